From an optimization exercise on the open Yosys and OpenROAD flow, aimed at small area, a short achievable clock period and few clock cycles per item; shortcuts taken in it are not production practice. Function was checked by simulation only, so behaviour that the tests miss may differ from the original. Order is by start time. A run may have started before the one above it ended, and the first run may already hold edits. Some runs may be left out. An edit can pass the tests and still lose a function that they never use.

===== flow/constraint.sdc =====
create_clock -name core_clock -period 16.0 [get_ports {clk}]
set_input_delay 3.2000 -clock core_clock [delete_from_list [all_inputs] [get_ports {clk}]]
set_output_delay 3.2000 -clock core_clock [all_outputs]
set_load 0.01 [all_outputs]

===== flow/design.v =====
module sha256_lane (
    input  wire         clk,
    input  wire         rst,           
    input  wire         in_valid,
    output wire         in_ready,
    input  wire         in_first,
    input  wire [511:0] in_block,      
    output reg          out_valid,
    output wire [255:0] out_digest     
);
    localparam [1:0] S_IDLE  = 2'd0,
                     S_RUN   = 2'd1,
                     S_FINAL = 2'd2;
    reg [1:0]  state;
    reg [5:0]  round;
    reg [31:0] h0, h1, h2, h3, h4, h5, h6, h7;
    reg [31:0] a, b, c, d, e, f, g, h;
    reg [31:0] w [0:15];
    reg [31:0] k_t;
    always @(*) begin
        case (round)
            6'd0:  k_t = 32'h428a2f98; 6'd1:  k_t = 32'h71374491;
            6'd2:  k_t = 32'hb5c0fbcf; 6'd3:  k_t = 32'he9b5dba5;
            6'd4:  k_t = 32'h3956c25b; 6'd5:  k_t = 32'h59f111f1;
            6'd6:  k_t = 32'h923f82a4; 6'd7:  k_t = 32'hab1c5ed5;
            6'd8:  k_t = 32'hd807aa98; 6'd9:  k_t = 32'h12835b01;
            6'd10: k_t = 32'h243185be; 6'd11: k_t = 32'h550c7dc3;
            6'd12: k_t = 32'h72be5d74; 6'd13: k_t = 32'h80deb1fe;
            6'd14: k_t = 32'h9bdc06a7; 6'd15: k_t = 32'hc19bf174;
            6'd16: k_t = 32'he49b69c1; 6'd17: k_t = 32'hefbe4786;
            6'd18: k_t = 32'h0fc19dc6; 6'd19: k_t = 32'h240ca1cc;
            6'd20: k_t = 32'h2de92c6f; 6'd21: k_t = 32'h4a7484aa;
            6'd22: k_t = 32'h5cb0a9dc; 6'd23: k_t = 32'h76f988da;
            6'd24: k_t = 32'h983e5152; 6'd25: k_t = 32'ha831c66d;
            6'd26: k_t = 32'hb00327c8; 6'd27: k_t = 32'hbf597fc7;
            6'd28: k_t = 32'hc6e00bf3; 6'd29: k_t = 32'hd5a79147;
            6'd30: k_t = 32'h06ca6351; 6'd31: k_t = 32'h14292967;
            6'd32: k_t = 32'h27b70a85; 6'd33: k_t = 32'h2e1b2138;
            6'd34: k_t = 32'h4d2c6dfc; 6'd35: k_t = 32'h53380d13;
            6'd36: k_t = 32'h650a7354; 6'd37: k_t = 32'h766a0abb;
            6'd38: k_t = 32'h81c2c92e; 6'd39: k_t = 32'h92722c85;
            6'd40: k_t = 32'ha2bfe8a1; 6'd41: k_t = 32'ha81a664b;
            6'd42: k_t = 32'hc24b8b70; 6'd43: k_t = 32'hc76c51a3;
            6'd44: k_t = 32'hd192e819; 6'd45: k_t = 32'hd6990624;
            6'd46: k_t = 32'hf40e3585; 6'd47: k_t = 32'h106aa070;
            6'd48: k_t = 32'h19a4c116; 6'd49: k_t = 32'h1e376c08;
            6'd50: k_t = 32'h2748774c; 6'd51: k_t = 32'h34b0bcb5;
            6'd52: k_t = 32'h391c0cb3; 6'd53: k_t = 32'h4ed8aa4a;
            6'd54: k_t = 32'h5b9cca4f; 6'd55: k_t = 32'h682e6ff3;
            6'd56: k_t = 32'h748f82ee; 6'd57: k_t = 32'h78a5636f;
            6'd58: k_t = 32'h84c87814; 6'd59: k_t = 32'h8cc70208;
            6'd60: k_t = 32'h90befffa; 6'd61: k_t = 32'ha4506ceb;
            6'd62: k_t = 32'hbef9a3f7; default: k_t = 32'hc67178f2;
        endcase
    end
    wire [31:0] s1    = {e[5:0], e[31:6]} ^ {e[10:0], e[31:11]} ^ {e[24:0], e[31:25]};
    wire [31:0] ch    = (e & f) ^ (~e & g);
    wire [31:0] t1    = h + s1 + ch + k_t + w[0];
    wire [31:0] s0    = {a[1:0], a[31:2]} ^ {a[12:0], a[31:13]} ^ {a[21:0], a[31:22]};
    wire [31:0] maj   = (a & b) ^ (a & c) ^ (b & c);
    wire [31:0] t2    = s0 + maj;
    wire [31:0] ms0   = {w[1][6:0], w[1][31:7]} ^ {w[1][17:0], w[1][31:18]} ^ (w[1] >> 3);
    wire [31:0] ms1   = {w[14][16:0], w[14][31:17]} ^ {w[14][18:0], w[14][31:19]} ^ (w[14] >> 10);
    wire [31:0] w_new = ms1 + w[9] + ms0 + w[0];
    assign in_ready   = (state == S_IDLE);
    assign out_digest = {h0, h1, h2, h3, h4, h5, h6, h7};
    integer i;
    always @(posedge clk) begin
        if (rst) begin
            state     <= S_IDLE;
            round     <= 6'd0;
            out_valid <= 1'b0;
        end else begin
            out_valid <= 1'b0;
            case (state)
                S_IDLE: begin
                    if (in_valid) begin
                        for (i = 0; i < 16; i = i + 1)
                            w[i] <= in_block[511 - 32*i -: 32];
                        if (in_first) begin
                            h0 <= 32'h6a09e667; h1 <= 32'hbb67ae85;
                            h2 <= 32'h3c6ef372; h3 <= 32'ha54ff53a;
                            h4 <= 32'h510e527f; h5 <= 32'h9b05688c;
                            h6 <= 32'h1f83d9ab; h7 <= 32'h5be0cd19;
                            a  <= 32'h6a09e667; b  <= 32'hbb67ae85;
                            c  <= 32'h3c6ef372; d  <= 32'ha54ff53a;
                            e  <= 32'h510e527f; f  <= 32'h9b05688c;
                            g  <= 32'h1f83d9ab; h  <= 32'h5be0cd19;
                        end else begin
                            a <= h0; b <= h1; c <= h2; d <= h3;
                            e <= h4; f <= h5; g <= h6; h <= h7;
                        end
                        round <= 6'd0;
                        state <= S_RUN;
                    end
                end
                S_RUN: begin
                    h <= g;
                    g <= f;
                    f <= e;
                    e <= d + t1;
                    d <= c;
                    c <= b;
                    b <= a;
                    a <= t1 + t2;
                    for (i = 0; i < 15; i = i + 1)
                        w[i] <= w[i+1];
                    w[15] <= w_new;
                    round <= round + 6'd1;
                    if (round == 6'd63)
                        state <= S_FINAL;
                end
                S_FINAL: begin
                    h0 <= h0 + a; h1 <= h1 + b; h2 <= h2 + c; h3 <= h3 + d;
                    h4 <= h4 + e; h5 <= h5 + f; h6 <= h6 + g; h7 <= h7 + h;
                    out_valid <= 1'b1;
                    state     <= S_IDLE;
                end
                default: state <= S_IDLE;
            endcase
        end
    end
endmodule

===== flow/run.sh =====
#!/bin/bash
# synth_recipe.tcl (not shown) runs the flow's synth.tcl, then flattens the netlist and writes it again
# the make line also repeats each setting of config.mk as NAME=value (left out here)
make -C /OpenROAD-flow-scripts/flow DESIGN_CONFIG=/design/flow/config.mk WORK_HOME=/design/flow/orfs CLKGATE_MAP_FILE= SYNTH_SCRIPT=/design/flow/synth_recipe.tcl finish

===== flow/config.mk =====
export PLATFORM = sky130hd
export DESIGN_NAME = sha256_lane
export DESIGN_NICKNAME = sha256_lane
export VERILOG_FILES = /design/flow/design.v
export SDC_FILE = /design/flow/constraint.sdc
export NUM_CORES = 4
export LEC_CHECK = 0
export CAP_MARGIN = 20
export CORE_MARGIN = 2
export CORE_UTILIZATION = 40
export PLACE_DENSITY = 0.6
export SLEW_MARGIN = 20

==> summary.md, run 1 <==
| Metric | Value |
|---|---|
| Clock tree from TritonCTS | done |
| Slack of the worst reg-to-reg path | 7.68 ns |
| Placement Rows | 156 |
| Count of H-tree levels built during CTS | 4 |
| Category of the worst setup path capture point | flop |
| Initial core utilization | around 40% |
| Top cells by area, synth | edfxtp_1 42%, nand2_1 9.8%, ha_1 6.7% |
| Routed Antenna Nets | 0 |
| Worst EP required | ~17 ns |
| TritonRoute pass-1 iters | 6 |
| Fin cells | ~11000 |
| Post-route cell area | 0.0865 mm^2 |
| Hold bufs inserted after CTS | 0 |
| Final core utilization | between 40% and 50% |
| DRC Markers | 0 |
| Most used cell along the critical path | a21oi_1 |
| Worst r2r src | e[13]$_DFFE_PP_ |
| Post-CTS setup buffers | 0 |
| Reg2Reg Capture Point | a[29]$_DFFE_PP_ |
| Share of flip-flops with an asynchronous set or reset | 0% |
| Count of flip-flops with a built-in enable after synthesis | 1024 |
| Yosys reg bits | ~1100 |
| Depth of the worst register-to-register path | 35 |
| Post-CTS resize count | 0 |
| Number of DRC markers after the initial detailed-route iteration | 6832 |
| Synth top area share | 42.5% |
| Max-slew violation total from the final report | 0 |
| Path class of the lowest-slack min-delay path | reg -> reg |
| Area post-placement | about 0.082 mm^2 |
| Max-capacitance violation count | 0 |
| Endpoints failing setup | 0 |
| Number of flip-flops under the largest register name | 512 |
| GP Congestion | 0.982 |
| Number of hold violations in the final report | 0 |
| Post-synthesis net count | roughly 9000 |
| Commonest cells post-synth | 1893 x nand2_1, 1024 x edfxtp_1, 565 x a21oi_1 |
| Accumulated negative setup slack | 0 ns |
| Final Routed Wirelength | 288 mm |
| Post-route clock skew | 0.0199 ns |
| Result of the run | finished clean |
| Synth warn | 2 |
| Drt via density | ~5.6 |
| Clock insertion delay at the later pin of the skew report | 0.79 ns |
| Cell at the root of the clock tree | clkbuf_16 |
| Max-slew headroom | ~25% |
| Die extent in x | between 400 and 500 um |
| Cell count after synthesis | 7892 |
| Final layout net count | roughly 9600 |
| Top register by number of flip-flops | w |
| Clock buffer count from CTS | 134 |
| Total standard cell area after synthesis | 0.0724 mm^2 |
| Congestion Overflow GR | 0 |
| Worst Path Max Fanout | 8 |
| Actual transition at the worst max-transition pin | ~1.1 ns |
| Area growth syn-to-layout | 19.4% |
| Clock-pin slew on the worst setup and hold paths | 0.06 ns |
| Kind of start point of the critical path | flop |
| Die Span Y | 429 um |
| Final routed wire length divided by cell count | 26.4 um |
| Largest stage delay, worst path | 0.53 ns |
| Share of the yosys chip area belonging to registers | 43.6% |
| Ratio of final minimum period to clock period | 52.0% |
| Via Count | 61409 |
| Min Clock Period, post-route | about 8.3 ns |
| Critical path arrival | 8.83 ns |
| Number of primary I/O pins | 774 |
| Core box area | 0.180 mm^2 |
| Die ar. | 0.184 mm^2 |
| Most common flop cell mapped by yosys | edfxtp_1 |
| Maximum achievable frequency | between 0.1 and 0.15 GHz |
| Category of the critical setup timing path | reg -> reg |
| Vias in the first global route | around 59000 |
| Count of different cell masters after synthesis | 88 |
| Slowest-stage cell, CP | edfxtp_1 |
| Maximum number of pins on one net before global-route repair | 165 |
| PortBufs | just under 800 |
| Critical Path End | a[29]$_DFFE_PP_ |
| Sinks on the clock net | 1065 |
| Antenna violations before repair | 28 |
| Startpoint of the worst setup timing path | e[13]$_DFFE_PP_ |
| First-pass GRT wire length | 411 mm |
| Average cell area after synthesis | 9.17 um^2 |
| Fraction of layout instances using a drive strength above 1 | 3.89% |
| Maximum buffer depth of the clock tree | 3 |
| Cells after DPL | 10686 |
| GRT Resource Usage Total | 30.4% |
| HPWL after detailed placement | 222 mm |
| Source of the worst hold timing path | w[15][20]$_DFFE_PP_ |
| Largest area contributor in the netlist | edfxtp_1 |
| RSZ-0062 raised after global routing | no |
| Top-count cell post-synth | nand2_1 |
==> layout by cell type, fill, tap and decap left out, types with 27 or more instances in the layout <==
cell type,synthesis,final
o21ai_0,492,492
a21oi_1,565,565
nand3b_1,30,30
a31oi_1,44,44
nor2_1,514,512
a211oi_1,49,49
nand3_1,78,78
fa_1,195,195
nor2b_1,56,55
nand2_1,1893,1892
edfxtp_1,1024,1024
o21a_1,54,54
xor2_1,182,182
o21ai_1,31,30
nor3_1,152,151
clkbuf_16,0,140
dfxtp_1,41,41
mux2_2,28,28
o21bai_1,43,43
and3_1,28,28
nand2b_1,162,161
o31ai_1,35,35
a21o_1,196,196
xnor2_1,374,374
clkinv_1,3,27
inv_1,426,425
clkdlybuf4s50_1,0,772
buf_4,0,57
ha_1,389,389
==> through the flow <==
step | setup slack (ns) | hold slack [ns]
2_1_floorplan | 0.137 | 0.466
3_3_place_gp | 7.70 | 0.489
3_5_place_dp | 7.77 | 0.493
4_1_cts | 7.73 | 0.504
5_1_grt | 7.11 | 0.524
6_report | 7.68 | 0.505
==> per-layer routing <==
| metal | GRT usage, % | wire (um) | vias to the layer above |
|---|---|---|---|
| li1 | - | - | 28439 |
| met1 | 39.1 | 116000 | 29782 |
| met2 | 49.4 | 135000 | 2641 |
| met3 | 5.24 | 21200 | 523 |
| met4 | 15.3 | 15900 | 24 |
| met5 | 0 | 177 | - |
==> logic make-up after synthesis <==
group,count (synthesis),share of synthesized area [%]
and+or+nand+nor,3040,17.7
AOI/OAI and AO/OA,1744,14.6
DFF,1065,43.6
buffers and inverters,844,4.38
adders and majority gates,587,12.2
xor gates and xnor gates,557,6.75
muxes,55,0.826
==> worst min path at each step <==
stage                            end  slack [ns]  cells after the start
2_1_floorplan  state[1]$_SDFFE_PP0P_        0.47                      2
3_3_place_gp      w[11][6]$_DFFE_PP_        0.49                      2
3_5_place_dp     w[11][19]$_DFFE_PP_        0.49                      2
4_1_cts           w[5][16]$_DFFE_PP_        0.50                      2
5_1_grt           w[3][15]$_DFFE_PP_        0.52                      2
6_report         w[14][20]$_DFFE_PP_        0.50                      2
==> cell type report <==
class	instances	area, um^2
antenna	14	35.0
clock buffer	163	3590
clock inverter	72	638
fill	17176	93900
inverter	430	1610
multi-input combinational	5983	37700
sequential	1065	31600
tap	2370	2970
timing repair buffer	838	8320
==> critical path: cells and delay by family (launching register included) <==
family | cells | cell delay (ns)
AND/OR/NAND/NOR | 3 | 0.63
XOR/XNOR | 4 | 0.84
AO/OA/AOI/OAI | 17 | 3.12
adder cells (fa/ha/maj) | 6 | 2.62
flip-flops | 1 | 0.53
buffers and inverters | 5 | 0.29
Testbench counts, summed over its fixed seeds: cycles 25,352, blocks 384.
Power of run 1 is not shown: default switching activity piles up to over one toggle a cycle in this logic, so the estimate is an artifact.
==> inputs of run 2 (changes only) <==
==> flow/design.v (replaced) <==
module sha256_lane (
    input  wire         clk,
    input  wire         rst,           
    input  wire         in_valid,
    output wire         in_ready,
    input  wire         in_first,
    input  wire [511:0] in_block,      
    output reg          out_valid,
    output wire [255:0] out_digest     
);
    localparam [31:0] IV0 = 32'h6a09e667, IV1 = 32'hbb67ae85,
                      IV2 = 32'h3c6ef372, IV3 = 32'ha54ff53a,
                      IV4 = 32'h510e527f, IV5 = 32'h9b05688c,
                      IV6 = 32'h1f83d9ab, IV7 = 32'h5be0cd19;
    localparam [31:0] K0  = 32'h428a2f98;
    reg        run;         
    reg        fin;         
    reg        rdy;         
    reg  [2:0] idl;         
    reg  [5:0] kidx;        
    reg        first;       
    reg [31:0] a, b, c, d, e, f, g, h;
    reg [31:0] hk;          
    reg [31:0] w [0:15];    
    reg [31:0] x0, x1, x2, x3, y0, y1, y2, y3;
    reg [31:0] k_n;
    always @(*) begin
        case (kidx)
            6'd0:  k_n = 32'h428a2f98; 6'd1:  k_n = 32'h71374491;
            6'd2:  k_n = 32'hb5c0fbcf; 6'd3:  k_n = 32'he9b5dba5;
            6'd4:  k_n = 32'h3956c25b; 6'd5:  k_n = 32'h59f111f1;
            6'd6:  k_n = 32'h923f82a4; 6'd7:  k_n = 32'hab1c5ed5;
            6'd8:  k_n = 32'hd807aa98; 6'd9:  k_n = 32'h12835b01;
            6'd10: k_n = 32'h243185be; 6'd11: k_n = 32'h550c7dc3;
            6'd12: k_n = 32'h72be5d74; 6'd13: k_n = 32'h80deb1fe;
            6'd14: k_n = 32'h9bdc06a7; 6'd15: k_n = 32'hc19bf174;
            6'd16: k_n = 32'he49b69c1; 6'd17: k_n = 32'hefbe4786;
            6'd18: k_n = 32'h0fc19dc6; 6'd19: k_n = 32'h240ca1cc;
            6'd20: k_n = 32'h2de92c6f; 6'd21: k_n = 32'h4a7484aa;
            6'd22: k_n = 32'h5cb0a9dc; 6'd23: k_n = 32'h76f988da;
            6'd24: k_n = 32'h983e5152; 6'd25: k_n = 32'ha831c66d;
            6'd26: k_n = 32'hb00327c8; 6'd27: k_n = 32'hbf597fc7;
            6'd28: k_n = 32'hc6e00bf3; 6'd29: k_n = 32'hd5a79147;
            6'd30: k_n = 32'h06ca6351; 6'd31: k_n = 32'h14292967;
            6'd32: k_n = 32'h27b70a85; 6'd33: k_n = 32'h2e1b2138;
            6'd34: k_n = 32'h4d2c6dfc; 6'd35: k_n = 32'h53380d13;
            6'd36: k_n = 32'h650a7354; 6'd37: k_n = 32'h766a0abb;
            6'd38: k_n = 32'h81c2c92e; 6'd39: k_n = 32'h92722c85;
            6'd40: k_n = 32'ha2bfe8a1; 6'd41: k_n = 32'ha81a664b;
            6'd42: k_n = 32'hc24b8b70; 6'd43: k_n = 32'hc76c51a3;
            6'd44: k_n = 32'hd192e819; 6'd45: k_n = 32'hd6990624;
            6'd46: k_n = 32'hf40e3585; 6'd47: k_n = 32'h106aa070;
            6'd48: k_n = 32'h19a4c116; 6'd49: k_n = 32'h1e376c08;
            6'd50: k_n = 32'h2748774c; 6'd51: k_n = 32'h34b0bcb5;
            6'd52: k_n = 32'h391c0cb3; 6'd53: k_n = 32'h4ed8aa4a;
            6'd54: k_n = 32'h5b9cca4f; 6'd55: k_n = 32'h682e6ff3;
            6'd56: k_n = 32'h748f82ee; 6'd57: k_n = 32'h78a5636f;
            6'd58: k_n = 32'h84c87814; 6'd59: k_n = 32'h8cc70208;
            6'd60: k_n = 32'h90befffa; 6'd61: k_n = 32'ha4506ceb;
            6'd62: k_n = 32'hbef9a3f7; default: k_n = 32'hc67178f2;
        endcase
    end
    wire [31:0] s1  = {e[5:0], e[31:6]} ^ {e[10:0], e[31:11]} ^ {e[24:0], e[31:25]};
    wire [31:0] ch  = (e & f) | (~e & g);
    wire [31:0] s0  = {a[1:0], a[31:2]} ^ {a[12:0], a[31:13]} ^ {a[21:0], a[31:22]};
    wire [31:0] maj = (a & b) | (a & c) | (b & c);
    wire [31:0] ep_s = d ^ hk ^ w[0];
    wire [31:0] ec1  = ((d & hk) | (d & w[0]) | (hk & w[0])) << 1;
    wire [31:0] eq_s = ep_s ^ ec1 ^ s1;
    wire [31:0] eq_c = ((ep_s & ec1) | (ep_s & s1) | (ec1 & s1)) << 1;
    wire [31:0] er_s = eq_s ^ eq_c ^ ch;
    wire [31:0] er_c = ((eq_s & eq_c) | (eq_s & ch) | (eq_c & ch)) << 1;
    wire [31:0] e_new = er_s + er_c;
    wire [31:0] ap_s = hk ^ w[0] ^ s1;
    wire [31:0] ap_c = ((hk & w[0]) | (hk & s1) | (w[0] & s1)) << 1;
    wire [31:0] aq_s = ch ^ s0 ^ maj;
    wire [31:0] aq_c = ((ch & s0) | (ch & maj) | (s0 & maj)) << 1;
    wire [31:0] ar_s = ap_s ^ ap_c ^ aq_s;
    wire [31:0] ar_c = ((ap_s & ap_c) | (ap_s & aq_s) | (ap_c & aq_s)) << 1;
    wire [31:0] at_s = ar_s ^ ar_c ^ aq_c;
    wire [31:0] at_c = ((ar_s & ar_c) | (ar_s & aq_c) | (ar_c & aq_c)) << 1;
    wire [31:0] a_new = at_s + at_c;
    wire [31:0] ms0  = {w[1][6:0], w[1][31:7]} ^ {w[1][17:0], w[1][31:18]} ^ (w[1] >> 3);
    wire [31:0] ms1  = {w[14][16:0], w[14][31:17]} ^ {w[14][18:0], w[14][31:19]} ^ (w[14] >> 10);
    wire [31:0] wp_s = w[0] ^ w[9] ^ ms0;
    wire [31:0] wp_c = ((w[0] & w[9]) | (w[0] & ms0) | (w[9] & ms0)) << 1;
    wire [31:0] wq_s = wp_s ^ wp_c ^ ms1;
    wire [31:0] wq_c = ((wp_s & wp_c) | (wp_s & ms1) | (wp_c & ms1)) << 1;
    wire [31:0] w_new = wq_s + wq_c;
    wire        ff    = fin | (run & ((kidx[5:1] == 5'b11111) | (kidx == 6'd0)));
    wire        useiv = first & ff;
    reg  [31:0] iva, ive;
    always @(*) begin
        if (fin) begin
            iva = IV0; ive = IV4;
        end else begin
            case (kidx[1:0])
                2'b10:   begin iva = IV3; ive = IV7; end
                2'b11:   begin iva = IV2; ive = IV6; end
                default: begin iva = IV1; ive = IV5; end
            endcase
        end
    end
    wire        live  = run | fin;
    wire [31:0] sum_x = (useiv ? iva : x3) + (live ? a : 32'd0);
    wire [31:0] sum_y = (useiv ? ive : y3) + (live ? e : 32'd0);
    wire        shift = ff | rdy | (|idl);
    wire        load  = fin | rdy;
    wire [31:0] hsrc  = load ? y2 : g;
    wire [31:0] hk_n  = hsrc + k_n;
    assign in_ready   = load;
    assign out_digest = {x0, x1, x2, x3, y0, y1, y2, y3};
    integer i;
    always @(posedge clk) begin
        if (rst) begin
            run       <= 1'b0;
            fin       <= 1'b0;
            rdy       <= 1'b1;
            idl       <= 3'd0;
            kidx      <= 6'd0;
            out_valid <= 1'b0;
        end else begin
            out_valid <= fin;
            idl       <= {idl[1:0], 1'b0};
            if (run) begin
                if (kidx == 6'd0) begin
                    run <= 1'b0;
                    fin <= 1'b1;
                end else
                    kidx <= kidx + 6'd1;
            end
            if (load & ~in_valid) begin
                fin    <= 1'b0;
                rdy    <= 1'b0;
                idl[0] <= 1'b1;
            end
            if (idl[2])
                rdy <= 1'b1;
            if (load & in_valid) begin
                run   <= 1'b1;
                fin   <= 1'b0;
                rdy   <= 1'b0;
                kidx  <= 6'd1;
                first <= in_first;
            end
        end
        if (shift) begin
            x0 <= sum_x; x1 <= x0; x2 <= x1; x3 <= x2;
            y0 <= sum_y; y1 <= y0; y2 <= y1; y3 <= y2;
        end
        if (load) begin
            for (i = 0; i < 16; i = i + 1)
                w[i] <= in_block[511 - 32*i -: 32];
            if (in_first) begin
                a <= IV0; b <= IV1; c <= IV2; d <= IV3;
                e <= IV4; f <= IV5; g <= IV6; h <= IV7;
                hk <= IV7 + K0;
            end else begin
                a <= sum_x; b <= x0; c <= x1; d <= x2;
                e <= sum_y; f <= y0; g <= y1; h <= y2;
                hk <= hk_n;
            end
        end else begin
            for (i = 0; i < 15; i = i + 1)
                w[i] <= w[i+1];
            w[15] <= w_new;
            a <= a_new; b <= a; c <= b; d <= c;
            e <= e_new; f <= e; g <= f; h <= g;
            hk <= hk_n;
        end
    end
endmodule
==> summary.md, run 2 <==
| Metric | Value |
|---|---|
| Result of the run | finished clean |
| Share of the yosys chip area belonging to registers | 41.9% |
| Yosys reg bits | 1038 |
| HPWL after detailed placement | 187 mm |
| Drt via density | 5.35 |
| Critical-path cell list | clkinv_1 > ha_1 > nand3_1 > a21boi_2 > o21ai_4 > buf_4 > nor4_2 > nor2_1 > ha_1 > a211oi_1 > o21ai_1 > a31oi_1 > o41ai_2 > a221oi_2 > a31oi_1 > a221oi_2 > mux2i_1 > nand4_1 > a22o_1 |
| Number of hold violations in the final report | 0 |
| Critical Path End | a[31]$_DFF_P_ |
| Count of flip-flops with a built-in enable after synthesis | 257 |
| Antenna violations before repair | 14 |
| Congestion Overflow GR | 0 |
| Area post-placement | 0.0649 mm^2 |
| First-pass GRT wire length | 326 mm |
| Worst Path Max Fanout | 45 |
| Most common cell after layout, fill and taps aside | nand2_1 |
| Highest-count cells in the layout ignoring fill and taps | 2104 x nand2_1, 778 x dfxtp_1, 772 x clkdlybuf4s50_1 |
| Number of flip-flops under the largest register name | 512 |
| Worst EP required | 16.67 ns |
| Via Count | roughly 47000 |
| Post-route clock skew | 0.0760 ns |
| Cell count after synthesis | 6333 |
| Post-route cell area | 0.0687 mm^2 |
| Hold bufs inserted after CTS | 0 |
| Critical path arrival | 7.61 ns |
| Final Routed Wirelength | 234 mm |
| Share of flip-flops with an asynchronous set or reset | 0% |
| Startpoint of the worst setup timing path | kidx[1]$_SDFFE_PP0P_ |
| Depth of the worst register-to-register path | 19 |
| Clock-pin slew on the worst setup and hold paths | 0.07 ns |
| Max-slew headroom | 23.2% |
| Average cell area after synthesis | 8.80 um^2 |
| Most common flop cell mapped by yosys | dfxtp_1 |
| Top cells by area, synth | dfxtp_1 28%, nand2_1 14%, edfxtp_1 14% |
| Buffers & Inverters on Critical Path | 2 |
| Kind of start point of the critical path | flop |
| DRC Markers | 0 |
| Worst r2r src | kidx[1]$_SDFFE_PP0P_ |
| Synth top area share | 28.1% |
| GP Congestion | 0.966 |
| Accumulated negative setup slack | 0 ns |
| Initial core utilization | 40.4% |
| Maximum achievable frequency | ~0.14 GHz |
| Total standard cell area after synthesis | about 0.056 mm^2 |
| Path class of the lowest-slack min-delay path | reg -> reg |
| Cell type group with the largest total delay on the critical path | compound AO/OA/AOI/OAI gates |
| Clock insertion delay at the later pin of the skew report | 0.77 ns |
| Maximum buffer depth of the clock tree | 3 |
| Largest stage delay, worst path | a little under 0.8 ns |
| Top-count cell post-synth | nand2_1 |
| Die extent in x | between 300 and 400 um |
| Clock buffer count from CTS | 112 |
| Category of the worst setup path capture point | flop |
| Sinks on the clock net | between 1000 and 1500 |
| Max-capacitance violation count | 0 |
| Number of DRC markers after the initial detailed-route iteration | approximately 5200 |
| Die ar. | 0.142 mm^2 |
| Core box area | 0.138 mm^2 |
| Endpoints failing setup | 0 |
| Fin cells | 8830 |
| RSZ-0062 raised after global routing | no |
| Post-synthesis net count | between 7000 and 8000 |
| Min Clock Period, post-route | 6.94 ns |
| Slowest-stage cell, CP | dfxtp_1 |
| Clock tree from TritonCTS | done |
| Number of stages on the worst setup path | 19 |
| Reg2Reg Capture Point | a[31]$_DFF_P_ |
| Max-slew violation total from the final report | 0 |
| GRT Resource Usage Total | 32.0% |
| Area of the multi-input gates | 0.0297 mm^2 |
| Category of the critical setup timing path | reg -> reg |
| Count of H-tree levels built during CTS | 3 |
| Commonest cells post-synth | 2105 x nand2_1, 781 x dfxtp_1, 359 x inv_1 |
| Count of different cell masters after synthesis | 84 |
| Fraction of layout instances using a drive strength above 1 | 4.37% |
| FILL cells | 13101 |
| Synth warn | 2 |
| Maximum number of pins on one net before global-route repair | 229 |
| Area of all sequential standard cells | around 0.023 mm^2 |
| Routed Antenna Nets | 0 |
| Area growth syn-to-layout | 23.3% |
| Final core utilization | 49.8% |
| Slack of the worst reg-to-reg path | 9.06 ns |
| Actual transition at the worst max-transition pin | 1.15 ns |
| Cells after DPL | around 8600 |
| Final layout net count | 7942 |
| PortBufs | 773 |
| Die Span Y | 377 um |
| Post-CTS resize count | 0 |
| Ratio of final minimum period to clock period | 43.4% |
| Number of primary I/O pins | 774 |
| Top register by number of flip-flops | w |
| Largest area contributor in the netlist | dfxtp_1 |
| Vias in the first global route | 44372 |
| Cell at the root of the clock tree | clkbuf_16 |
| Final routed wire length divided by cell count | 26.5 um |
| Placement Rows | 136 |
| TritonRoute pass-1 iters | 7 |
| Post-CTS setup buffers | 0 |
## run 2: cell types whose count changed in the layout (fill, tap and decap cells not counted), sizes merged, moves of 175 or more
cell and delta:
dfxtp +740, a21oi -351, nor2 -330, edfxtp -767, ha -175, nand2 +212, o21ai -223
## run 2: cell type report
cell class	count	share of cell area, %
Multi-Input combinational cell	4590	43.3
Sequential cell	1038	34.0
Timing Repair Buffer	828	11.9
Clock buffer	153	4.58
Tap cell	1794	3.27
Inverter	362	1.99
Clock inverter	57	0.913
Antenna cell	8	0.0291
## run 2: worst reg2reg max path, stage by stage (launching register included)
cell and delay [ns]:
dfxtp_1 0.79, clkinv_1 0.66, ha_1 0.58, nand3_1 0.32
a21boi_2 0.18, o21ai_4 0.16, buf_4 0.55, nor4_2 0.16
nor2_1 0.21, ha_1 0.28, a211oi_1 0.40, o21ai_1 0.19
a31oi_1 0.40, o41ai_2 0.16, a221oi_2 0.57, a31oi_1 0.28
a221oi_2 0.45, mux2i_1 0.24, nand4_1 0.12, a22o_1 0.22
## run 2: through the flow
step | hold WS, ns | setup WS, ns
2_1_floorplan | 0.392 | 8.23
3_3_place_gp | 0.396 | 9.25
3_5_place_dp | 0.397 | 9.26
4_1_cts | 0.369 | 9.26
5_1_grt | 0.377 | 8.68
6_report | 0.390 | 9.06
## run 2: cell families after synthesis
family | share of synthesized area (%)
flops | 41.9
simple gates | 19.7
fa+ha+maj | 15.4
mux | 1.04
compound gates | 10.6
buf+inv | 4.76
xor+xnor | 6.57
## run 2: worst min path at each step
stage | end | slack [ns] | start | depth (start not counted)
2_1_floorplan | w[10][0]$_DFF_P_ | 0.39 | w[11][0]$_DFF_P_ | 2
3_3_place_gp | w[4][17]$_DFF_P_ | 0.40 | w[5][17]$_DFF_P_ | 2
3_5_place_dp | w[2][25]$_DFF_P_ | 0.40 | w[3][25]$_DFF_P_ | 2
4_1_cts | w[2][7]$_DFF_P_ | 0.37 | w[3][7]$_DFF_P_ | 2
5_1_grt | w[2][7]$_DFF_P_ | 0.38 | w[3][7]$_DFF_P_ | 2
6_report | w[2][7]$_DFF_P_ | 0.39 | w[3][7]$_DFF_P_ | 2
## run 2: metal layers
metal | wire length [um] | vias to the layer above | track usage [%]
met4 | 7820 | 2 | 9.68
met2 | 103000 | 2044 | 48.6
li1 | - | 21792 | -
met1 | 104000 | 23108 | 46.5
met3 | 18200 | 297 | 5.17
met5 | 16 | - | 0
Testbench counts for the RTL of run 2, summed over its fixed seeds: cycles 24,976, blocks 384.
Power of run 2 is left out for the same reason.
==> inputs of run 3 (changes only) <==
--- a/flow/design.v
+++ b/flow/design.v
@@ -15,10 +15,13 @@
     localparam [31:0] K0  = 32'h428a2f98;
     reg        run;         
     reg        fin;         
-    reg        rdy;         
+    reg        ld;          
     reg  [2:0] idl;         
     reg  [5:0] kidx;        
     reg        first;       
+    reg        live;        
+    reg        shift;       
+    reg  [3:0] ivs;         
     reg [31:0] a, b, c, d, e, f, g, h;
     reg [31:0] hk;          
     reg [31:0] w [0:15];    
@@ -87,62 +90,45 @@
     wire [31:0] wq_s = wp_s ^ wp_c ^ ms1;
     wire [31:0] wq_c = ((wp_s & wp_c) | (wp_s & ms1) | (wp_c & ms1)) << 1;
     wire [31:0] w_new = wq_s + wq_c;
-    wire        ff    = fin | (run & ((kidx[5:1] == 5'b11111) | (kidx == 6'd0)));
-    wire        useiv = first & ff;
-    reg  [31:0] iva, ive;
-    always @(*) begin
-        if (fin) begin
-            iva = IV0; ive = IV4;
-        end else begin
-            case (kidx[1:0])
-                2'b10:   begin iva = IV3; ive = IV7; end
-                2'b11:   begin iva = IV2; ive = IV6; end
-                default: begin iva = IV1; ive = IV5; end
-            endcase
-        end
-    end
-    wire        live  = run | fin;
-    wire [31:0] sum_x = (useiv ? iva : x3) + (live ? a : 32'd0);
-    wire [31:0] sum_y = (useiv ? ive : y3) + (live ? e : 32'd0);
-    wire        shift = ff | rdy | (|idl);
-    wire        load  = fin | rdy;
+    wire [31:0] xsel  = ivs[3] ? IV3 : ivs[2] ? IV2 : ivs[1] ? IV1 : ivs[0] ? IV0 : x3;
+    wire [31:0] ysel  = ivs[3] ? IV7 : ivs[2] ? IV6 : ivs[1] ? IV5 : ivs[0] ? IV4 : y3;
+    wire [31:0] sum_x = xsel + (live ? a : 32'd0);
+    wire [31:0] sum_y = ysel + (live ? e : 32'd0);
+    wire        load  = ld;
     wire [31:0] hsrc  = load ? y2 : g;
     wire [31:0] hk_n  = hsrc + k_n;
     assign in_ready   = load;
     assign out_digest = {x0, x1, x2, x3, y0, y1, y2, y3};
+    wire        acc   = ld & in_valid;
+    wire        last  = (kidx == 6'd0);             
+    wire        ff_n  = run & ((kidx[5:2] == 4'b1111 & kidx[1:0] != 2'b00) | last);
     integer i;
     always @(posedge clk) begin
         if (rst) begin
             run       <= 1'b0;
             fin       <= 1'b0;
-            rdy       <= 1'b1;
+            ld        <= 1'b1;
             idl       <= 3'd0;
             kidx      <= 6'd0;
+            live      <= 1'b0;
+            shift     <= 1'b1;
+            ivs       <= 4'd0;
             out_valid <= 1'b0;
         end else begin
             out_valid <= fin;
-            idl       <= {idl[1:0], 1'b0};
-            if (run) begin
-                if (kidx == 6'd0) begin
-                    run <= 1'b0;
-                    fin <= 1'b1;
-                end else
-                    kidx <= kidx + 6'd1;
-            end
-            if (load & ~in_valid) begin
-                fin    <= 1'b0;
-                rdy    <= 1'b0;
-                idl[0] <= 1'b1;
-            end
-            if (idl[2])
-                rdy <= 1'b1;
-            if (load & in_valid) begin
-                run   <= 1'b1;
-                fin   <= 1'b0;
-                rdy   <= 1'b0;
+            run       <= acc | (run & ~last);
+            fin       <= run & last;
+            ld        <= (run & last) | idl[2];
+            idl       <= {idl[1:0], ld & ~in_valid};
+            live      <= acc | run;
+            shift     <= ff_n | idl[2] | (|idl[1:0]) | (ld & ~in_valid);
+            ivs       <= {4{first}} & {run & (kidx == 6'd61), run & (kidx == 6'd62),
+                                       run & (kidx == 6'd63), run & last};
+            if (acc) begin
                 kidx  <= 6'd1;
                 first <= in_first;
-            end
+            end else if (run & ~last)
+                kidx  <= kidx + 6'd1;
         end
         if (shift) begin
             x0 <= sum_x; x1 <= x0; x2 <= x1; x3 <= x2;
==> flow/flow/run.sh (new file) <==
#!/bin/bash
# The standard layout (standard.sh, unchanged synthesis), with two
# differences in how the layout is made:
#  - the timing repair steps aim for a setup slack margin well above zero,
#    so that the achieved period is pushed down;
#  - the port buffers that global placement inserts use the smallest buffer
#    (buf_1) instead of the delay cell buffer_ports picks by default.
set -euo pipefail
export SETUP_SLACK_MARGIN=11
export BUFFER_PORTS_ARGS="-buffer_cell sky130_fd_sc_hd__buf_1"
bash standard.sh > standard.log 2>&1
==> flow/standard.sh (new file) <==
#!/bin/bash
# synth_recipe.tcl (not shown) runs the flow's synth.tcl, then flattens the netlist and writes it again
# the make line also repeats each setting of config.mk as NAME=value (left out here)
make -C /OpenROAD-flow-scripts/flow DESIGN_CONFIG=/design/flow/config.mk WORK_HOME=/design/flow/orfs CLKGATE_MAP_FILE= SYNTH_SCRIPT=/design/flow/synth_recipe.tcl "${@:-finish}"
removed: flow/run.sh
==> summary.md, run 3 <==
| Metric | Value |
|---|---|
| Result of the run | finished clean |
| Max-slew violation total from the final report | 0 |
| Largest family of logic cells by synthesized area | adder cells |
| First-pass GRT wire length | 299 mm |
| Number of stages on the worst setup path | 14 |
| Routed Antenna Nets | 0 |
| Worst EP required | 16.58 ns |
| Fraction of layout instances using a drive strength above 1 | 17.6% |
| Sinks on the clock net | 1044 |
| Share of flip-flops with an asynchronous set or reset | 0% |
| Average cell area after synthesis | 11.0 um^2 |
| Critical-path cell list | mux2i_1 > fa_1 > fa_1 > inv_1 > fa_1 > ha_1 > nor2b_1 > o21ai_0 > nand2b_1 > or3_1 > o211ai_1 > mux2i_1 > a2111oi_2 > a311o_1 |
| RSZ-0062 raised after global routing | yes |
| Number of hold violations in the final report | 0 |
| Maximum achievable frequency | 0.197 GHz |
| Ratio of final minimum period to clock period | 31.7% |
| Critical path arrival | 5.65 ns |
| Max-slew headroom | between 20% and 30% |
| Buffers & Inverters on Critical Path | 1 |
| Count of different cell masters after synthesis | between 70 and 80 |
| Hold bufs inserted after CTS | 0 |
| Top register by number of flip-flops | w |
| Count of H-tree levels built during CTS | 3 |
| Number of flip-flops under the largest register name | 512 |
| Critical Path End | a[30]$_DFF_P_ |
| Worst r2r src | e[24]$_DFF_P_ |
| Path class of the lowest-slack min-delay path | reg -> reg |
| Die ar. | 0.140 mm^2 |
| Antenna violations before repair | 16 |
| Number of primary I/O pins | 774 |
| Cell count after synthesis | 4957 |
| Total standard cell area after synthesis | around 0.055 mm^2 |
| Largest area contributor in the netlist | dfxtp_1 |
| Cell type group with the largest total delay on the critical path | adder cells |
| Core box area | 0.136 mm^2 |
| Mux cell area share after synthesis | between 10% and 20% |
| HPWL after detailed placement | 173 mm |
| Synth top area share | 28.8% |
| Most common flop cell mapped by yosys | dfxtp_1 |
| Cell at the root of the clock tree | clkbuf_16 |
| Initial core utilization | 40.4% |
| Maximum buffer depth of the clock tree | 3 |
| Most used cell along the critical path | fa_1 |
| Accumulated negative setup slack | 0 ns |
| XOR/XNOR Fraction of Synth Area | 6.70% |
| Highest-count cells in the layout ignoring fill and taps | 773 x buf_1, 711 x dfxtp_1, 534 x mux2_2 |
| Clock tree from TritonCTS | done |
| Min Clock Period, post-route | 5.07 ns |
| FILL cells | around 13000 |
| Congestion Overflow GR | 0 |
| Max-capacitance violation count | 0 |
| Depth of the worst register-to-register path | 14 |
| Number of DRC markers after the initial detailed-route iteration | around 4100 |
| Simple-gate share of the synthesized area | 6.61% |
| Area post-placement | a little under 0.06 mm^2 |
| Category of the worst setup path capture point | flop |
| Startpoint of the worst setup timing path | e[24]$_DFF_P_ |
| Largest stage delay, worst path | roughly 0.82 ns |
| Clock-pin slew on the worst setup and hold paths | 0.07 ns |
| Area growth syn-to-layout | 17.4% |
| Clock buffer count from CTS | between 100 and 150 |
| Yosys reg bits | 1044 |
| Final layout net count | 6667 |
| Post-synthesis share of cell area spent on full adders, half adders and majority gates | 15.6% |
| Top-count cell post-synth | dfxtp_1 |
| Minimum setup slack in the final design | ~11 ns |
| Top cells by area, synth | dfxtp_1 29%, edfxtp_1 14%, mux2_2 11% |
| Synth warn | 2 |
| Category of the critical setup timing path | reg -> reg |
| GP Congestion | 0.981 |
| Endpoints failing setup | 0 |
| Most common cell after layout, fill and taps aside | buf_1 |
| Slack of the worst reg-to-reg path | 10.93 ns |
| DRC Markers | 0 |
| Clock insertion delay at the later pin of the skew report | roughly 0.75 ns |
| Die extent in x | 374 um |
| Worst Path Max Fanout | 6 |
| Drt via density | 5.45 |
| Post-route cell area | 0.0643 mm^2 |
| Maximum number of pins on one net before global-route repair | approximately 180 |
| GRT Resource Usage Total | 30.0% |
| Compound-Gate Fraction of Synth Area | approximately an eighth |
| Vias in the first global route | 39657 |
| Post-synthesis net count | around 6000 |
| Actual transition at the worst max-transition pin | ~1.1 ns |
| Placement Setup Slack | 9.92 ns |
| Commonest cells post-synth | 787 x dfxtp_1, 538 x mux2_2, 375 x inv_1 |
| Share of the yosys chip area belonging to registers | 42.9% |
| Via Count | 41093 |
| Die Span Y | 374 um |
| PortBufs | between 700 and 800 |
| Reg2Reg Capture Point | a[30]$_DFF_P_ |
| Count of flip-flops with a built-in enable after synthesis | 257 |
| TritonRoute pass-1 iters | 5 |
| Final routed wire length divided by cell count | between 20 and 30 um |
| Kind of start point of the critical path | flop |
| Slowest-stage cell, CP | mux2i_1 |
| Final Routed Wirelength | about 220 mm |
| Placement Rows | between 100 and 150 |
| Post-route clock skew | 0.0728 ns |
-- run 3: cell types whose count changed after synthesis, sizes merged, moves of 72 or more --
cell    previous run  this run
nand3b            76         3
nand2           2105       240
clkbuf           315       243
mux2              26       538
o22a               4        99
o21ai            300       215
-- run 3: how the worst min path moves through the flow --
stage	start	to	slack, ns	cells after the start
finish	w[7][6]$_DFF_P_	w[6][6]$_DFF_P_	0.45	1
global route	w[6][11]$_DFF_P_	w[5][11]$_DFF_P_	0.46	1
CTS	f[16]$_DFF_P_	g[16]$_DFF_P_	0.45	1
detailed placement	w[6][22]$_DFF_P_	w[5][22]$_DFF_P_	0.44	1
global placement	idl[2]$_SDFF_PP0_	ld$_SDFF_PP1_	0.43	2
floorplan	fin$_SDFF_PP0_	out_valid$_SDFF_PP0_	0.41	1
-- run 3: timing repair --
item / CTS / global route
resized for setup: 136 / 94
pin swaps: 21 / 18
setup buffers: 18 / 20
setup endpoints to repair: 126 / 99
-- run 3: area by class of cell --
class | count | area [um^2] | share of cell area, %
diodes | 6 | 15.0 | 0.0233
clock buffers | 156 | 3270 | 5.09
clock inverters | 49 | 632 | 0.983
inverters | 381 | 1450 | 2.25
multi-input cells | 3269 | 29500 | 45.9
flip-flops and latches | 1044 | 23600 | 36.7
well taps | 1781 | 2230 | 3.47
repair buffers | 852 | 3600 | 5.59
-- run 3: stage by stage --
| step | hold slack (ns) | util, % | instances |
|---|---|---|---|
| 5_1_grt | 0.457 | 47.4 | 7534 |
| 6_report | 0.446 | 47.4 | 7538 |
| 3_3_place_gp | 0.434 | 43.7 | 7289 |
| 2_1_floorplan | 0.414 | - | 4957 |
| 4_1_cts | 0.445 | 47.0 | 7512 |
| 3_5_place_dp | 0.440 | 43.7 | 7289 |
-- run 3: cells by family after synthesis --
| kind of cell | count (synthesis) |
|---|---|
| muxes | 563 |
| buffers and inverters | 644 |
| DFF | 1044 |
| AOI/OAI and AO/OA | 986 |
| and+or+nand+nor | 783 |
| adders and majority gates | 518 |
| xor gates and xnor gates | 419 |
-- run 3: per-layer routing --
layer / track usage [%] / routed length [um]
met5: 0 / 14
met4: 8.91 / 6480
met1: 45.0 / 101000
met3: 6.03 / 17500
met2: 43.2 / 91600
Testbench counts for the RTL of run 3, summed over its fixed seeds: cycles 24,976, blocks 384.
Power of run 3 is left out for the same reason.
==> inputs of run 4 (changes only) <==
--- a/flow/design.v
+++ b/flow/design.v
@@ -21,6 +21,7 @@
     reg        first;       
     reg        live;        
     reg        shift;       
+    reg        nld, nshift;
     reg  [3:0] ivs;         
     reg [31:0] a, b, c, d, e, f, g, h;
     reg [31:0] hk;          
@@ -67,13 +68,6 @@
     wire [31:0] ch  = (e & f) | (~e & g);
     wire [31:0] s0  = {a[1:0], a[31:2]} ^ {a[12:0], a[31:13]} ^ {a[21:0], a[31:22]};
     wire [31:0] maj = (a & b) | (a & c) | (b & c);
-    wire [31:0] ep_s = d ^ hk ^ w[0];
-    wire [31:0] ec1  = ((d & hk) | (d & w[0]) | (hk & w[0])) << 1;
-    wire [31:0] eq_s = ep_s ^ ec1 ^ s1;
-    wire [31:0] eq_c = ((ep_s & ec1) | (ep_s & s1) | (ec1 & s1)) << 1;
-    wire [31:0] er_s = eq_s ^ eq_c ^ ch;
-    wire [31:0] er_c = ((eq_s & eq_c) | (eq_s & ch) | (eq_c & ch)) << 1;
-    wire [31:0] e_new = er_s + er_c;
     wire [31:0] ap_s = hk ^ w[0] ^ s1;
     wire [31:0] ap_c = ((hk & w[0]) | (hk & s1) | (w[0] & s1)) << 1;
     wire [31:0] aq_s = ch ^ s0 ^ maj;
@@ -83,6 +77,11 @@
     wire [31:0] at_s = ar_s ^ ar_c ^ aq_c;
     wire [31:0] at_c = ((ar_s & ar_c) | (ar_s & aq_c) | (ar_c & aq_c)) << 1;
     wire [31:0] a_new = at_s + at_c;
+    wire [31:0] eq_s = ap_s ^ ap_c ^ ch;
+    wire [31:0] eq_c = ((ap_s & ap_c) | (ap_s & ch) | (ap_c & ch)) << 1;
+    wire [31:0] er_s = eq_s ^ eq_c ^ d;
+    wire [31:0] er_c = ((eq_s & eq_c) | (eq_s & d) | (eq_c & d)) << 1;
+    wire [31:0] e_new = er_s + er_c;
     wire [31:0] ms0  = {w[1][6:0], w[1][31:7]} ^ {w[1][17:0], w[1][31:18]} ^ (w[1] >> 3);
     wire [31:0] ms1  = {w[14][16:0], w[14][31:17]} ^ {w[14][18:0], w[14][31:19]} ^ (w[14] >> 10);
     wire [31:0] wp_s = w[0] ^ w[9] ^ ms0;
@@ -94,10 +93,17 @@
     wire [31:0] ysel  = ivs[3] ? IV7 : ivs[2] ? IV6 : ivs[1] ? IV5 : ivs[0] ? IV4 : y3;
     wire [31:0] sum_x = xsel + (live ? a : 32'd0);
     wire [31:0] sum_y = ysel + (live ? e : 32'd0);
-    wire        load  = ld;
-    wire [31:0] hsrc  = load ? y2 : g;
+    wire [31:0] hsrc  = ({32{ld}} & y2) | ({32{nld}} & g);
     wire [31:0] hk_n  = hsrc + k_n;
-    assign in_ready   = load;
+    wire        ldf   = ld & in_first;
+    wire        ldx   = ld & ~in_first;
+    wire [31:0] mf    = {32{ldf}};
+    wire [31:0] mx    = {32{ldx}};
+    wire [31:0] mn    = {32{nld}};
+    wire [31:0] ml    = {32{ld}};
+    wire [31:0] ms    = {32{shift}};
+    wire [31:0] mh    = {32{nshift}};
+    assign in_ready   = ld;
     assign out_digest = {x0, x1, x2, x3, y0, y1, y2, y3};
     wire        acc   = ld & in_valid;
     wire        last  = (kidx == 6'd0);             
@@ -108,10 +114,12 @@
             run       <= 1'b0;
             fin       <= 1'b0;
             ld        <= 1'b1;
+            nld       <= 1'b0;
             idl       <= 3'd0;
             kidx      <= 6'd0;
             live      <= 1'b0;
             shift     <= 1'b1;
+            nshift    <= 1'b0;
             ivs       <= 4'd0;
             out_valid <= 1'b0;
         end else begin
@@ -119,9 +127,11 @@
             run       <= acc | (run & ~last);
             fin       <= run & last;
             ld        <= (run & last) | idl[2];
+            nld       <= ~((run & last) | idl[2]);
             idl       <= {idl[1:0], ld & ~in_valid};
             live      <= acc | run;
             shift     <= ff_n | idl[2] | (|idl[1:0]) | (ld & ~in_valid);
+            nshift    <= ~(ff_n | idl[2] | (|idl[1:0]) | (ld & ~in_valid));
             ivs       <= {4{first}} & {run & (kidx == 6'd61), run & (kidx == 6'd62),
                                        run & (kidx == 6'd63), run & last};
             if (acc) begin
@@ -130,29 +140,21 @@
             end else if (run & ~last)
                 kidx  <= kidx + 6'd1;
         end
-        if (shift) begin
-            x0 <= sum_x; x1 <= x0; x2 <= x1; x3 <= x2;
-            y0 <= sum_y; y1 <= y0; y2 <= y1; y3 <= y2;
-        end
-        if (load) begin
-            for (i = 0; i < 16; i = i + 1)
-                w[i] <= in_block[511 - 32*i -: 32];
-            if (in_first) begin
-                a <= IV0; b <= IV1; c <= IV2; d <= IV3;
-                e <= IV4; f <= IV5; g <= IV6; h <= IV7;
-                hk <= IV7 + K0;
-            end else begin
-                a <= sum_x; b <= x0; c <= x1; d <= x2;
-                e <= sum_y; f <= y0; g <= y1; h <= y2;
-                hk <= hk_n;
-            end
-        end else begin
-            for (i = 0; i < 15; i = i + 1)
-                w[i] <= w[i+1];
-            w[15] <= w_new;
-            a <= a_new; b <= a; c <= b; d <= c;
-            e <= e_new; f <= e; g <= f; h <= g;
-            hk <= hk_n;
-        end
+        x0 <= (ms & sum_x) | (mh & x0); x1 <= (ms & x0) | (mh & x1);
+        x2 <= (ms & x1) | (mh & x2);    x3 <= (ms & x2) | (mh & x3);
+        y0 <= (ms & sum_y) | (mh & y0); y1 <= (ms & y0) | (mh & y1);
+        y2 <= (ms & y1) | (mh & y2);    y3 <= (ms & y2) | (mh & y3);
+        for (i = 0; i < 15; i = i + 1)
+            w[i] <= (ml & in_block[511 - 32*i -: 32]) | (mn & w[i+1]);
+        w[15] <= (ml & in_block[31:0]) | (mn & w_new);
+        a <= (mf & IV0) | (mx & sum_x) | (mn & a_new);
+        b <= (mf & IV1) | (mx & x0)    | (mn & a);
+        c <= (mf & IV2) | (mx & x1)    | (mn & b);
+        d <= (mf & IV3) | (mx & x2)    | (mn & c);
+        e <= (mf & IV4) | (mx & sum_y) | (mn & e_new);
+        f <= (mf & IV5) | (mx & y0)    | (mn & e);
+        g <= (mf & IV6) | (mx & y1)    | (mn & f);
+        h <= (mf & IV7) | (mx & y2)    | (mn & g);
+        hk <= ({32{ldf}} & (IV7 + K0)) | ({32{~ldf}} & hk_n);
     end
 endmodule
--- a/flow/config.mk
+++ b/flow/config.mk
@@ -8,5 +8,7 @@
 export CAP_MARGIN = 20
 export CORE_MARGIN = 2
 export CORE_UTILIZATION = 40
+export CTS_CLUSTER_DIAMETER = 80
+export CTS_CLUSTER_SIZE = 25
 export PLACE_DENSITY = 0.6
 export SLEW_MARGIN = 20
==> summary.md, run 4 <==
| Metric | Value |
|---|---|
| HPWL after detailed placement | 184 mm |
| Share of the yosys chip area belonging to registers | 38.6% |
| Critical path arrival | 5.69 ns |
| Initial core utilization | 40.2% |
| Share of flip-flops with an asynchronous set or reset | 0% |
| Actual transition at the worst max-transition pin | 1.17 ns |
| Most common flop cell mapped by yosys | dfxtp_1 |
| Cell type group with the largest total delay on the critical path | adder cells |
| Top cells by area, synth | dfxtp_1 39%, a22o_1 14%, fa_1 9.2% |
| Yosys reg bits | 1046 |
| Clock tree from TritonCTS | done |
| Antenna violations before repair | 17 |
| Worst Path Max Fanout | 4 |
| Sinks on the clock net | approximately 1000 |
| First-pass GRT wire length | 320 mm |
| Average cell area after synthesis | just under 10 um^2 |
| Post-route clock skew | 0.0385 ns |
| Maximum achievable frequency | 0.197 GHz |
| Count of different cell masters after synthesis | 95 |
| Kind of start point of the critical path | flop |
| Number of primary I/O pins | 774 |
| Clock-pin slew on the worst setup and hold paths | 0.09 ns |
| Synth top area share | 38.6% |
| Die extent in x | between 300 and 400 um |
| Slowest-stage cell, CP | or4_1 |
| Core box area | 0.135 mm^2 |
| Count of H-tree levels built during CTS | 3 |
| Number of DRC markers after the initial detailed-route iteration | approximately 5100 |
| Most used cell along the critical path | fa_1 |
| PortBufs | 773 |
| FILL cells | 13112 |
| Via Count | 46381 |
| Ratio of final minimum period to clock period | between 30% and 40% |
| Max-slew headroom | between 20% and 30% |
| Endpoints failing setup | 0 |
| Total standard cell area after synthesis | 0.0542 mm^2 |
| Clock insertion delay at the later pin of the skew report | 0.74 ns |
| Cell at the root of the clock tree | clkbuf_16 |
| Maximum number of pins on one net before global-route repair | 217 |
| Area of the multi-input gates | 0.0313 mm^2 |
| Cell count after synthesis | 5593 |
| Min Clock Period, post-route | 5.08 ns |
| Buffers & Inverters on Critical Path | 3 |
| Critical-path cell list | buf_12 > xnor2_2 > xnor2_2 > fa_1 > inv_2 > fa_1 > fa_1 > inv_1 > ha_4 > and3_4 > a221o_1 > a21oi_4 > o21ai_4 > a41oi_2 > o21ai_4 > a2111oi_4 > or4_1 > o211ai_1 |
| Final routed wire length divided by cell count | slightly below 30 um |
| Fraction of layout instances using a drive strength above 1 | 6.83% |
| GP Congestion | 0.996 |
| Top register by number of flip-flops | w |
| Cells after DPL | 7783 |
| Area post-placement | 0.0582 mm^2 |
| Result of the run | finished clean |
| Area growth syn-to-layout | 14.5% |
| Commonest cells post-synth | 1045 x dfxtp_1, 841 x a22o_1, 431 x nand2_1 |
| Hold bufs inserted after CTS | 0 |
| TritonRoute pass-1 iters | 5 |
| Most common cell after layout, fill and taps aside | dfxtp_1 |
| Fin cells | 7938 |
| Number of flip-flops under the largest register name | ~500 |
| RSZ-0062 raised after global routing | yes |
| Worst EP required | 16.61 ns |
| Minimum setup slack in the final design | 10.92 ns |
| Synth warn | 2 |
| Final Routed Wirelength | roughly 230 mm |
| Congestion Overflow GR | 0 |
| GRT Resource Usage Total | around a third |
| Top-count cell post-synth | dfxtp_1 |
| Category of the worst setup path capture point | flop |
| Clock buffer count from CTS | 67 |
| Die ar. | 0.138 mm^2 |
| Max-slew violation total from the final report | 0 |
| Max-capacitance violation count | 0 |
| Drt via density | 5.84 |
| Placement Rows | between 100 and 150 |
| Post-synthesis net count | approximately 6600 |
| Path class of the lowest-slack min-delay path | reg -> reg |
| Largest stage delay, worst path | 0.55 ns |
| DRC Markers | 0 |
| Largest area contributor in the netlist | dfxtp_1 |
| Accumulated negative setup slack | 0 ns |
| Area of all sequential standard cells | between 0.02 and 0.025 mm^2 |
| Number of hold violations in the final report | 0 |
| Placement Setup Slack | 10.17 ns |
| Maximum buffer depth of the clock tree | 3 |
| Highest-count cells in the layout ignoring fill and taps | 983 x dfxtp_1, 841 x a22o_1, 772 x buf_1 |
| Vias in the first global route | 42966 |
| Routed Antenna Nets | 0 |
| Post-route cell area | 0.0621 mm^2 |
| Final layout net count | 7086 |
| Category of the critical setup timing path | reg -> reg |
| Count of flip-flops with a built-in enable after synthesis | 1 |
| Die Span Y | 372 um |
-- run 4: cell types whose count changed after synthesis, moves of 31 or more --
cell      change
a21o_1       +37
a22o_1      +768
clkbuf_1    +132
dfxtp_1     +258
edfxtp_1    -256
fa_1         -31
inv_1        -38
mux2_2      -533
nand2_1     +191
o21ai_0     +128
o22a_1       -99
xnor2_1      -36
-- run 4: worst paths after layout --
| kind | slack [ns] | from | end | depth (start not counted) |
|---|---|---|---|---|
| setup / recovery | 10.92 | e[2]$_DFF_P_ | e[29]$_DFF_P_ | 18 |
| hold / removal | 0.42 | w[15][17]$_DFF_P_ | w[14][17]$_DFF_P_ | 1 |
| setup reg to reg | 10.92 | e[2]$_DFF_P_ | e[29]$_DFF_P_ | 18 |
| hold reg to reg | 0.42 | w[15][17]$_DFF_P_ | w[14][17]$_DFF_P_ | 1 |
-- run 4: layout make-up --
| class | count | share of cell area (%) |
|---|---|---|
| multi-input cells | 3802 | 50.5 |
| clock buffers | 71 | 2.74 |
| diodes | 11 | 0.0444 |
| clock inverters | 42 | 1.23 |
| inverters | 341 | 2.08 |
| repair buffers | 844 | 5.80 |
| flip-flops and latches | 1046 | 34.0 |
| well taps | 1781 | 3.59 |
-- run 4: kinds of logic (layout without fill, tap and decap cells) --
kind of cell	Yosys count	count (layout)	synth area share (%)
adders and majority gates	480	480	14.5
DFF	1046	1046	38.6
AOI/OAI and AO/OA	1893	1893	25.9
other	0	11	0
muxes	51	51	1.14
and+or+nand+nor	977	977	8.21
buffers and inverters	745	1298	5.16
xor gates and xnor gates	401	401	6.48
-- run 4: through the flow --
stage / util, % / hold slack [ns]
2_1_floorplan: - / 0.398
4_1_cts: 45.4 / 0.423
3_3_place_gp: 43.1 / 0.418
3_5_place_dp: 43.1 / 0.421
5_1_grt: 46.0 / 0.438
6_report: 46.0 / 0.416
-- run 4: metal layers --
layer | wire (um) | part of all wire, % | up-vias | track usage, %
li1 | - | - | 20890 | -
met1 | 102000 | 44 | 22959 | 45.9
met2 | 103000 | 44 | 2166 | 48.4
met3 | 19900 | 8.5 | 356 | 5.97
met4 | 9120 | 3.9 | 10 | 11.7
met5 | 57 | 0.024 | - | 0
-- run 4: repair_timing --
action / in CTS / in global routing
setup buffers: 13 / 17
pin swaps: 10 / 34
resized for setup: 133 / 120
endpoints found under the hold margin: 0 / 0
gates cloned: 0 / 0
endpoints found under the setup margin: 54 / 47
Testbench counts for the RTL of run 4, summed over its fixed seeds: cycles 24,976, blocks 384.
Power of run 4 is left out for the same reason.
==> inputs of run 5 (changes only) <==
--- a/flow/design.v
+++ b/flow/design.v
@@ -23,13 +23,18 @@
     reg        shift;       
     reg        nld, nshift;
     reg  [3:0] ivs;         
+    wire        acc   = ld & in_valid;
+    wire        last  = (kidx == 6'd0);             
+    wire        ff_n  = run & ((kidx[5:2] == 4'b1111 & kidx[1:0] != 2'b00) | last);
     reg [31:0] a, b, c, d, e, f, g, h;
     reg [31:0] hk;          
     reg [31:0] w [0:15];    
     reg [31:0] x0, x1, x2, x3, y0, y1, y2, y3;
-    reg [31:0] k_n;
+    reg  [31:0] kq;
+    wire [5:0]  kidx_nx = (run & ~last) ? kidx + 6'd1 : 6'd0;
+    reg  [31:0] k_n;
     always @(*) begin
-        case (kidx)
+        case (kidx_nx)
             6'd0:  k_n = 32'h428a2f98; 6'd1:  k_n = 32'h71374491;
             6'd2:  k_n = 32'hb5c0fbcf; 6'd3:  k_n = 32'he9b5dba5;
             6'd4:  k_n = 32'h3956c25b; 6'd5:  k_n = 32'h59f111f1;
@@ -64,14 +69,16 @@
             6'd62: k_n = 32'hbef9a3f7; default: k_n = 32'hc67178f2;
         endcase
     end
-    wire [31:0] s1  = {e[5:0], e[31:6]} ^ {e[10:0], e[31:11]} ^ {e[24:0], e[31:25]};
+    wire [31:0] e6  = {e[5:0], e[31:6]}, e11 = {e[10:0], e[31:11]}, e25 = {e[24:0], e[31:25]};
+    wire [31:0] a2  = {a[1:0], a[31:2]}, a13 = {a[12:0], a[31:13]}, a22 = {a[21:0], a[31:22]};
+    wire [31:0] s1  = e6 ^ e11 ^ e25;
     wire [31:0] ch  = (e & f) | (~e & g);
-    wire [31:0] s0  = {a[1:0], a[31:2]} ^ {a[12:0], a[31:13]} ^ {a[21:0], a[31:22]};
+    wire [31:0] s0  = a2 ^ a13 ^ a22;
     wire [31:0] maj = (a & b) | (a & c) | (b & c);
-    wire [31:0] ap_s = hk ^ w[0] ^ s1;
-    wire [31:0] ap_c = ((hk & w[0]) | (hk & s1) | (w[0] & s1)) << 1;
-    wire [31:0] aq_s = ch ^ s0 ^ maj;
-    wire [31:0] aq_c = ((ch & s0) | (ch & maj) | (s0 & maj)) << 1;
+    wire [31:0] ap_s = (hk ^ e6) ^ (w[0] ^ e11) ^ e25;
+    wire [31:0] ap_c = ((s1 & (hk | w[0])) | (~s1 & (hk & w[0]))) << 1;
+    wire [31:0] aq_s = (ch ^ a2) ^ (maj ^ a13) ^ a22;
+    wire [31:0] aq_c = ((s0 & (ch | maj)) | (~s0 & (ch & maj))) << 1;
     wire [31:0] ar_s = ap_s ^ ap_c ^ aq_s;
     wire [31:0] ar_c = ((ap_s & ap_c) | (ap_s & aq_s) | (ap_c & aq_s)) << 1;
     wire [31:0] at_s = ar_s ^ ar_c ^ aq_c;
@@ -94,7 +101,7 @@
     wire [31:0] sum_x = xsel + (live ? a : 32'd0);
     wire [31:0] sum_y = ysel + (live ? e : 32'd0);
     wire [31:0] hsrc  = ({32{ld}} & y2) | ({32{nld}} & g);
-    wire [31:0] hk_n  = hsrc + k_n;
+    wire [31:0] hk_n  = hsrc + kq;
     wire        ldf   = ld & in_first;
     wire        ldx   = ld & ~in_first;
     wire [31:0] mf    = {32{ldf}};
@@ -105,9 +112,6 @@
     wire [31:0] mh    = {32{nshift}};
     assign in_ready   = ld;
     assign out_digest = {x0, x1, x2, x3, y0, y1, y2, y3};
-    wire        acc   = ld & in_valid;
-    wire        last  = (kidx == 6'd0);             
-    wire        ff_n  = run & ((kidx[5:2] == 4'b1111 & kidx[1:0] != 2'b00) | last);
     integer i;
     always @(posedge clk) begin
         if (rst) begin
@@ -117,6 +121,7 @@
             nld       <= 1'b0;
             idl       <= 3'd0;
             kidx      <= 6'd0;
+            kq        <= K0;
             live      <= 1'b0;
             shift     <= 1'b1;
             nshift    <= 1'b0;
@@ -134,6 +139,7 @@
             nshift    <= ~(ff_n | idl[2] | (|idl[1:0]) | (ld & ~in_valid));
             ivs       <= {4{first}} & {run & (kidx == 6'd61), run & (kidx == 6'd62),
                                        run & (kidx == 6'd63), run & last};
+            kq        <= acc ? 32'h71374491 : k_n;
             if (acc) begin
                 kidx  <= 6'd1;
                 first <= in_first;
--- a/flow/flow/run.sh
+++ b/flow/flow/run.sh
@@ -6,6 +6,6 @@
 #  - the port buffers that global placement inserts use the smallest buffer
 #    (buf_1) instead of the delay cell buffer_ports picks by default.
 set -euo pipefail
-export SETUP_SLACK_MARGIN=11
+export SETUP_SLACK_MARGIN=11.25
 export BUFFER_PORTS_ARGS="-buffer_cell sky130_fd_sc_hd__buf_1"
 bash standard.sh > standard.log 2>&1
==> summary.md, run 5 <==
| Metric | Value |
|---|---|
| Max-capacitance violation count | 0 |
| Clock tree from TritonCTS | done |
| Hold Crit Endpoint | w[14][20]$_DFF_P_ |
| Slowest-stage cell, CP | dfxtp_1 |
| Number of flip-flops under the largest register name | about 500 |
| Initial core utilization | a little over 40% |
| Endpoints failing setup | 0 |
| Actual transition at the worst max-transition pin | 1.17 ns |
| First-pass GRT wire length | 329 mm |
| Path class of the lowest-slack min-delay path | reg -> reg |
| Critical path arrival | about 1.5 ns |
| Final core utilization | 46.4% |
| Maximum achievable frequency | 0.211 GHz |
| DRC Markers | 0 |
| Cell depth of the worst hold path | 1 |
| Post-synthesis net count | 6577 |
| Reg2Reg Capture Point | e[31]$_DFF_P_ |
| Minimum setup slack in the final design | 11.26 ns |
| HPWL after detailed placement | 185 mm |
| Source of the worst hold timing path | w[15][20]$_DFF_P_ |
| Kind of start point of the critical path | flop |
| Worst Path Max Fanout | 4 |
| Share of the yosys chip area belonging to registers | just under 40% |
| Ratio of final minimum period to clock period | between 20 and 30% |
| Placement Setup Slack | 10.18 ns |
| Post-route clock skew | ~0.062 ns |
| Maximum number of pins on one net before global-route repair | 251 |
| Share of flip-flops with an asynchronous set or reset | 0% |
| Count of H-tree levels built during CTS | 3 |
| Count of different cell masters after synthesis | 92 |
| Yosys reg bits | ~1100 |
| Largest family of logic cells by synthesized area | compound AO/OA/AOI/OAI gates |
| Highest-count cells in the layout ignoring fill and taps | 1009 x dfxtp_1, 841 x a22o_1, 772 x buf_1 |
| Category of the worst setup path capture point | output pin |
| Depth of the worst register-to-register path | 13 |
| Compound-Gate Fraction of Synth Area | 25.7% |
| Commonest cells post-synth | 1077 x dfxtp_1, 841 x a22o_1, 495 x nand2_1 |
| Final Routed Wirelength | 237 mm |
| Result of the run | finished clean |
| Number of DRC markers after the initial detailed-route iteration | 6393 |
| Die ar. | 0.140 mm^2 |
| Sinks on the clock net | 1078 |
| Final layout net count | 7100 |
| Accumulated negative setup slack | 0 ns |
| Worst EP required | between 10 and 15 ns |
| Count of flip-flops with a built-in enable after synthesis | 1 |
| Most common cell after layout, fill and taps aside | dfxtp_1 |
| Clock insertion delay at the later pin of the skew report | roughly 0.7 ns |
| Final routed wire length divided by cell count | about 29 um |
| Synth top area share | 39.4% |
| Buffers & Inverters on Critical Path | 1 |
| Antenna violations before repair | 28 |
| RSZ-0062 raised after global routing | yes |
| Total standard cell area after synthesis | 0.0547 mm^2 |
| Critical-path cell list | buf_1 |
| Die extent in x | 374 um |
| Cell at the root of the clock tree | clkbuf_16 |
| Category of the critical setup timing path | reg -> out |
| Simple-gate share of the synthesized area | 9.05% |
| Drt via density | 5.95 |
| Post-synthesis share of cell area spent on full adders, half adders and majority gates | 12.6% |
| XOR/XNOR Fraction of Synth Area | 8.45% |
| TritonRoute pass-1 iters | 6 |
| Top register by number of flip-flops | w |
| Cell type group with the largest total delay on the critical path | flip-flops |
| Min Clock Period, post-route | between 4 and 5 ns |
| Cell count after synthesis | 5666 |
| Fraction of layout instances using a drive strength above 1 | a little under 9% |
| Max-slew violation total from the final report | 0 |
| Most common flop cell mapped by yosys | dfxtp_1 |
| Number of primary I/O pins | 774 |
| Vias in the first global route | 44144 |
| Congestion Overflow GR | 0 |
| Die Span Y | 374 um |
| Maximum buffer depth of the clock tree | 3 |
| GP Congestion | 1.04 |
| Routed Antenna Nets | 0 |
| Area growth syn-to-layout | 15.2% |
| Via Count | 47743 |
| Clock-pin slew on the worst setup and hold paths | 0.09 ns |
| Synth warn | 2 |
| Top-count cell post-synth | dfxtp_1 |
| Average cell area after synthesis | 9.65 um^2 |
| Mux cell area share after synthesis | less than 1% |
| Largest stage delay, worst path | 0.47 ns |
| Slack of the worst reg-to-reg path | 11.27 ns |
| Worst r2r src | e[28]$_DFF_P_ |
| Largest area contributor in the netlist | dfxtp_1 |
| Clock buffer count from CTS | 67 |
| PortBufs | around 770 |
| Top cells by area, synth | dfxtp_1 39%, a22o_1 13%, fa_1 6.8% |
| Placement Rows | between 100 and 150 |
| Hold bufs inserted after CTS | 0 |
| Core box area | 0.136 mm^2 |
| Max-slew headroom | about 22% |
| Number of hold violations in the final report | 0 |
| GRT Resource Usage Total | 32.3% |
-- run 5: cell count changes after synthesis, moves of 17 or more --
| cell | change |
|---|---|
| o21ai_0 | +35 |
| inv_1 | -213 |
| a21o_1 | -30 |
| maj3_1 | +42 |
| xor2_1 | +28 |
| mux2_2 | +19 |
| nor2_1 | +66 |
| dfxtp_1 | +32 |
| buf_2 | +17 |
| mux2i_1 | -21 |
| xnor2_1 | +96 |
| fa_1 | -62 |
| nand2_1 | +64 |
-- run 5: routing by layer --
layer	global-route usage, %	wire, um	part of all wire [%]
met5	0	91	0.038
met4	7.76	6510	2.8
met3	4.69	20200	8.5
met2	49.3	105000	44
met1	47.7	105000	44
-- run 5: worst max path at each step --
stage / from / end / slack [ns] / cells after the start
detailed placement: e[10]$_DFF_P_ / e[31]$_DFF_P_ / 10.18 / 17
CTS: e[24]$_DFF_P_ / e[31]$_DFF_P_ / 11.24 / 18
global placement: e[10]$_DFF_P_ / e[31]$_DFF_P_ / 10.31 / 17
floorplan: e[6]$_DFF_P_ / e[31]$_DFF_P_ / 11.31 / 19
finish: y0[11]$_DFF_P_ / out_digest[107] / 11.26 / 1
global route: e[14]$_DFF_P_ / e[31]$_DFF_P_ / 11.17 / 15
-- run 5: final cells by class --
cell class	count	area [um^2]
fillers	13140	72700
multi-input cells	4031	32300
flip-flops and latches	1078	21800
repair buffers	883	3850
well taps	1781	2230
clock buffers	73	1720
clock inverters	41	621
inverters	128	484
diodes	12	30.0
-- run 5: cells by family after synthesis --
family | Yosys count
AOI/OAI and AO/OA | 1906
DFF | 1078
and+or+nand+nor | 1110
buffers and inverters | 557
xor gates and xnor gates | 526
muxes | 40
adders and majority gates | 449
-- run 5: through the flow --
step / cells / hold WS, ns / instance area (um^2)
CTS: 7977 / 0.423 / 61900
detailed placement: 7850 / 0.421 / 58700
global route: 8023 / 0.436 / 63000
finish: 8027 / 0.419 / 63000
floorplan: 5666 / 0.396 / 54700
global placement: 7850 / 0.417 / 58700
-- run 5: timing repair --
item,in CTS,in global routing
endpoints found under the setup margin,50,126
gates resized for setup,188,175
setup buffers,13,38
pin swaps,16,49
Testbench counts for the RTL of run 5, summed over its fixed seeds: cycles 24,976, blocks 384.
Power of run 5 is left out for the same reason.
==> inputs of run 6 (changes only) <==
--- a/flow/design.v
+++ b/flow/design.v
@@ -69,6 +69,27 @@
             6'd62: k_n = 32'hbef9a3f7; default: k_n = 32'hc67178f2;
         endcase
     end
+    function [31:0] bk_add;
+        input [31:0] x, y;
+        reg   [31:0] p, gg, pp;
+        integer i, l;
+        begin
+            p  = x ^ y;
+            gg = x & y;
+            pp = p;
+            for (l = 1; l < 32; l = l * 2)
+                for (i = 2 * l - 1; i < 32; i = i + 2 * l) begin
+                    gg[i] = gg[i] | (pp[i] & gg[i-l]);
+                    pp[i] = pp[i] & pp[i-l];
+                end
+            for (l = 8; l >= 1; l = l / 2)
+                for (i = 3 * l - 1; i < 32; i = i + 2 * l) begin
+                    gg[i] = gg[i] | (pp[i] & gg[i-l]);
+                    pp[i] = pp[i] & pp[i-l];
+                end
+            bk_add = p ^ {gg[30:0], 1'b0};
+        end
+    endfunction
     wire [31:0] e6  = {e[5:0], e[31:6]}, e11 = {e[10:0], e[31:11]}, e25 = {e[24:0], e[31:25]};
     wire [31:0] a2  = {a[1:0], a[31:2]}, a13 = {a[12:0], a[31:13]}, a22 = {a[21:0], a[31:22]};
     wire [31:0] s1  = e6 ^ e11 ^ e25;
@@ -98,10 +119,10 @@
     wire [31:0] w_new = wq_s + wq_c;
     wire [31:0] xsel  = ivs[3] ? IV3 : ivs[2] ? IV2 : ivs[1] ? IV1 : ivs[0] ? IV0 : x3;
     wire [31:0] ysel  = ivs[3] ? IV7 : ivs[2] ? IV6 : ivs[1] ? IV5 : ivs[0] ? IV4 : y3;
-    wire [31:0] sum_x = xsel + (live ? a : 32'd0);
-    wire [31:0] sum_y = ysel + (live ? e : 32'd0);
+    wire [31:0] sum_x = bk_add(xsel, live ? a : 32'd0);
+    wire [31:0] sum_y = bk_add(ysel, live ? e : 32'd0);
     wire [31:0] hsrc  = ({32{ld}} & y2) | ({32{nld}} & g);
-    wire [31:0] hk_n  = hsrc + kq;
+    wire [31:0] hk_n  = bk_add(hsrc, kq);
     wire        ldf   = ld & in_first;
     wire        ldx   = ld & ~in_first;
     wire [31:0] mf    = {32{ldf}};
==> summary.md, run 6 <==
| Metric | Value |
|---|---|
| Category of the critical setup timing path | reg -> reg |
| Cell depth of the worst hold path | 1 |
| Placement Rows | 134 |
| Synth warn | 2 |
| Final routed wire length divided by cell count | 30.0 um |
| Number of flip-flops under the largest register name | 512 |
| Final layout net count | 6875 |
| Worst EP required | 16.61 ns |
| Synth top area share | 40.3% |
| Initial core utilization | approximately 40% |
| Actual transition at the worst max-transition pin | 1.28 ns |
| Detailed-routing wirelength on met1 | 98.8 mm |
| Die Span Y | 370 um |
| Clock-pin slew on the worst setup and hold paths | 0.11 ns |
| Total length of routed met2 wires | ~100 mm |
| Highest metal layer used by the detailed router | met5 |
| Category of the worst setup path capture point | flop |
| Depth of the worst register-to-register path | 15 |
| Top-count cell post-synth | dfxtp_1 |
| TritonRoute pass-1 iters | 6 |
| Total standard cell area after synthesis | about 0.054 mm^2 |
| Via Count | 45274 |
| Max-capacitance violation count | 0 |
| Clock tree from TritonCTS | done |
| Highest-count cells in the layout ignoring fill and taps | 1016 x dfxtp_1, 838 x a22o_1, 771 x buf_1 |
| Maximum achievable frequency | 0.205 GHz |
| Maximum number of pins on one net before global-route repair | 202 |
| Accumulated negative setup slack | 0 ns |
| Ratio of final minimum period to clock period | 30.5% |
| Cell count after synthesis | roughly 5400 |
| Antenna violations before repair | 24 |
| Number of DRC markers after the initial detailed-route iteration | slightly above 5000 |
| Max-slew headroom | 14.8% |
| GP Congestion | 1.02 |
| Endpoints failing setup | 0 |
| First-pass GRT wire length | 319 mm |
| DRC Markers | 0 |
| Share of the yosys chip area belonging to registers | between 40% and 50% |
| Number of hold violations in the final report | 0 |
| Largest area contributor in the netlist | dfxtp_1 |
| Congestion Overflow GR | 0 |
| Routed Antenna Nets | 0 |
| Fin Hold WS | 0.412 ns |
| Path class of the lowest-slack min-delay path | reg -> reg |
| Die ar. | 0.137 mm^2 |
| Result of the run | finished clean |
| Final Routed Wirelength | between 200 and 250 mm |
| RSZ-0062 raised after global routing | yes |
| Post-route clock skew | between 0.04 and 0.05 ns |
| Fraction of layout instances using a drive strength above 1 | 7.67% |
| Hold bufs inserted after CTS | 0 |
| Count of different cell masters after synthesis | 83 |
| Min Clock Period, post-route | 4.88 ns |
| Worst Path Max Fanout | 6 |
| Die extent in x | 370 um |
| Core box area | 0.133 mm^2 |
| Area growth syn-to-layout | 14.8% |
| GRT Resource Usage Total | 32.5% |
| Share of flip-flops with an asynchronous set or reset | 0% |
| Kind of start point of the critical path | flop |
| Clock insertion delay at the later pin of the skew report | 0.71 ns |
| Yosys reg bits | 1078 |
| Clock buffer count from CTS | 66 |
| Vias in the first global route | 42552 |
| Max-slew violation total from the final report | 0 |
| Most common flop cell mapped by yosys | dfxtp_1 |
| Most common cell after layout, fill and taps aside | dfxtp_1 |
| Post-synthesis net count | about 6300 |
| Count of H-tree levels built during CTS | 3 |
| Count of flip-flops with a built-in enable after synthesis | 1 |
| Detailed route wirelength on metal3 | ~23 mm |
| Critical path arrival | 5.49 ns |
| Top register by number of flip-flops | w |
| Cell at the root of the clock tree | clkbuf_16 |
| Top cells by area, synth | dfxtp_1 40%, a22o_1 14%, fa_1 8.7% |
| Average cell area after synthesis | 9.94 um^2 |
| HPWL after detailed placement | 181 mm |
| Number of primary I/O pins | 774 |
| Commonest cells post-synth | 1077 x dfxtp_1, 838 x a22o_1, 483 x nand2_1 |
| Maximum buffer depth of the clock tree | 3 |
| Sinks on the clock net | around 1100 |
| PortBufs | 773 |
| Drt via density | just under 6 |
-- run 6: changes by cell type after synthesis, sizes merged, moves of 14 or more --
cell	change
o21a	-19
clkbuf	-20
nor2	-60
a21boi	-14
o31ai	-14
xnor2	-43
a211oi	-25
nor3	-15
a21o	+20
a21oi	-57
xor2	+23
fa	+45
o21ai	-32
-- run 6: path summary, 6_finish.rpt --
path                          from                to  slack [ns]
setup / recovery     e[15]$_DFF_P_     a[28]$_DFF_P_       11.12
hold / removal    w[4][31]$_DFF_P_  w[3][31]$_DFF_P_        0.41
setup reg to reg     e[15]$_DFF_P_     a[28]$_DFF_P_       11.12
hold reg to reg   w[4][31]$_DFF_P_  w[3][31]$_DFF_P_        0.41
-- run 6: kinds of logic after synthesis --
kind of cell / share of synthesized area, %
AOI/OAI and AO/OA: 24.3
xor gates and xnor gates: 8.30
adders and majority gates: 14.4
buffers and inverters: 3.88
DFF: 40.3
muxes: 0.762
and+or+nand+nor: 8.09
-- run 6: area by class of cell --
type | instances | area [um^2]
inverters | 138 | 526
fillers | 12950 | 71600
clock inverters | 32 | 508
well taps | 1768 | 2210
clock buffers | 73 | 1720
flip-flops and latches | 1078 | 21700
multi-input cells | 3769 | 31000
repair buffers | 872 | 3780
diodes | 12 | 30.0
-- run 6: per-layer routing --
layer  up-vias  global-route usage [%]
met1     22585                    45.0
met4        16                    10.5
met2      2034                    49.4
met3       330                    8.03
li1      20309                       -
met5         -                       0
-- run 6: through the flow --
stage | instance area [um^2] | util, % | std cells | worst slack (ns)
floorplan | 53600 | - | 5387 | 11.42
global placement | 57600 | 43.3 | 7582 | 10.24
detailed placement | 57600 | 43.3 | 7582 | 10.13
CTS | 60600 | 45.6 | 7708 | 11.13
global route | 61500 | 46.2 | 7738 | 11.04
finish | 61500 | 46.2 | 7742 | 11.12
-- run 6: repair_timing --
action	CTS	global route
setup buffers	18	21
gates cloned	3	1
setup endpoints to repair	120	44
gates resized for setup	159	128
pin swaps	18	44
-- run 6: worst max-delay path, cell delays in order, from the launching register on --
cell,delay (ns)
dfxtp_2,0.50
xor2_1,0.15
xnor2_2,0.38
xnor2_2,0.19
fa_1,0.46
fa_1,0.45
ha_1,0.35
nor2b_2,0.18
o31a_1,0.32
o31a_1,0.33
o211a_1,0.29
o21ai_2,0.23
a31oi_4,0.16
o21a_1,0.22
or3_1,0.30
a32o_1,0.26
Testbench counts for the RTL of run 6, summed over its fixed seeds: cycles 24,976, blocks 384.
Power of run 6 is left out for the same reason.
==> inputs of run 7 (changes only) <==
--- a/flow/config.mk
+++ b/flow/config.mk
@@ -7,8 +7,8 @@
 export LEC_CHECK = 0
 export CAP_MARGIN = 20
 export CORE_MARGIN = 2
-export CORE_UTILIZATION = 40
+export CORE_UTILIZATION = 50
 export CTS_CLUSTER_DIAMETER = 80
 export CTS_CLUSTER_SIZE = 25
-export PLACE_DENSITY = 0.6
+export PLACE_DENSITY = 0.65
 export SLEW_MARGIN = 20
==> summary.md, run 7 <==
| Metric | Value |
|---|---|
| Cell type group with the largest total delay on the critical path | compound AO/OA/AOI/OAI gates |
| Commonest cells post-synth | 1077 x dfxtp_1, 838 x a22o_1, 483 x nand2_1 |
| Kind of start point of the critical path | flop |
| Sinks on the clock net | 1078 |
| Number of primary I/O pins | 774 |
| Post-route clock skew | 0.0290 ns |
| Top register by number of flip-flops | w |
| Drt via density | 6.29 |
| Core box area | 0.107 mm^2 |
| Antenna violations before repair | 31 |
| Vias in the first global route | 43005 |
| Die Span Y | 331 um |
| Fraction of layout instances using a drive strength above 1 | under 10% |
| Congestion Overflow GR | 0 |
| Number of flip-flops under the largest register name | 512 |
| PortBufs | 773 |
| Max-slew violation total from the final report | 0 |
| Source of the worst hold timing path | w[15][23]$_DFF_P_ |
| Clock tree from TritonCTS | done |
| HPWL after detailed placement | 173 mm |
| RSZ-0062 raised after global routing | yes |
| Clock-pin slew on the worst setup and hold paths | 0.10 ns |
| Maximum achievable frequency | between 0.2 and 0.25 GHz |
| Category of the critical setup timing path | reg -> reg |
| Ratio of final minimum period to clock period | 30.0% |
| Share of the yosys chip area belonging to registers | 40.3% |
| Synth top area share | 40.3% |
| Synth warn | 2 |
| Routed Antenna Nets | 0 |
| Final Routed Wirelength | 223 mm |
| Top cells by area, synth | dfxtp_1 40%, a22o_1 14%, fa_1 8.7% |
| Number of DRC markers after the initial detailed-route iteration | 5947 |
| Depth of the worst register-to-register path | 15 |
| Area growth syn-to-layout | 13.5% |
| Maximum number of pins on one net before global-route repair | a little under 200 |
| Actual transition at the worst max-transition pin | 1.31 ns |
| DRC Markers | 0 |
| GRT Resource Usage Total | 38.7% |
| Via Count | ~46000 |
| Count of flip-flops with a built-in enable after synthesis | 1 |
| First-pass GRT wire length | 312 mm |
| Max-capacitance violation count | 0 |
| TritonRoute pass-1 iters | 6 |
| Endpoints failing setup | 0 |
| Yosys reg bits | 1078 |
| Critical-path cell list | xnor2_1 > xnor2_2 > xnor2_1 > fa_1 > fa_1 > ha_4 > a21o_1 > a21o_1 > a221o_1 > o211a_1 > o21ai_2 > a31oi_4 > o21a_1 > or3_1 > a32o_1 |
| Placement Rows | 120 |
| Highest-count cells in the layout ignoring fill and taps | 1016 x dfxtp_1, 838 x a22o_1, 772 x buf_1 |
| Slack of the worst reg-to-reg path | 11.21 ns |
| Result of the run | finished clean |
| Min Clock Period, post-route | 4.79 ns |
| Die extent in x | 331 um |
| Number of hold violations in the final report | 0 |
| Worst EP required | ~17 ns |
| Largest stage delay, worst path | slightly below 0.6 ns |
| Category of the worst setup path capture point | flop |
| Clock insertion delay at the later pin of the skew report | 0.73 ns |
| Largest area contributor in the netlist | dfxtp_1 |
| Worst r2r src | a[13]$_DFF_P_ |
| Top-count cell post-synth | dfxtp_1 |
| Cell depth of the worst hold path | 1 |
| Clock buffer count from CTS | 56 |
| Hold Crit Endpoint | w[14][23]$_DFF_P_ |
| Post-synthesis net count | 6337 |
| Accumulated negative setup slack | 0 ns |
| Most common flop cell mapped by yosys | dfxtp_1 |
| Count of different cell masters after synthesis | a little over 80 |
| Share of flip-flops with an asynchronous set or reset | 0% |
| Die ar. | 0.110 mm^2 |
| Total standard cell area after synthesis | 0.0536 mm^2 |
| Final routed wire length divided by cell count | 30.2 um |
| Path class of the lowest-slack min-delay path | reg -> reg |
| Maximum buffer depth of the clock tree | 3 |
| Buffers & Inverters on Critical Path | 0 |
| Cell at the root of the clock tree | clkbuf_16 |
| Average cell area after synthesis | 9.94 um^2 |
| Reg2Reg Capture Point | a[28]$_DFF_P_ |
| Max-slew headroom | 12.9% |
| Initial core utilization | about half |
| Critical path arrival | between 5 and 6 ns |
| Worst Path Max Fanout | 6 |
| Final layout net count | ~6900 |
| Cell count after synthesis | 5387 |
| Most common cell after layout, fill and taps aside | dfxtp_1 |
| Slowest-stage cell, CP | fa_1 |
| Count of H-tree levels built during CTS | 2 |
| GP Congestion | 1.05 |
-- run 7: cell type report --
type                       count  area, um^2
fill                        9633       45800
timing repair buffer         887        3980
inverter                     138         526
clock buffer                  62        1440
sequential                  1078       21700
tap                         1403        1760
antenna                       16        40.0
multi-input combinational   3766       31000
clock inverter                19         288
-- run 7: cells by family (layout without fill, tap and decap cells) --
family	Yosys count	in the layout	share of synthesized area, %
AOI/OAI and AO/OA	1752	1752	24.3
muxes	38	38	0.762
buffers and inverters	543	1106	3.88
xor gates and xnor gates	506	506	8.30
other	0	16	0
DFF	1078	1078	40.3
adders and majority gates	488	488	14.4
and+or+nand+nor	982	982	8.09
-- run 7: worst reg2reg max path: stages, from the launching register on --
cell and delay [ns]:
dfxtp_4 0.41, xnor2_1 0.19, xnor2_2 0.41, xnor2_1 0.18
fa_1 0.58, fa_1 0.46, ha_4 0.28, a21o_1 0.15
a21o_1 0.17, a221o_1 0.39, o211a_1 0.28, o21ai_2 0.24
a31oi_4 0.15, o21a_1 0.23, or3_1 0.32, a32o_1 0.26
-- run 7: worst max path at each step --
stage | startpoint | to | slack [ns] | cells past startpoint
floorplan | e[6]$_DFF_P_ | e[29]$_DFF_P_ | 11.42 | 19
global placement | ivs[3]$_SDFF_PP0_ | a[29]$_DFF_P_ | 10.41 | 18
finish | a[13]$_DFF_P_ | a[28]$_DFF_P_ | 11.21 | 15
CTS | ivs[2]$_SDFF_PP0_ | a[29]$_DFF_P_ | 11.20 | 18
global route | e[11]$_DFF_P_ | a[28]$_DFF_P_ | 11.12 | 15
detailed placement | ivs[3]$_SDFF_PP0_ | a[29]$_DFF_P_ | 10.27 | 18
-- run 7: timing repair --
| action | in CTS | in global routing |
|---|---|---|
| hold buffers | 0 | 0 |
| setup buffers | 31 | 24 |
| gates cloned | 2 | 0 |
| endpoints found under the setup margin | 85 | 50 |
| pin swaps | 24 | 36 |
| gates resized for setup | 186 | 119 |
-- run 7: layer usage --
layer	global-route usage [%]	share of wire [%]
met5	0	0.040
met4	13.0	3.8
met2	58.6	44
met3	9.47	12
met1	54.2	41
-- run 7: stage by stage --
step	hold slack [ns]	util, %	worst slack (ns)	instance area, um^2	std cells
2_1_floorplan	0.393	-	11.42	53600	5387
3_5_place_dp	0.421	53.6	10.27	57200	7215
3_3_place_gp	0.416	53.6	10.41	57200	7215
5_1_grt	0.452	57.0	11.12	60800	7366
4_1_cts	0.424	56.2	11.20	59900	7329
6_report	0.426	57.0	11.21	60800	7369
Power of run 7 is left out for the same reason.
==> inputs of run 8 (changes only) <==
--- a/flow/config.mk
+++ b/flow/config.mk
@@ -7,8 +7,8 @@
 export LEC_CHECK = 0
 export CAP_MARGIN = 20
 export CORE_MARGIN = 2
-export CORE_UTILIZATION = 50
+export CORE_UTILIZATION = 60
 export CTS_CLUSTER_DIAMETER = 80
 export CTS_CLUSTER_SIZE = 25
-export PLACE_DENSITY = 0.65
+export PLACE_DENSITY = 0.72
 export SLEW_MARGIN = 20
==> summary.md, run 8 <==
| Metric | Value |
|---|---|
| Final core utilization | 68.8% |
| Clock buffer count from CTS | 55 |
| Vias in the first global route | 42429 |
| Ratio of final minimum period to clock period | 30.0% |
| RSZ-0062 raised after global routing | yes |
| GP Congestion | ~1.0 |
| Post-route clock skew | 0.0512 ns |
| Fraction of layout instances using a drive strength above 1 | 8.31% |
| Grt met2 use | 66.0% |
| Via Count | 46952 |
| Largest area contributor in the netlist | dfxtp_1 |
| Highest-count cells in the layout ignoring fill and taps | 1016 x dfxtp_1, 838 x a22o_1, 772 x buf_1 |
| Number of flip-flops under the largest register name | 512 |
| Cell at the root of the clock tree | clkbuf_16 |
| Clock tree from TritonCTS | done |
| Drt via density | 6.58 |
| Final layout net count | 6886 |
| HPWL after detailed placement | 166 mm |
| Synth top area share | 40.3% |
| Number of hold violations in the final report | 0 |
| Clock insertion delay at the later pin of the skew report | slightly above 0.7 ns |
| Clock-pin slew on the worst setup and hold paths | 0.10 ns |
| Cell count after synthesis | approximately 5400 |
| Max-capacitance violation count | 0 |
| Actual transition at the worst max-transition pin | 1.14 ns |
| Count of flip-flops with a built-in enable after synthesis | 1 |
| Maximum buffer depth of the clock tree | 3 |
| Maximum achievable frequency | 0.208 GHz |
| Number of DRC markers after the initial detailed-route iteration | 6841 |
| Share of the yosys chip area belonging to registers | slightly above 40% |
| Met1 usage in global routing | 61.7% |
| Top cells by area, synth | dfxtp_1 40%, a22o_1 14%, fa_1 8.7% |
| Synth warn | 2 |
| Share of flip-flops with an asynchronous set or reset | 0% |
| DRC Markers | 0 |
| Count of H-tree levels built during CTS | 2 |
| Area growth syn-to-layout | 13.6% |
| Fraction of met3 tracks used by global routing | 13.5% |
| Fin Hold WS | 0.428 ns |
| Die Span Y | 303 um |
| Count of different cell masters after synthesis | 83 |
| Endpoints failing setup | 0 |
| Commonest cells post-synth | 1077 x dfxtp_1, 838 x a22o_1, 483 x nand2_1 |
| Critical path arrival | 5.34 ns |
| Top register by number of flip-flops | w |
| Most Crowded Layer GR | met2 |
| Yosys reg bits | 1078 |
| Initial core utilization | 60.6% |
| Routed Antenna Nets | 0 |
| Result of the run | finished clean |
| First-pass GRT wire length | 298 mm |
| Category of the critical setup timing path | reg -> reg |
| Kind of start point of the critical path | flop |
| Antenna violations before repair | 19 |
| Worst Path Max Fanout | 16 |
| Depth of the worst register-to-register path | 9 |
| Total standard cell area after synthesis | 0.0536 mm^2 |
| Slack of the worst reg-to-reg path | 11.20 ns |
| Final Routed Wirelength | approximately 220 mm |
| Min Clock Period, post-route | 4.80 ns |
| FILL cells | 7083 |
| Path class of the lowest-slack min-delay path | reg -> reg |
| Congestion Overflow GR | 0 |
| Die extent in x | 303 um |
| GRT Resource Usage Total | 44.8% |
| Sinks on the clock net | 1078 |
| Number of primary I/O pins | 774 |
| TritonRoute pass-1 iters | 8 |
| Final routed wire length divided by cell count | 30.5 um |
| Most common cell after layout, fill and taps aside | dfxtp_1 |
| Hold bufs inserted after CTS | 0 |
| Maximum number of pins on one net before global-route repair | 227 |
| Most common flop cell mapped by yosys | dfxtp_1 |
| Max-slew violation total from the final report | 0 |
| Post-synthesis net count | roughly 6300 |
| Accumulated negative setup slack | 0 ns |
| Top-count cell post-synth | dfxtp_1 |
| Worst EP required | 16.54 ns |
| PortBufs | 773 |
| Category of the worst setup path capture point | flop |
| Average cell area after synthesis | 9.94 um^2 |
| Cell depth of the worst hold path | 2 |
| Placement Rows | 109 |
| Core box area | 0.0884 mm^2 |
| Max-slew headroom | 23.7% |
| Die ar. | ~0.092 mm^2 |
==> run 8: cell families (layout without fill, tap and decap cells) <==
group                    count (synthesis)  in the layout  share of synthesized area [%]
AND/OR/NAND/NOR                        982            985                           8.09
flip-flops                            1078           1078                           40.3
AO/OA/AOI/OAI                         1752           1752                           24.3
buffers and inverters                  543           1108                           3.88
other                                    0             14                              0
XOR/XNOR                               506            506                           8.30
multiplexers                            38             38                          0.762
adder cells (fa/ha/maj)                488            488                           14.4
==> run 8: area by class of cell <==
cell class                      instances  area [um^2]  area share (%)
Antenna cell                           14         35.0          0.0576
Clock inverter                         18          277           0.455
Inverter                              138          524           0.862
Multi-Input combinational cell       3769        31300            51.5
Tap cell                             1165         1460            2.40
Clock buffer                           58         1390            2.28
Timing Repair Buffer                  894         4060            6.68
Sequential cell                      1078        21700            35.7
==> run 8: critical path: stages, from the launching register on <==
cell and delay, ns:
dfxtp_1 0.43, inv_1 0.11, ha_1 0.82, nand2_2 0.51, inv_2 0.48, ha_1 0.82
nand2_1 0.26, a311oi_1 0.47, o21ai_0 0.18, a21oi_1 0.53
==> run 8: path summary, 6_finish.rpt <==
path,from,end
setup / recovery,kidx[1]$_SDFFE_PP0P_,kq[6]$_SDFF_PP0_
hold reg to reg,idl[2]$_SDFF_PP0_,ld$_SDFF_PP1_
setup reg to reg,kidx[1]$_SDFFE_PP0P_,kq[6]$_SDFF_PP0_
hold / removal,idl[2]$_SDFF_PP0_,ld$_SDFF_PP1_
==> run 8: layer usage <==
layer | share of wire (%) | vias up | wire length [um]
li1 | - | 20266 | -
met1 | 38 | 22985 | 83200
met2 | 43 | 3142 | 93600
met3 | 14 | 543 | 30300
met4 | 4.8 | 16 | 10300
met5 | 0.051 | - | 110
==> run 8: per-stage QoR <==
stage	setup slack (ns)	area [um^2]	std cells
final	11.20	60800	7134
after global routing	11.09	60800	7124
after CTS	11.13	59400	7067
after detailed placement	10.26	56800	6970
after global placement	10.33	56800	6970
after floorplan	11.42	53600	5387
==> run 8: timing repair <==
item	CTS	global route
setup buffers	18	50
gates resized for setup	175	178
pin swaps	13	39
endpoints found under the setup margin	84	53
cloned	3	3
Power of run 8 is left out for the same reason.
==> inputs of run 9 (changes only) <==
--- a/flow/design.v
+++ b/flow/design.v
@@ -23,18 +23,13 @@
     reg        shift;       
     reg        nld, nshift;
     reg  [3:0] ivs;         
-    wire        acc   = ld & in_valid;
-    wire        last  = (kidx == 6'd0);             
-    wire        ff_n  = run & ((kidx[5:2] == 4'b1111 & kidx[1:0] != 2'b00) | last);
     reg [31:0] a, b, c, d, e, f, g, h;
     reg [31:0] hk;          
     reg [31:0] w [0:15];    
     reg [31:0] x0, x1, x2, x3, y0, y1, y2, y3;
-    reg  [31:0] kq;
-    wire [5:0]  kidx_nx = (run & ~last) ? kidx + 6'd1 : 6'd0;
-    reg  [31:0] k_n;
+    reg [31:0] k_n;
     always @(*) begin
-        case (kidx_nx)
+        case (kidx)
             6'd0:  k_n = 32'h428a2f98; 6'd1:  k_n = 32'h71374491;
             6'd2:  k_n = 32'hb5c0fbcf; 6'd3:  k_n = 32'he9b5dba5;
             6'd4:  k_n = 32'h3956c25b; 6'd5:  k_n = 32'h59f111f1;
@@ -122,7 +117,7 @@
     wire [31:0] sum_x = bk_add(xsel, live ? a : 32'd0);
     wire [31:0] sum_y = bk_add(ysel, live ? e : 32'd0);
     wire [31:0] hsrc  = ({32{ld}} & y2) | ({32{nld}} & g);
-    wire [31:0] hk_n  = bk_add(hsrc, kq);
+    wire [31:0] hk_n  = hsrc + k_n;
     wire        ldf   = ld & in_first;
     wire        ldx   = ld & ~in_first;
     wire [31:0] mf    = {32{ldf}};
@@ -133,6 +128,9 @@
     wire [31:0] mh    = {32{nshift}};
     assign in_ready   = ld;
     assign out_digest = {x0, x1, x2, x3, y0, y1, y2, y3};
+    wire        acc   = ld & in_valid;
+    wire        last  = (kidx == 6'd0);             
+    wire        ff_n  = run & ((kidx[5:2] == 4'b1111 & kidx[1:0] != 2'b00) | last);
     integer i;
     always @(posedge clk) begin
         if (rst) begin
@@ -142,7 +140,6 @@
             nld       <= 1'b0;
             idl       <= 3'd0;
             kidx      <= 6'd0;
-            kq        <= K0;
             live      <= 1'b0;
             shift     <= 1'b1;
             nshift    <= 1'b0;
@@ -160,7 +157,6 @@
             nshift    <= ~(ff_n | idl[2] | (|idl[1:0]) | (ld & ~in_valid));
             ivs       <= {4{first}} & {run & (kidx == 6'd61), run & (kidx == 6'd62),
                                        run & (kidx == 6'd63), run & last};
-            kq        <= acc ? 32'h71374491 : k_n;
             if (acc) begin
                 kidx  <= 6'd1;
                 first <= in_first;
--- a/flow/config.mk
+++ b/flow/config.mk
@@ -7,8 +7,8 @@
 export LEC_CHECK = 0
 export CAP_MARGIN = 20
 export CORE_MARGIN = 2
-export CORE_UTILIZATION = 60
+export CORE_UTILIZATION = 50
 export CTS_CLUSTER_DIAMETER = 80
 export CTS_CLUSTER_SIZE = 25
-export PLACE_DENSITY = 0.72
+export PLACE_DENSITY = 0.65
 export SLEW_MARGIN = 20
==> summary.md, run 9 <==
| Metric | Value |
|---|---|
| Die extent in x | between 300 and 400 um |
| Accumulated negative setup slack | 0 ns |
| Path class of the lowest-slack min-delay path | reg -> reg |
| Sinks on the clock net | 1046 |
| Number of hold violations in the final report | 0 |
| Clock tree from TritonCTS | done |
| Average cell area after synthesis | between 9 and 10 um^2 |
| Min Clock Period, post-route | around 4.8 ns |
| Total standard cell area after synthesis | 0.0527 mm^2 |
| Most common flop cell mapped by yosys | dfxtp_1 |
| Largest area contributor in the netlist | dfxtp_1 |
| Post-synthesis share of cell area spent on full adders, half adders and majority gates | 14.2% |
| Final Routed Wirelength | roughly 220 mm |
| Hold bufs inserted after CTS | 0 |
| Result of the run | finished clean |
| Cell at the root of the clock tree | clkbuf_16 |
| RSZ-0062 raised after global routing | yes |
| Final routed wire length divided by cell count | roughly 30 um |
| Synth warn | 2 |
| Minimum setup slack in the final design | 11.22 ns |
| Category of the critical setup timing path | reg -> reg |
| Max-slew violation total from the final report | 0 |
| Worst Path Max Fanout | 6 |
| Share of the yosys chip area belonging to registers | 39.7% |
| Core box area | 0.105 mm^2 |
| GP Congestion | a little over 1 |
| Die ar. | 0.108 mm^2 |
| Top register by number of flip-flops | w |
| Count of flip-flops with a built-in enable after synthesis | 1 |
| Worst EP required | 16.61 ns |
| Worst r2r src | e[30]$_DFF_P_ |
| Top-count cell post-synth | dfxtp_1 |
| Ratio of final minimum period to clock period | 29.9% |
| Startpoint of the worst setup timing path | e[30]$_DFF_P_ |
| Number of primary I/O pins | roughly 770 |
| Placement Rows | approximately 120 |
| Critical path arrival | around 5.4 ns |
| Kind of start point of the critical path | flop |
| Die Span Y | 329 um |
| Maximum number of pins on one net before global-route repair | 238 |
| Initial core utilization | 50.2% |
| Congestion Overflow GR | 0 |
| Post-synthesis net count | 6307 |
| Via Count | 45320 |
| Post-route clock skew | ~0.053 ns |
| Endpoints failing setup | 0 |
| Count of different cell masters after synthesis | 80 |
| Routed Antenna Nets | 0 |
| Commonest cells post-synth | 1045 x dfxtp_1, 833 x a22o_1, 519 x nand2_1 |
| XOR/XNOR Fraction of Synth Area | approximately 8.4% |
| Clock-pin slew on the worst setup and hold paths | 0.10 ns |
| Clock insertion delay at the later pin of the skew report | 0.73 ns |
| Mux cell area share after synthesis | 1.21% |
| PortBufs | 773 |
| Count of H-tree levels built during CTS | 2 |
| Cell count after synthesis | between 5000 and 6000 |
| Area growth syn-to-layout | 13.9% |
| Max-capacitance violation count | 0 |
| Cells after DPL | 7170 |
| Antenna violations before repair | 23 |
| Placement Setup Slack | 10.29 ns |
| Fraction of layout instances using a drive strength above 1 | 8.60% |
| TritonRoute pass-1 iters | 8 |
| Vias in the first global route | 41429 |
| Actual transition at the worst max-transition pin | around 1.2 ns |
| Source of the worst hold timing path | idl[2]$_SDFF_PP0_ |
| Number of flip-flops under the largest register name | 512 |
| Maximum buffer depth of the clock tree | 3 |
| Max-slew headroom | 16.9% |
| Maximum achievable frequency | 0.209 GHz |
| Slack of the worst reg-to-reg path | roughly 11 ns |
| DRC Markers | 0 |
| Top cells by area, synth | dfxtp_1 40%, a22o_1 14%, fa_1 8.2% |
| Simple-gate share of the synthesized area | 8.64% |
| Drt via density | around 6.2 |
| Fin cells | 7330 |
| Share of flip-flops with an asynchronous set or reset | 0% |
| Compound-Gate Fraction of Synth Area | 24.0% |
| HPWL after detailed placement | 168 mm |
| Final layout net count | between 6000 and 7000 |
| Synth top area share | 39.7% |
| Category of the worst setup path capture point | flop |
| Yosys reg bits | 1046 |
| Number of DRC markers after the initial detailed-route iteration | 5567 |
| GRT Resource Usage Total | 38.3% |
| First-pass GRT wire length | around 300 mm |
| Clock buffer count from CTS | 55 |
| Most common cell after layout, fill and taps aside | dfxtp_1 |
| Largest family of logic cells by synthesized area | compound AO/OA/AOI/OAI gates |
| Highest-count cells in the layout ignoring fill and taps | 977 x dfxtp_1, 833 x a22o_1, 772 x buf_1 |
[run 9: cells by family (layout without fill, tap and decap cells)]
kind of cell / count (synthesis) / in the layout
AOI/OAI and AO/OA: 1724 / 1724
DFF: 1046 / 1046
and+or+nand+nor: 1036 / 1038
buffers and inverters: 528 / 1089
xor gates and xnor gates: 506 / 506
adders and majority gates: 479 / 479
muxes: 47 / 47
other: 0 / 10
[run 9: layout make-up]
type / instances / area [um^2]
Timing Repair Buffer: 884 / 3940
Sequential cell: 1046 / 21100
Tap cell: 1391 / 1740
Inverter: 127 / 500
Clock buffer: 57 / 1380
Fill cell: 9586 / 44900
Clock inverter: 21 / 323
Multi-Input combinational cell: 3794 / 31000
Antenna cell: 10 / 25.0
[run 9: final timing paths]
| check | end | cells after the start |
|---|---|---|
| max | a[29]$_DFF_P_ | 14 |
| min reg2reg | nld$_SDFF_PP0_ | 1 |
| min | nld$_SDFF_PP0_ | 1 |
| max reg2reg | a[29]$_DFF_P_ | 14 |
[run 9: per-stage QoR]
stage / hold slack, ns / util, % / cell area, um^2
floorplan: 0.395 / - / 52700
CTS: 0.410 / 56.0 / 58800
global placement: 0.395 / 53.6 / 56200
global route: 0.417 / 57.2 / 60000
finish: 0.416 / 57.2 / 60000
detailed placement: 0.402 / 53.6 / 56200
[run 9: critical path, cell delays in order (launching register included)]
cell and delay (ns):
dfxtp_1 0.68, xnor2_2 0.25, o21ai_2 0.31, fa_1 0.50
fa_1 0.46, ha_1 0.36, o21a_1 0.21, o21a_1 0.23
a2111oi_4 0.40, o41ai_4 0.16, a31o_4 0.31, a21o_1 0.20
o41ai_2 0.35, xor2_1 0.17, o21ai_1 0.06
[run 9: layer usage]
layer	up-vias	GRT usage [%]	wire length (um)
li1	20214	-	-
met1	22503	56.0	93600
met2	2295	56.6	93600
met3	294	8.63	23100
met4	14	10.4	6480
met5	-	0	90
[run 9: repair_timing]
item / in CTS / in global routing
gates cloned: 0 / 2
pin swaps: 22 / 77
setup buffers: 21 / 49
gates resized for setup: 171 / 200
endpoints found under the setup margin: 141 / 64
Testbench counts for the RTL of run 9, summed over its fixed seeds: cycles 24,976, blocks 384.
Power of run 9 is left out for the same reason.
==> inputs of run 10 (changes only) <==
--- a/flow/config.mk
+++ b/flow/config.mk
@@ -12,3 +12,4 @@
 export CTS_CLUSTER_SIZE = 25
 export PLACE_DENSITY = 0.65
 export SLEW_MARGIN = 20
+export TNS_END_PERCENT = 10
==> summary.md, run 10 <==
| Metric | Value |
|---|---|
| DRC Markers | 0 |
| Path class of the lowest-slack min-delay path | reg -> reg |
| Kind of start point of the critical path | flop |
| Clock tree from TritonCTS | done |
| Sinks on the clock net | 1046 |
| Number of DRC markers after the initial detailed-route iteration | 5669 |
| FILL cells | 9636 |
| Hold bufs inserted after CTS | 0 |
| GP Congestion | a little over 1 |
| Count of different cell masters after synthesis | 80 |
| Minimum setup slack in the final design | approximately 11 ns |
| Die extent in x | between 300 and 400 um |
| Cell count after synthesis | between 5000 and 6000 |
| First-pass GRT wire length | ~300 mm |
| Routed Antenna Nets | 0 |
| Critical path arrival | about 5.4 ns |
| HPWL after detailed placement | 168 mm |
| Number of primary I/O pins | 774 |
| Die ar. | 0.108 mm^2 |
| Maximum buffer depth of the clock tree | 3 |
| Fin cells | around 7300 |
| Category of the worst setup path capture point | flop |
| Average cell area after synthesis | 9.82 um^2 |
| Max-slew headroom | 21.1% |
| Synth warn | 2 |
| Post-synthesis net count | 6307 |
| Commonest cells post-synth | 1045 x dfxtp_1, 833 x a22o_1, 519 x nand2_1 |
| Fin Hold WS | 0.412 ns |
| Final routed wire length divided by cell count | 29.6 um |
| Final layout net count | 6814 |
| Area of all sequential standard cells | approximately 0.021 mm^2 |
| Max-slew violation total from the final report | 0 |
| Worst EP required | 16.62 ns |
| Max-capacitance violation count | 0 |
| RSZ-0062 raised after global routing | yes |
| Category of the critical setup timing path | reg -> reg |
| GRT Resource Usage Total | 38.2% |
| Placement Rows | 119 |
| Clock-pin slew on the worst setup and hold paths | 0.10 ns |
| Vias in the first global route | 41426 |
| Area growth syn-to-layout | 12.6% |
| Endpoints failing setup | 0 |
| Highest-count cells in the layout ignoring fill and taps | 993 x dfxtp_1, 833 x a22o_1, 772 x buf_1 |
| Share of the yosys chip area belonging to registers | between 30% and 40% |
| Top-count cell post-synth | dfxtp_1 |
| Actual transition at the worst max-transition pin | roughly 1.2 ns |
| Final Routed Wirelength | approximately 220 mm |
| Placement Setup Slack | between 10 and 15 ns |
| Area of the multi-input gates | 0.0307 mm^2 |
| PortBufs | 773 |
| Min Clock Period, post-route | 4.81 ns |
| Initial core utilization | about half |
| Drt via density | roughly 6.2 |
| Count of flip-flops with a built-in enable after synthesis | 1 |
| Antenna violations before repair | 20 |
| Fraction of layout instances using a drive strength above 1 | between 7 and 8% |
| Worst Path Max Fanout | 6 |
| Synth top area share | 39.7% |
| Maximum achievable frequency | 0.208 GHz |
| Maximum number of pins on one net before global-route repair | ~240 |
| Accumulated negative setup slack | 0 ns |
| Total standard cell area after synthesis | around 0.053 mm^2 |
| Yosys reg bits | 1046 |
| Number of hold violations in the final report | 0 |
| Clock insertion delay at the later pin of the skew report | 0.74 ns |
| Top register by number of flip-flops | w |
| Count of H-tree levels built during CTS | 2 |
| Cells after DPL | just over 7000 |
| Most common cell after layout, fill and taps aside | dfxtp_1 |
| Cell at the root of the clock tree | clkbuf_16 |
| Core box area | 0.105 mm^2 |
| Congestion Overflow GR | 0 |
| Clock buffer count from CTS | 55 |
| Number of flip-flops under the largest register name | approximately 510 |
| TritonRoute pass-1 iters | 6 |
| Largest area contributor in the netlist | dfxtp_1 |
| Top cells by area, synth | dfxtp_1 40%, a22o_1 14%, fa_1 8.2% |
| Die Span Y | 329 um |
| Ratio of final minimum period to clock period | between 30 and 40% |
| Post-route clock skew | about 0.061 ns |
| Result of the run | finished clean |
| Share of flip-flops with an asynchronous set or reset | 0% |
| Most common flop cell mapped by yosys | dfxtp_1 |
| Via Count | approximately 45000 |
## run 10: cell types whose count changed in the layout (fill, tap and decap cells not counted), sizes merged
| cell | delta |
|---|---|
| diode | -1 |
| buf | -34 |
| clkbuf | +1 |
| nor2b | -1 |
| or2 | -1 |
## run 10: through the flow
step                      util [%]  cell area [um^2]
after floorplan                  -             52700
after global placement        53.6             56200
after detailed placement      53.6             56200
after CTS                     55.9             58700
after global routing          56.5             59400
final                         56.6             59400
## run 10: logic make-up (layout without fill, tap and decap cells)
| group | Yosys count | in the layout | synth area share [%] |
|---|---|---|---|
| compound gates | 1724 | 1724 | 24.0 |
| flops | 1046 | 1046 | 39.7 |
| simple gates | 1036 | 1036 | 8.64 |
| buf+inv | 528 | 1056 | 3.76 |
| xor+xnor | 506 | 506 | 8.43 |
| fa+ha+maj | 479 | 479 | 14.2 |
| mux | 47 | 47 | 1.21 |
| other cells | 0 | 9 | 0 |
## run 10: layer usage
layer	GRT usage [%]	up-vias	part of all wire (%)
met1	55.7	22356	43
met3	9.00	295	10
met5	0	-	0.044
li1	-	20128	-
met4	10.9	14	3.0
met2	56.2	2209	43
## run 10: what timing repair did
action                     CTS  global route
setup endpoints to repair  141            67
pin swaps                   14            39
setup buffers               18            19
hold endpoints to repair     0             0
gates resized for setup    143           139
## run 10: area by class of cell
class	instances	share of cell area (%)
clock buffer	57	2.33
tap	1391	2.93
multi-input combinational	3792	51.7
timing repair buffer	851	6.12
antenna	9	0.0379
sequential	1046	35.5
clock inverter	21	0.544
inverter	127	0.843
## run 10: critical path, stage by stage (launching register included)
cell and delay (ns):
dfxtp_4 0.44, mux2_2 0.43, xnor2_1 0.22, xnor2_1 0.19, fa_2 0.48, fa_1 0.46, ha_1 0.28, inv_1 0.10
fa_1 0.23, nor2b_2 0.07, o31ai_2 0.35, a21oi_2 0.13, a21oi_2 0.20, a21boi_1 0.11, o21ai_2 0.31, a21oi_1 0.14
o2111ai_1 0.20, or3b_1 0.35
## run 10: worst paths after layout
check,start,end,slack [ns],cells after the start
max reg2reg,e[1]$_DFF_P_,a[24]$_DFF_P_,11.19,17
min,w[15][10]$_DFF_P_,w[14][10]$_DFF_P_,0.41,1
max,e[1]$_DFF_P_,a[24]$_DFF_P_,11.19,17
min reg2reg,w[15][10]$_DFF_P_,w[14][10]$_DFF_P_,0.41,1
Power of run 10 is left out for the same reason.

-- afterwards: timing with drivers on the ports --
How much do the figures lean on ideal ports? The routed layouts below were timed once more, with nothing changed but the port constraints.
Step 1 (the two cells are an assumption about what drives the block):
set clk [get_ports {clk}]
set_driving_cell -lib_cell sky130_fd_sc_hd__clkbuf_16 $clk
set_driving_cell -lib_cell sky130_fd_sc_hd__buf_2 [delete_from_list [all_inputs] $clk]
Step 2 times the ports against the registers' clock, not the clock port: input delays grow and output delays shrink by t, the midpoint of the rising clock arrivals with the driver on.
a / b / c = no drivers / after step 1 / after step 2; a / b = the first two.
| run | shift t [ns] | setup WS [ns] | worst hold slack (ns) | worst setup path after step 2 | cell pins on the clock port's net |
|---|---|---|---|---|---|
| run 1 | 0.881 | 7.683 / 7.683 / 7.683 | 0.505 / 0.505 / 0.505 | register to register | 1 |
| run 2 | 0.813 | 9.057 / 9.057 / 9.057 | 0.390 / 0.390 / 0.390 | register to register | 1 |
| run 3 | 0.792 | 10.931 / 10.931 / 10.601 | 0.446 / 0.446 / 0.446 | input to register | 1 |
| run 4 | 0.791 | 10.919 / 10.919 / 10.413 | 0.416 / 0.416 / 0.416 | input to register | 1 |
| run 5 | 0.774 | 11.263 / 11.179 / 10.671 | 0.419 / 0.419 / 0.419 | input to register | 1 |
| run 6 | 0.764 | 11.120 / 11.120 / 10.672 | 0.412 / 0.412 / 0.412 | input to register | 1 |
| run 7 | 0.784 | 11.207 / 11.207 / 10.658 | 0.426 / 0.426 / 0.426 | input to register | 1 |
| run 8 | 0.766 | 11.199 / 11.178 / 10.554 | 0.428 / 0.428 / 0.428 | input to register | 1 |
| run 9 | 0.798 | 11.215 / 11.170 / 10.665 | 0.416 / 0.416 / 0.416 | input to register | 1 |
| run 10 | 0.795 | 11.189 / 11.167 / 10.544 | 0.412 / 0.412 / 0.412 | input to register | 1 |
After both steps every run listed still meets setup and hold.
